Context: an optimization exercise on an open-source flow, tuned for small area, a short achievable clock period and few clock cycles per item. The choices shown serve that exercise and are no tape-out recipe.
In this exercise RTL edits were held to simulation tests only and were not proved equivalent to the original.
Order is by start time. A run may have started before the one above it ended, and the first run may already hold edits.
The series may have gaps, and a smaller design here may also do less where the tests do not look.

**flow/design.v**
```verilog
module sum_node (
    input  wire         clk,
    input  wire         rst,         
    input  wire         in_valid,
    output wire         in_ready,
    input  wire [255:0] in_x,        
    input  wire [31:0]  in_cs,       
    input  wire [31:0]  in_ce,       
    input  wire         in_last,     
    output wire         out_valid,
    input  wire         out_ready,
    output wire [255:0] out_y,       
    output wire         out_sat      
);
    localparam [2:0] S_IDLE  = 3'd0,
                     S_MAC   = 3'd1,
                     S_ROUND = 3'd2,
                     S_OUT   = 3'd3;
    reg  [2:0]   state;
    reg  [2:0]   i;
    reg          first;           
    reg          last;
    reg  [255:0] x;
    reg  [31:0]  cs;
    reg  [31:0]  ce;
    reg  [639:0] acc;             
    reg  [255:0] y;
    reg          sat;
    wire signed [32:0] c_diff  = $signed({ce[31], ce}) - $signed({cs[31], cs});
    wire signed [36:0] c_scl   = c_diff * $signed({1'b0, {1'b0, i} + 4'd1});
    wire signed [33:0] c_q     = c_scl[36:3];                       
    wire        [2:0]  c_r     = c_scl[2:0];
    wire               c_up    = (c_r > 3'd4) || (c_r == 3'd4 && c_q[0]);
    wire signed [33:0] c_step  = c_q + {33'd0, c_up};
    wire signed [33:0] c_full  = $signed({{2{cs[31]}}, cs}) + c_step;
    wire signed [31:0] c_i     = c_full[31:0];
    wire signed [31:0] x_i     = x[32*i +: 32];
    wire signed [63:0] prod    = x_i * c_i;
    wire signed [79:0] prod_x  = {{16{prod[63]}}, prod};
    wire        [79:0] acc_i   = acc[80*i +: 80];
    wire        [79:0] acc_new = (first ? 80'd0 : acc_i) + prod_x;
    wire signed [52:0] r_q     = acc_i[79:27];
    wire        [26:0] r_r     = acc_i[26:0];
    wire               r_up    = (r_r > 27'h400_0000) || (r_r == 27'h400_0000 && r_q[0]);
    wire signed [53:0] r_v     = $signed({r_q[52], r_q}) + $signed({53'd0, r_up});
    wire               r_hi    = r_v > $signed(54'h7FFF_FFFF);
    wire               r_lo    = r_v < -$signed(54'h8000_0000);
    wire        [31:0] r_y     = r_hi ? 32'h7FFF_FFFF : r_lo ? 32'h8000_0000 : r_v[31:0];
    assign in_ready  = (state == S_IDLE);
    assign out_valid = (state == S_OUT);
    assign out_y     = y;
    assign out_sat   = sat;
    always @(posedge clk) begin
        if (rst) begin
            state <= S_IDLE;
            first <= 1'b1;
        end else begin
            case (state)
            S_IDLE: begin
                if (in_valid) begin
                    x     <= in_x;
                    cs    <= in_cs;
                    ce    <= in_ce;
                    last  <= in_last;
                    i     <= 3'd0;
                    state <= S_MAC;
                end
            end
            S_MAC: begin
                acc[80*i +: 80] <= acc_new;
                if (i == 3'd7) begin
                    first <= 1'b0;
                    i     <= 3'd0;
                    sat   <= 1'b0;
                    state <= last ? S_ROUND : S_IDLE;
                end else begin
                    i <= i + 3'd1;
                end
            end
            S_ROUND: begin
                y[32*i +: 32] <= r_y;
                if (r_hi || r_lo)
                    sat <= 1'b1;
                if (i == 3'd7) begin
                    first <= 1'b1;
                    state <= S_OUT;
                end else begin
                    i <= i + 3'd1;
                end
            end
            S_OUT: begin
                if (out_ready)
                    state <= S_IDLE;
            end
            default: state <= S_IDLE;
            endcase
        end
    end
endmodule
```
**flow/run.sh**
```bash
#!/bin/bash
# synth_recipe.tcl (not shown) runs the flow's synth.tcl, then flattens the netlist and writes it again
# the make line also repeats each setting of config.mk as NAME=value (left out here)
make -C /OpenROAD-flow-scripts/flow DESIGN_CONFIG=/design/flow/config.mk WORK_HOME=/design/flow/orfs CLKGATE_MAP_FILE= SYNTH_SCRIPT=/design/flow/synth_recipe.tcl finish
```
**flow/constraint.sdc**
```tcl
create_clock -name core_clock -period 22.0 [get_ports {clk}]
set_input_delay 4.4000 -clock core_clock [delete_from_list [all_inputs] [get_ports {clk}]]
set_output_delay 4.4000 -clock core_clock [all_outputs]
set_load 0.01 [all_outputs]
```
**flow/config.mk**
```make
export PLATFORM = sky130hd
export DESIGN_NAME = sum_node
export DESIGN_NICKNAME = sum_node
export VERILOG_FILES = /design/flow/design.v
export SDC_FILE = /design/flow/constraint.sdc
export NUM_CORES = 4
export LEC_CHECK = 0
export CAP_MARGIN = 20
export CORE_MARGIN = 2
export CORE_UTILIZATION = 40
export SLEW_MARGIN = 20
```
==> results.toml, run 1 <==
[drt]
drc = 0
drt_first_pass_iters = 11
wl_per_cell_um = 35.38
routed_via_density = 6.400
totalWireLength_mm = 518.2
via_count = 93750
final_antenna_net_count = 0
first_iter_violations = 15100

[finish]
area_growth_syn_to_layout_pct = 14.93
drive_gt1_share_pct = 9.538
layout.nets = 12820
fillers = 25230
fin_area_um2 = 125100

[synth]
synth_top_area_cell = "edfxtp_1"
synth_compound_area_share_pct = 13.78
yosysWarnings = 1
synthSimpleGateAreaFrac_pct = 11.24
synth_top_cells_by_area = "edfxtp_1 (34%), fa_1 (21%), nand2_1 (5.3%)"
avgSynthCellArea_um2 = 10.41
synth_most_common_cell = "nand2_1"
yosys.area.top_type_share_pct = 33.68
synthAdderAreaFrac_pct = 25.87
synth_xor_area_share_pct = 2.273
netlist-cell-type-count = 115
synthMuxAreaShare_pct = 6.030
synthTopCellsByCount = "nand2_1 (1543), inv_1 (1364), edfxtp_1 (1221)"
synthCells = 10450
synthFlopType = "edfxtp_1"
synth_seq_cells = 1224
synth_comb_area_leader = "adder cells"
ys_async_sr_fraction_pct = 0
synth_edf_count = 1221
ys_seq_area_share_pct = 33.73
netlist_area_um2 = 108900

[cts]
clkSinkCount = 1224
cts_buffer_depth = 4
clk_latency_ns = 0.94
root_buffer = "clkbuf_16"
cts_resized = 0
numCtsBuffers = 154
htreeDepth = 4
cts_tree = "done"
postCtsSetupBuffers = 0
postCtsHoldBufs = 0
clk_pin_slew_ns = 0.06

[worst_setup_path]
worst-setup-path-type = "reg -> reg"
crit_top_cell = "fa_1"
worstPathRequired_ns = 22.69
critical-path-slowest-cell = "fa_1"
crit_path_end_kind = "register"
cpPeakStageDelay_ns = 0.51
crit_path_start_kind = "register"
arrival_ns = 21.63
path_max_fanout = 14

[timing]
finalSetupViolCount = 0
fmax_ghz = 0.04775
hold_viol = 0
worst_pin_slew_ns = 1.392
maxSlewHeadroom_pct = 5.348
setup_ws_ns = 1.057
skew_ns = 0.1017
post-route-period-util_pct = 95.19
drv_slew = 0
period_needed_ns = 20.94

[floorplanning]
dieArea_um2 = 276400
die_h_um = 525.7
initial_core_util_pct = 40.21
std_cell_rows = 191
die_w_um = 525.7
coreArea_um2 = 270800
pin_count = 584

[hold_path]
hold_path_class = "reg -> reg"

[global_routing]
grt_max_degree = 185
gr-total-overflow = 0
grt_pass1_wl_mm = 719.3
grt_pass1_vias = 91310
grt_usage_pct = 36.77
antenna_found_initial = 46

[place]
dpl.hpwl_mm = 375.1
place_ws_ns = 0.2604
gp_congestion = 1.054
placedInstanceArea_um2 = 120100
portBuffers = 583

[run_status]
status = "timing/DRC/antenna clean"

[flow_run]
cap_viol_max_count = 0
-- flip-flops by register name, indices dropped and copies added, names as in the netlist --
| signal | cells |
|---|---|
| acc | 640 |
| y | 256 |
| cs | 32 |
| first | 1 |
| sat | 1 |
| state | 2 |
| last | 1 |
| i | 3 |
| x | 256 |
| ce | 32 |
-- final timing paths --
check | from | endpoint | slack [ns] | cells after the start
max | cs[0]$_DFFE_PP_ | acc[479]$_DFFE_PP_ | 1.06 | 86
min | state[0]$_SDFFE_PP0P_ | state[0]$_SDFFE_PP0P_ | 0.55 | 2
max reg2reg | cs[0]$_DFFE_PP_ | acc[479]$_DFFE_PP_ | 1.06 | 86
min reg2reg | state[0]$_SDFFE_PP0P_ | state[0]$_SDFFE_PP0P_ | 0.55 | 2
-- cell families after synthesis --
group,Yosys count
buffers and inverters,1962
flip-flops,1224
AO/OA/AOI/OAI,2297
AND/OR/NAND/NOR,2773
adder cells (fa/ha/maj),1562
XOR/XNOR,275
multiplexers,360
-- final cells by class --
cell class	count	area, um^2	share of cell area, %
multi-input combinational	7267	65510	52.36
sequential	1224	36730	29.36
timing repair buffer	920	8497	6.791
inverter	1369	5149	4.115
tap	3570	4467	3.570
clock buffer	181	3955	3.161
clock inverter	89	737.0	0.5890
antenna	29	72.57	0.05800
-- through the flow --
stage                     util [%]  TNS (ns)  hold WS, ns  instances
after floorplan                  -         0       0.4880      10450
after global placement       44.34         0       0.5111      14340
after detailed placement     44.35         0       0.5415      14350
after CTS                    46.09         0       0.5543      14620
after global routing         46.19   -0.4292       0.5788      14630
final                        46.21         0       0.5499      14650
-- per-layer routing --
metal  up-vias  track usage (%)  part of all wire (%)
li1      37130                -                     -
met1     47700            47.80                    38
met5         -            1.541                  0.23
met2      7042            51.38                    41
met3      1839            14.16                    14
met4        44            22.22                   7.7
-- cell usage in the layout (no fill, tap or decap), drive strengths merged, types with 81 or more instances in the layout --
master and instances:
o221ai 224, buf 337, clkbuf 181, edfxtp 1221, inv 1373, nor2 511
nand3 84, nor3 88, mux4 224, a21oi 573, and2 248, xnor2 193
xor2 81, ha 411, clkdlybuf4s50 583, o21ai 648, nand2 1553, mux2i 123
a21o 128, a22oi 175, fa 1149, a22o 126
-- worst max-delay path, delay by kind of cell, from the launching register on --
family	cells	cell delay, ns
fa+ha+maj	17	7.12
xor+xnor	6	1.24
simple gates	12	2.45
buf+inv	7	0.79
compound gates	43	8.45
flops	1	0.43
mux	1	0.24
Testbench counts, summed over its fixed seeds: cycles 72,459, sends 7,571.
Power of run 1 is left out: the tool's default activity adds up to more than one toggle a clock period on the data nets, which glitch-free logic cannot reach.
==> run 2: too many edits to list; what changed since run 1 <==
flow/design.v: 99 -> 4838 lines; modules unchanged: 0
  sum_node: edited, 99 -> 138 lines
  sn_mac: new, 2551 lines, shown in part
  sn_ha: new, 4 lines
  sn_fa: new, 4 lines
  sn_bsel: new, 3 lines
  sn_bseln: new, 3 lines
  sn_round: new, 394 lines, not shown
  sn_coef0: new, 239 lines, not shown
  sn_coef1: new, 233 lines, not shown
  sn_coef2: new, 330 lines, not shown
  sn_coef3: new, 137 lines
  sn_coef4: new, 330 lines, not shown
  sn_coef5: new, 233 lines, not shown
  sn_coef6: new, 239 lines, not shown
==> module sum_node as of run 2 <==
module sum_node (
    input  wire         clk,
    input  wire         rst,         
    input  wire         in_valid,
    output wire         in_ready,
    input  wire [255:0] in_x,        
    input  wire [31:0]  in_cs,       
    input  wire [31:0]  in_ce,       
    input  wire         in_last,     
    output wire         out_valid,
    input  wire         out_ready,
    output wire [255:0] out_y,       
    output wire         out_sat      
);
    reg          rdy;             
    reg          nf;              
    reg          s0_v, s0_l, s0_f;
    reg  [255:0] x0;
    reg  [31:0]  cs0, ce0;
    reg          s1_v, s1_l;
    reg          clr;             
    reg  [255:0] x1;
    reg  [127:0] one1, two1, neg1;   
    reg  [639:0] acc_s, acc_c;    
    reg          r_v;             
    reg          y_v;
    reg  [255:0] y;
    reg          sat;
    wire block  = (s1_v & s1_l) | r_v | y_v;
    wire s0_go  = s0_v & ~(s0_l & block);
    wire n_s0_v  = rdy ? in_valid : s0_v;
    wire n_s0_l  = rdy ? in_last  : s0_l;
    wire n_s1_cl = s0_go & s0_l;
    wire n_r_v   = s1_v & s1_l;
    wire n_y_v   = r_v | (y_v & ~out_ready);
    wire n_rdy   = ~n_s0_v | ~(n_s0_l & (n_s1_cl | n_r_v | n_y_v));
    assign in_ready  = rdy;
    assign out_valid = y_v;
    assign out_y     = y;
    assign out_sat   = sat;
    always @(posedge clk) begin
        if (rst) begin
            rdy  <= 1'b1;
            nf   <= 1'b1;
            s0_v <= 1'b0;
            s1_v <= 1'b0;
            r_v  <= 1'b0;
            y_v  <= 1'b0;
        end else begin
            rdy  <= n_rdy;
            if (rdy & in_valid)
                nf <= in_last;
            s0_v <= n_s0_v;
            s1_v <= s0_go;
            r_v  <= n_r_v;
            y_v  <= n_y_v;
        end
    end
    always @(posedge clk) begin
        if (rdy) begin
            s0_l <= in_last;
            s0_f <= nf;
            x0   <= in_x;
            cs0  <= in_cs;
            ce0  <= in_ce;
        end
    end
    wire [255:0] c_n;
    genvar gi;
    generate
        for (gi = 0; gi < 8; gi = gi + 1) begin : g_coef
            if (gi == 7) begin : g_last
                assign c_n[32*gi +: 32] = ce0;
            end else if (gi == 0) begin : g_0
                sn_coef0 u_coef (.cs(cs0), .ce(ce0), .c(c_n[32*gi +: 32]));
            end else if (gi == 1) begin : g_1
                sn_coef1 u_coef (.cs(cs0), .ce(ce0), .c(c_n[32*gi +: 32]));
            end else if (gi == 2) begin : g_2
                sn_coef2 u_coef (.cs(cs0), .ce(ce0), .c(c_n[32*gi +: 32]));
            end else if (gi == 3) begin : g_3
                sn_coef3 u_coef (.cs(cs0), .ce(ce0), .c(c_n[32*gi +: 32]));
            end else if (gi == 4) begin : g_4
                sn_coef4 u_coef (.cs(cs0), .ce(ce0), .c(c_n[32*gi +: 32]));
            end else if (gi == 5) begin : g_5
                sn_coef5 u_coef (.cs(cs0), .ce(ce0), .c(c_n[32*gi +: 32]));
            end else begin : g_6
                sn_coef6 u_coef (.cs(cs0), .ce(ce0), .c(c_n[32*gi +: 32]));
            end
        end
    endgenerate
    wire [127:0] one_n, two_n, neg_n;
    generate
        for (gi = 0; gi < 128; gi = gi + 1) begin : g_benc
            wire b2 = c_n[2*gi + 1];
            wire b1 = c_n[2*gi];
            wire b0 = (gi % 16 == 0) ? 1'b0 : c_n[2*gi - 1];
            assign one_n[gi] = s0_go & (b1 ^ b0);
            assign two_n[gi] = s0_go & ((b2 & ~b1 & ~b0) | (~b2 & b1 & b0));
            assign neg_n[gi] = s0_go & b2;
        end
    endgenerate
    always @(posedge clk) begin
        s1_l <= s0_l;
        clr  <= s0_go & s0_f;
        x1   <= x0;
        one1 <= one_n;
        two1 <= two_n;
        neg1 <= neg_n;
    end
    wire [639:0] ns, nc;
    generate
        for (gi = 0; gi < 8; gi = gi + 1) begin : g_mac
            sn_mac u_mac (
                .x(x1[32*gi +: 32]), .one(one1[16*gi +: 16]), .two(two1[16*gi +: 16]),
                .neg(neg1[16*gi +: 16]), .clr(clr),
                .acc_s(acc_s[80*gi +: 80]), .acc_c(acc_c[80*gi +: 80]),
                .ns(ns[80*gi +: 80]), .nc(nc[80*gi +: 80]));
        end
    endgenerate
    always @(posedge clk) begin
        acc_s <= ns;
        acc_c <= nc;
    end
    wire [255:0] y_n;
    wire [7:0]   sat_n;
    generate
        for (gi = 0; gi < 8; gi = gi + 1) begin : g_round
            sn_round u_round (.a(acc_s[80*gi +: 80]), .b(acc_c[80*gi +: 80]),
                              .y(y_n[32*gi +: 32]), .sat(sat_n[gi]));
        end
    endgenerate
    always @(posedge clk) begin
        if (r_v) begin
            y   <= y_n;
            sat <= |sat_n;
        end
    end
endmodule
==> module sn_mac as of run 2, first 153 of 2551 lines <==
module sn_mac (input wire [31:0] x, input wire [15:0] one, input wire [15:0] two, input wire [15:0] neg, input wire clr,
               input wire [79:0] acc_s, input wire [79:0] acc_c,
               output wire [79:0] ns, output wire [79:0] nc);
wire s1;
wire c2;
wire s3;
wire c4;
wire s5;
wire c6;
wire s7;
wire c8;
wire s9;
wire c10;
wire s11;
wire c12;
wire s13;
wire c14;
wire s15;
wire c16;
wire s17;
wire c18;
wire s19;
wire c20;
wire s21;
wire c22;
wire s23;
wire c24;
wire s25;
wire c26;
wire s27;
wire c28;
wire s29;
wire c30;
wire s31;
wire c32;
wire s33;
wire c34;
wire s35;
wire c36;
wire s37;
wire c38;
wire s39;
wire c40;
wire s41;
wire c42;
wire s43;
wire c44;
wire s45;
wire c46;
wire s47;
wire c48;
wire s49;
wire c50;
wire s51;
wire c52;
wire s53;
wire c54;
wire s55;
wire c56;
wire s57;
wire c58;
wire s59;
wire c60;
wire s61;
wire c62;
wire s63;
wire c64;
wire s65;
wire c66;
wire s67;
wire c68;
wire s69;
wire c70;
wire s71;
wire c72;
wire s73;
wire c74;
wire s75;
wire c76;
wire s77;
wire c78;
wire s79;
wire c80;
wire s81;
wire c82;
wire s83;
wire c84;
wire s85;
wire c86;
wire s87;
wire c88;
wire s89;
wire c90;
wire s91;
wire c92;
wire s93;
wire c94;
wire s95;
wire c96;
wire s97;
wire c98;
wire s99;
wire c100;
wire s101;
wire c102;
wire s103;
wire c104;
wire s105;
wire c106;
wire s107;
wire c108;
wire s109;
wire c110;
wire s111;
wire c112;
wire s113;
wire c114;
wire s115;
wire c116;
wire s117;
wire c118;
wire s119;
wire c120;
wire s121;
wire c122;
wire s123;
wire c124;
wire s125;
wire c126;
wire s127;
wire c128;
wire s129;
wire c130;
wire s131;
wire c132;
wire s133;
wire c134;
wire s135;
wire c136;
wire s137;
wire c138;
wire s139;
wire c140;
wire s141;
wire c142;
wire s143;
wire c144;
wire s145;
wire c146;
wire s147;
wire c148;
wire s149;
wire c150;
==> module sn_ha as of run 2 <==
module sn_ha (input wire a, input wire b, output wire s, output wire co);
assign s  = a ^ b;
assign co = a & b;
endmodule
==> module sn_fa as of run 2 <==
module sn_fa (input wire a, input wire b, input wire c, output wire s, output wire co);
assign s  = a ^ b ^ c;
assign co = (a & b) | (a & c) | (b & c);
endmodule
==> module sn_bsel as of run 2 <==
module sn_bsel (input wire one, input wire two, input wire neg, input wire a, input wire b, output wire p);
assign p = ((one & a) | (two & b)) ^ neg;
endmodule
==> module sn_bseln as of run 2 <==
module sn_bseln (input wire one, input wire two, input wire neg, input wire a, input wire b, output wire p);
assign p = ~(((one & a) | (two & b)) ^ neg);
endmodule
==> module sn_coef3 as of run 2 <==
module sn_coef3 (input wire [31:0] cs, input wire [31:0] ce, output wire [31:0] c);
wire [3:0] lo = (ce[3:0] - cs[3:0]) * 4'd4;
wire cin = ~((lo[2:0] == 3'd4) & ~lo[3]);
wire [35:0] qa = {1'b1, 1'b1, ~cs[31], cs[30], cs[29], cs[28], cs[27], cs[26], cs[25], cs[24], cs[23], cs[22], cs[21], cs[20], cs[19], cs[18], cs[17], cs[16], cs[15], cs[14], cs[13], cs[12], cs[11], cs[10], cs[9], cs[8], cs[7], cs[6], cs[5], cs[4], cs[3], cs[2], cs[1], cs[0], 1'b1, 1'b1};
wire [35:0] qb = {1'b0, 1'b0, ~ce[31], ce[30], ce[29], ce[28], ce[27], ce[26], ce[25], ce[24], ce[23], ce[22], ce[21], ce[20], ce[19], ce[18], ce[17], ce[16], ce[15], ce[14], ce[13], ce[12], ce[11], ce[10], ce[9], ce[8], ce[7], ce[6], ce[5], ce[4], ce[3], ce[2], ce[1], ce[0], 1'b0, cin};
wire [35:0] qp = qa ^ qb;
wire [35:0] qg = qa & qb;
wire qG1 = qg[1] | (qp[1] & qg[0]);
wire qP1 = qp[1] & qp[0];
wire qG2 = qg[3] | (qp[3] & qg[2]);
wire qP2 = qp[3] & qp[2];
wire qG3 = qg[5] | (qp[5] & qg[4]);
wire qP3 = qp[5] & qp[4];
wire qG4 = qg[7] | (qp[7] & qg[6]);
wire qP4 = qp[7] & qp[6];
wire qG5 = qg[9] | (qp[9] & qg[8]);
wire qP5 = qp[9] & qp[8];
wire qG6 = qg[11] | (qp[11] & qg[10]);
wire qP6 = qp[11] & qp[10];
wire qG7 = qg[13] | (qp[13] & qg[12]);
wire qP7 = qp[13] & qp[12];
wire qG8 = qg[15] | (qp[15] & qg[14]);
wire qP8 = qp[15] & qp[14];
wire qG9 = qg[17] | (qp[17] & qg[16]);
wire qP9 = qp[17] & qp[16];
wire qG10 = qg[19] | (qp[19] & qg[18]);
wire qP10 = qp[19] & qp[18];
wire qG11 = qg[21] | (qp[21] & qg[20]);
wire qP11 = qp[21] & qp[20];
wire qG12 = qg[23] | (qp[23] & qg[22]);
wire qP12 = qp[23] & qp[22];
wire qG13 = qg[25] | (qp[25] & qg[24]);
wire qP13 = qp[25] & qp[24];
wire qG14 = qg[27] | (qp[27] & qg[26]);
wire qP14 = qp[27] & qp[26];
wire qG15 = qg[29] | (qp[29] & qg[28]);
wire qP15 = qp[29] & qp[28];
wire qG16 = qg[31] | (qp[31] & qg[30]);
wire qP16 = qp[31] & qp[30];
wire qG17 = qg[33] | (qp[33] & qg[32]);
wire qP17 = qp[33] & qp[32];
wire qG18 = qg[35] | (qp[35] & qg[34]);
wire qP18 = qp[35] & qp[34];
wire qG19 = qG2 | (qP2 & qG1);
wire qP19 = qP2 & qP1;
wire qG20 = qG4 | (qP4 & qG3);
wire qP20 = qP4 & qP3;
wire qG21 = qG6 | (qP6 & qG5);
wire qP21 = qP6 & qP5;
wire qG22 = qG8 | (qP8 & qG7);
wire qP22 = qP8 & qP7;
wire qG23 = qG10 | (qP10 & qG9);
wire qP23 = qP10 & qP9;
wire qG24 = qG12 | (qP12 & qG11);
wire qP24 = qP12 & qP11;
wire qG25 = qG14 | (qP14 & qG13);
wire qP25 = qP14 & qP13;
wire qG26 = qG16 | (qP16 & qG15);
wire qP26 = qP16 & qP15;
wire qG27 = qG18 | (qP18 & qG17);
wire qP27 = qP18 & qP17;
wire qG28 = qG20 | (qP20 & qG19);
wire qP28 = qP20 & qP19;
wire qG29 = qG22 | (qP22 & qG21);
wire qP29 = qP22 & qP21;
wire qG30 = qG24 | (qP24 & qG23);
wire qP30 = qP24 & qP23;
wire qG31 = qG26 | (qP26 & qG25);
wire qP31 = qP26 & qP25;
wire qG32 = qG29 | (qP29 & qG28);
wire qP32 = qP29 & qP28;
wire qG33 = qG31 | (qP31 & qG30);
wire qP33 = qP31 & qP30;
wire qG34 = qG33 | (qP33 & qG32);
wire qP34 = qP33 & qP32;
wire qG35 = qG30 | (qP30 & qG32);
wire qP35 = qP30 & qP32;
wire qG36 = qG21 | (qP21 & qG28);
wire qP36 = qP21 & qP28;
wire qG37 = qG23 | (qP23 & qG32);
wire qP37 = qP23 & qP32;
wire qG38 = qG25 | (qP25 & qG35);
wire qP38 = qP25 & qP35;
wire qG39 = qG27 | (qP27 & qG34);
wire qP39 = qP27 & qP34;
wire qG40 = qG3 | (qP3 & qG19);
wire qP40 = qP3 & qP19;
wire qG41 = qG5 | (qP5 & qG28);
wire qP41 = qP5 & qP28;
wire qG42 = qG7 | (qP7 & qG36);
wire qP42 = qP7 & qP36;
wire qG43 = qG9 | (qP9 & qG32);
wire qP43 = qP9 & qP32;
wire qG44 = qG11 | (qP11 & qG37);
wire qP44 = qP11 & qP37;
wire qG45 = qG13 | (qP13 & qG35);
wire qP45 = qP13 & qP35;
wire qG46 = qG15 | (qP15 & qG38);
wire qP46 = qP15 & qP38;
wire qG47 = qG17 | (qP17 & qG34);
wire qP47 = qP17 & qP34;
wire qG48 = qg[2] | (qp[2] & qG1);
wire qP48 = qp[2] & qP1;
wire qG49 = qg[4] | (qp[4] & qG19);
wire qP49 = qp[4] & qP19;
wire qG50 = qg[6] | (qp[6] & qG40);
wire qP50 = qp[6] & qP40;
wire qG51 = qg[8] | (qp[8] & qG28);
wire qP51 = qp[8] & qP28;
wire qG52 = qg[10] | (qp[10] & qG41);
wire qP52 = qp[10] & qP41;
wire qG53 = qg[12] | (qp[12] & qG36);
wire qP53 = qp[12] & qP36;
wire qG54 = qg[14] | (qp[14] & qG42);
wire qP54 = qp[14] & qP42;
wire qG55 = qg[16] | (qp[16] & qG32);
wire qP55 = qp[16] & qP32;
wire qG56 = qg[18] | (qp[18] & qG43);
wire qP56 = qp[18] & qP43;
wire qG57 = qg[20] | (qp[20] & qG37);
wire qP57 = qp[20] & qP37;
wire qG58 = qg[22] | (qp[22] & qG44);
wire qP58 = qp[22] & qP44;
wire qG59 = qg[24] | (qp[24] & qG35);
wire qP59 = qp[24] & qP35;
wire qG60 = qg[26] | (qp[26] & qG45);
wire qP60 = qp[26] & qP45;
wire qG61 = qg[28] | (qp[28] & qG38);
wire qP61 = qp[28] & qP38;
wire qG62 = qg[30] | (qp[30] & qG46);
wire qP62 = qp[30] & qP46;
wire qG63 = qg[32] | (qp[32] & qG34);
wire qP63 = qp[32] & qP34;
wire qG64 = qg[34] | (qp[34] & qG47);
wire qP64 = qp[34] & qP47;
assign c = {(qp[34] ^ qG47), (qp[33] ^ qG63), (qp[32] ^ qG34), (qp[31] ^ qG62), (qp[30] ^ qG46), (qp[29] ^ qG61), (qp[28] ^ qG38), (qp[27] ^ qG60), (qp[26] ^ qG45), (qp[25] ^ qG59), (qp[24] ^ qG35), (qp[23] ^ qG58), (qp[22] ^ qG44), (qp[21] ^ qG57), (qp[20] ^ qG37), (qp[19] ^ qG56), (qp[18] ^ qG43), (qp[17] ^ qG55), (qp[16] ^ qG32), (qp[15] ^ qG54), (qp[14] ^ qG42), (qp[13] ^ qG53), (qp[12] ^ qG36), (qp[11] ^ qG52), (qp[10] ^ qG41), (qp[9] ^ qG51), (qp[8] ^ qG28), (qp[7] ^ qG50), (qp[6] ^ qG40), (qp[5] ^ qG49), (qp[4] ^ qG19), (qp[3] ^ qG48)};
endmodule
--- a/flow/config.mk
+++ b/flow/config.mk
@@ -6,6 +6,10 @@
 export NUM_CORES = 4
 export LEC_CHECK = 0
+export ABC_CLOCK_PERIOD_IN_PS = 4000
 export CAP_MARGIN = 20
 export CORE_MARGIN = 2
-export CORE_UTILIZATION = 40
+export CORE_UTILIZATION = 50
+export GPL_TIMING_DRIVEN = 0
 export SLEW_MARGIN = 20
+export SYNTH_HIERARCHICAL = 1
+export SYNTH_MINIMUM_KEEP_SIZE = 0
==> run 2 against run 1 <==
- register-to-register slack better by 14 ns
- clock skew is 0.028 ns lower
- setup slack better by 14 ns
- hold slack lost 0.23 ns
- via count grew 140%
- fmax rose to 2.8 times the previous value
- global-route usage down 0.098 points
- synthesized cell count rose to 2.7 times the previous value
==> results.toml, run 2 <==
[floorplanning]
std_cell_rows = 287
initial_core_util_pct = 50.17
coreArea_um2 = 610800
die_h_um = 786.8
pin_count = 584
dieArea_um2 = 619100
die_w_um = 786.8

[drt]
routed_via_density = 5.930
final_antenna_net_count = 0
totalWireLength_mm = 1151
via_count = 220800
drt_first_pass_iters = 10
first_iter_violations = 23500
drc = 0
wl_per_cell_um = 30.92

[synth]
yosys.area.top_type_share_pct = 32.03
synthFlopType = "dfxtp_1"
avgSynthCellArea_um2 = 11.04
yosysWarnings = 7
netlist-cell-type-count = 102
synthCells = 27750
synth_edf_count = 578
netlist_area_um2 = 306400
ys_async_sr_fraction_pct = 0
synth_most_common_cell = "fa_1"
synthTopCellsByCount = "fa_1 (4903), xnor2_1 (4487), a22oi_1 (3417)"
synth_seq_cells = 2507
ys_seq_area_share_pct = 18.27
synth_top_cells_by_area = "fa_1 (32%), xnor2_1 (13%), dfxtp_1 (13%)"
synth_top_area_cell = "fa_1"

[finish]
fin_area_um2 = 336400
final_cell_mix = "fa_1 (4903), xnor2_1 (4487), a22oi_1 (3417)"
fillers = 53830
drive_gt1_share_pct = 17.18
layout.nets = 35660
layout_commonest_cell = "fa_1"
largestRegisters = "acc_c (640), acc_s (640)"
area_growth_syn_to_layout_pct = 9.788

[flow_run]
cap_viol_max_count = 0

[worst_setup_path]
crit_path_start = "acc_s[435]$_DFF_P_"
r2r-start = "acc_s[435]$_DFF_P_"
worstPathRequired_ns = 22.76
worst-setup-path-type = "reg -> reg"
crit_path_end_kind = "register"
crit_path_start_kind = "register"
path_max_fanout = 10
arrival_ns = 8.20

[global_routing]
grt_pass1_vias = 230600
grt_max_degree = 50
grt_pass1_wl_mm = 1652
antenna_found_initial = 81
gr-total-overflow = 0
grt_usage_pct = 36.68

[timing]
skew_ns = 0.07317
fmax_ghz = 0.1345
maxSlewHeadroom_pct = 19.89
tns_ns = 0
worst_pin_slew_ns = 1.191
grt_setup_unrepaired = "no"
hold_viol = 0
drv_slew = 0
period_needed_ns = 7.437
post-route-period-util_pct = 33.80
finalSetupViolCount = 0

[place]
placedInstanceArea_um2 = 325500
portBuffers = 583
gp_congestion = 1.014
dpl.hpwl_mm = 950.6

[hold_path]
min_from = "x0[247]$_DFFE_PP_"
hold_path_class = "reg -> reg"

[cts]
postCtsHoldBufs = 0
root_buffer = "clkbuf_16"
htreeDepth = 5
cts_buffer_depth = 4
numCtsBuffers = 315
clk_latency_ns = 1.05
clk_pin_slew_ns = 0.06
postCtsSetupBuffers = 0
cts_resized = 0
clkSinkCount = 2507
cts_tree = "done"

[run_status]
status = "timing/DRC/antenna clean"
run 2: cells by family (layout without fill, tap and decap cells):
kind of cell             Yosys count  in the layout  synth area share, %
buffers and inverters           5224           6556                9.610
AND/OR/NAND/NOR                 3011           3011                5.466
multiplexers                       1              1             0.003675
adder cells (fa/ha/maj)         6513           6513                38.61
other                              4             71             0.004898
flip-flops                      2507           2507                18.27
AO/OA/AOI/OAI                   5572           5572                13.97
XOR/XNOR                        4914           4914                14.07
run 2: worst max-delay path, cell delays in order, from the launching register on:
cell and delay [ns]:
dfxtp_1 0.38, ha_1 0.48, nand4_1 0.21, nor4_2 1.02
nand3_1 0.21, a21oi_2 0.44, a211oi_4 0.16, o21ai_4 0.31
a21oi_1 0.15, o21a_1 0.21, fa_1 0.37, xor2_1 0.25
nand4_1 0.12, nor4_1 0.29, a31o_2 0.30, clkbuf_1 0.47
nand2_1 0.62, nor4_1 1.09, nand2_1 0.09
run 2: layout make-up:
type / instances / area [um^2] / share of cell area [%]
multi-input cells: 20020 / 221100 / 65.72
diodes: 63 / 157.7 / 0.04686
flip-flops and latches: 2507 / 55980 / 16.64
clock inverters: 183 / 2251 / 0.6691
inverters: 1542 / 5788 / 1.721
clock buffers: 399 / 8504 / 2.528
plain buffers: 3682 / 23660 / 7.034
repair buffers: 750 / 8865 / 2.635
well taps: 8092 / 10120 / 3.010
run 2: Yosys stat by module, one instance, submodules excluded, a selection:
module    times used  area, um^2
sn_coef0           1        1650
sn_coef1           1        1445
sn_coef2           1        1540
sn_coef4           1        1559
sn_coef5           1        1469
sn_fa           4584       20.02
sn_ha            274       12.51
sum_node           1       61200
run 2: final timing paths:
path	end	slack [ns]	cells past startpoint
max	sat$_DFFE_PP_	14.56	18
min reg2reg	x1[247]$_DFF_P_	0.32	0
min	x1[247]$_DFF_P_	0.32	0
max reg2reg	sat$_DFFE_PP_	14.56	18
run 2: stage by stage:
step	std cells	setup WS (ns)	util, %	hold WS (ns)
2_1_floorplan	27750	10.16	-	0.3233
3_3_place_gp	36430	1.858	52.78	0.3253
3_5_place_dp	36590	14.57	53.29	0.3269
4_1_cts	37170	14.58	55.05	0.3154
5_1_grt	37200	14.43	55.06	0.3232
6_report	37240	14.56	55.08	0.3213
run 2: per-layer routing:
| metal | wire (um) | global-route usage, % | up-vias |
|---|---|---|---|
| met5 | 460 | 0.3232 | - |
| met4 | 76400 | 19.46 | 24 |
| met3 | 105900 | 8.368 | 2658 |
| met2 | 503300 | 55.63 | 11080 |
| met1 | 465200 | 49.03 | 113300 |
| li1 | - | - | 93700 |
Testbench counts for the RTL of run 2, summed over its fixed seeds: cycles 7,706, sends 7,571.
Power of run 2 is left out for the same reason.
## Run 3: large edit since run 2, in outline
flow/design.v: 4838 -> 4705 lines; modules unchanged: 11
  sum_node: edited, 138 -> 141 lines
  sn_mac: edited, 2551 -> 2809 lines, shown in part
  removed: sn_round
==> module sum_node, changes in run 3 <==
@@ -22,5 +22,5 @@
     reg  [255:0] x1;
     reg  [127:0] one1, two1, neg1;   
-    reg  [639:0] acc_s, acc_c;    
+    reg  [639:0] acc;            
     reg          r_v;             
     reg          y_v;
@@ -108,5 +108,5 @@
         neg1 <= neg_n;
     end
-    wire [639:0] ns, nc;
+    wire [639:0] acc_n;
     generate
         for (gi = 0; gi < 8; gi = gi + 1) begin : g_mac
@@ -114,11 +114,9 @@
                 .x(x1[32*gi +: 32]), .one(one1[16*gi +: 16]), .two(two1[16*gi +: 16]),
                 .neg(neg1[16*gi +: 16]), .clr(clr),
-                .acc_s(acc_s[80*gi +: 80]), .acc_c(acc_c[80*gi +: 80]),
-                .ns(ns[80*gi +: 80]), .nc(nc[80*gi +: 80]));
+                .acc(acc[80*gi +: 80]), .acc_n(acc_n[80*gi +: 80]));
         end
     endgenerate
     always @(posedge clk) begin
-        acc_s <= ns;
-        acc_c <= nc;
+        acc <= acc_n;
     end
     wire [255:0] y_n;
@@ -126,6 +124,11 @@
     generate
         for (gi = 0; gi < 8; gi = gi + 1) begin : g_round
-            sn_round u_round (.a(acc_s[80*gi +: 80]), .b(acc_c[80*gi +: 80]),
-                              .y(y_n[32*gi +: 32]), .sat(sat_n[gi]));
+            wire [79:0] t   = acc[80*gi +: 80];
+            wire        tie = (t[26:0] == 27'd0);
+            wire        hi  = ~t[79] & ~(t[78:58] == 21'd0);
+            wire        lo  =  t[79] & ~(t[78:58] == 21'h1F_FFFF);
+            assign y_n[32*gi +: 32] = hi ? 32'h7FFF_FFFF : lo ? 32'h8000_0000
+                                         : {t[58:28], t[27] & ~tie};
+            assign sat_n[gi] = hi | lo;
         end
     endgenerate
==> module sn_mac as of run 3, first 158 of 2809 lines <==
module sn_mac (input wire [31:0] x, input wire [15:0] one, input wire [15:0] two, input wire [15:0] neg, input wire clr,
               input wire [79:0] acc, output wire [79:0] acc_n);
wire s1;
wire c2;
wire s3;
wire c4;
wire s5;
wire c6;
wire s7;
wire c8;
wire s9;
wire c10;
wire s11;
wire c12;
wire s13;
wire c14;
wire s15;
wire c16;
wire s17;
wire c18;
wire s19;
wire c20;
wire s21;
wire c22;
wire s23;
wire c24;
wire s25;
wire c26;
wire s27;
wire c28;
wire s29;
wire c30;
wire s31;
wire c32;
wire s33;
wire c34;
wire s35;
wire c36;
wire s37;
wire c38;
wire s39;
wire c40;
wire s41;
wire c42;
wire s43;
wire c44;
wire s45;
wire c46;
wire s47;
wire c48;
wire s49;
wire c50;
wire s51;
wire c52;
wire s53;
wire c54;
wire s55;
wire c56;
wire s57;
wire c58;
wire s59;
wire c60;
wire s61;
wire c62;
wire s63;
wire c64;
wire s65;
wire c66;
wire s67;
wire c68;
wire s69;
wire c70;
wire s71;
wire c72;
wire s73;
wire c74;
wire s75;
wire c76;
wire s77;
wire c78;
wire s79;
wire c80;
wire s81;
wire c82;
wire s83;
wire c84;
wire s85;
wire c86;
wire s87;
wire c88;
wire s89;
wire c90;
wire s91;
wire c92;
wire s93;
wire c94;
wire s95;
wire c96;
wire s97;
wire c98;
wire s99;
wire c100;
wire s101;
wire c102;
wire s103;
wire c104;
wire s105;
wire c106;
wire s107;
wire c108;
wire s109;
wire c110;
wire s111;
wire c112;
wire s113;
wire c114;
wire s115;
wire c116;
wire s117;
wire c118;
wire s119;
wire c120;
wire s121;
wire c122;
wire s123;
wire c124;
wire s125;
wire c126;
wire s127;
wire c128;
wire s129;
wire c130;
wire s131;
wire c132;
wire s133;
wire c134;
wire s135;
wire c136;
wire s137;
wire c138;
wire s139;
wire c140;
wire s141;
wire c142;
wire s143;
wire c144;
wire s145;
wire c146;
wire s147;
wire c148;
wire s149;
wire c150;
wire s151;
wire c152;
wire s153;
wire c154;
wire s155;
wire c156;
==> run 3 against run 2 <==
- still clean on timing, DRC and antenna
- final area decreased by 16%
- sequential cell count decreased by 640
- global-route usage increased by 5.3 points
- fmax decreased by 20%
- clock skew about the same
- die area decreased by 16%
- register-to-register slack got worse by 1.8 ns
- critical path type unchanged
==> results.toml, run 3 <==
[synth]
synth_most_common_cell = "xnor2_1"
avgSynthCellArea_um2 = 10.56
synth_top_cells_by_area = "fa_1 (33%), xnor2_1 (15%), a22oi_1 (12%)"
netlist-cell-type-count = 102
ys_seq_area_share_pct = 16.80
netlist_area_um2 = 256900
yosys.area.top_type_share_pct = 33.10
synthCells = 24320
synthFlopType = "dfxtp_1"
yosysWarnings = 7
synth_edf_count = 578
synth_top_area_cell = "fa_1"
synth_seq_cells = 1867
synthTopCellsByCount = "xnor2_1 (4463), fa_1 (4247), a22oi_1 (3969)"
ys_async_sr_fraction_pct = 0

[timing]
post-route-period-util_pct = 42.02
hold_viol = 0
tns_ns = 0
maxSlewHeadroom_pct = 7.433
period_needed_ns = 9.244
setup_ws_ns = 12.76
fmax_ghz = 0.1082
grt_setup_unrepaired = "no"
skew_ns = 0.07351
drv_slew = 0
worst_pin_slew_ns = 1.389
finalSetupViolCount = 0

[worst_setup_path]
arrival_ns = 10.08
worstPathRequired_ns = 22.84
path_max_fanout = 10
path_buf_inv = 2
r2r_slack_ns = 12.76
crit_path_start_kind = "register"
critical-path-slowest-cell = "nor3_1"
crit_path_end_kind = "register"
path_cells = "clkbuf_1 > buf_1 > xnor2_1 > fa_1 > fa_1 > fa_1 > fa_1 > fa_1 > fa_1 > fa_1 > ha_1 > nand4_1 > nor3_1 > nand3_1 > a21oi_1 > o21ai_0 > a211oi_1 > a21oi_1 > xnor2_1"
crit_top_cell = "fa_1"
worst-setup-path-type = "reg -> reg"
cpPeakStageDelay_ns = 0.97
cpLargestDelayFamily = "adder cells"

[place]
gp_congestion = 1.077
dpl.hpwl_mm = 909.5
placedInstanceArea_um2 = 275000
place_ws_ns = 13.14
portBuffers = 583

[drt]
final_antenna_net_count = 0
drt_first_pass_iters = 9
first_iter_violations = 26070
via_count = 206900
wl_per_cell_um = 34.31
totalWireLength_mm = 1108
routed_via_density = 6.405
drc = 0

[run_status]
status = "timing/DRC/antenna clean"

[finish]
area_growth_syn_to_layout_pct = 10.11
layout.nets = 31280
fin_area_um2 = 282900
layout_commonest_cell = "xnor2_1"
largest_reg_flops = 640
drive_gt1_share_pct = 2.960
top_register = "acc"
final_cell_mix = "xnor2_1 (4463), fa_1 (4247), a22oi_1 (3969)"

[floorplanning]
coreArea_um2 = 512400
die_h_um = 720.8
initial_core_util_pct = 50.14
dieArea_um2 = 519600
die_w_um = 720.8
std_cell_rows = 263
pin_count = 584

[flow_run]
cap_viol_max_count = 0

[global_routing]
grt_pass1_vias = 213000
gr-total-overflow = 0
antenna_found_initial = 45
grt_usage_pct = 42.02
grt_max_degree = 52
grt_pass1_wl_mm = 1570

[cts]
clk_pin_slew_ns = 0.06
cts_tree = "done"
clkSinkCount = 1867
numCtsBuffers = 223
htreeDepth = 4
clk_latency_ns = 1.02
cts_resized = 0
root_buffer = "clkbuf_16"
cts_buffer_depth = 4
postCtsHoldBufs = 0
postCtsSetupBuffers = 0

[hold_path]
hold_path_class = "reg -> reg"
run 3: cell families (layout without fill, tap and decap cells):
family | count (synthesis) | in the layout | share of synthesized area [%]
AND/OR/NAND/NOR | 3389 | 3389 | 6.519
adder cells (fa/ha/maj) | 5641 | 5641 | 39.88
XOR/XNOR | 4994 | 4994 | 17.06
other | 4 | 43 | 0.005843
buffers and inverters | 3008 | 4192 | 4.395
flip-flops | 1867 | 1867 | 16.80
multiplexers | 10 | 10 | 0.03994
AO/OA/AOI/OAI | 5406 | 5406 | 15.30
run 3: final timing paths:
check | startpoint | end | depth (start not counted)
hold / removal | x0[29]$_DFFE_PP_ | x1[29]$_DFF_P_ | 0
hold reg to reg | x0[29]$_DFFE_PP_ | x1[29]$_DFF_P_ | 0
setup reg to reg | neg1[26]$_DFF_P_ | acc[132]$_DFF_P_ | 19
setup / recovery | neg1[26]$_DFF_P_ | acc[132]$_DFF_P_ | 19
run 3: area by class of cell:
cell class                 instances  area, um^2
antenna                           35       87.58
buffer                          2337        8793
clock buffer                     285        6299
clock inverter                   130        1494
fill                           46110      229500
inverter                         671        2519
multi-input combinational      19450      202600
sequential                      1867       43170
tap                             6757        8454
timing repair buffer             769        9434
run 3: per-module statistics from Yosys (local to each module, per instance), excerpt:
| module | cells inside | cell area, um^2 | times used | flops+latches |
|---|---|---|---|---|
| sn_fa | 1 | 20.02 | 4088 | 0 |
| sn_coef6 | 219 | 1769 | 1 | 0 |
| sn_coef4 | 167 | 1560 | 1 | 0 |
| sn_ha | 1 | 12.51 | 386 | 0 |
| sn_mac | 1866 | 13470 | 8 | 0 |
| sn_coef1 | 163 | 1445 | 1 | 0 |
| sn_coef3 | 151 | 1348 | 1 | 0 |
| sn_coef5 | 163 | 1471 | 1 | 0 |
| sn_coef2 | 178 | 1559 | 1 | 0 |
run 3: layer usage:
metal,vias to the layer above,part of all wire [%],wire length [um],global-route usage (%)
met3,2806,12,134400,13.62
li1,85430,-,-,-
met4,26,6.8,75150,22.81
met2,12740,42,463900,61.00
met5,-,0.013,147,0
met1,105900,39,434600,55.63
run 3: through the flow:
step	hold slack (ns)	instances	utilization, %
after floorplan	0.3233	24320	-
after global placement	0.3238	31660	52.93
after detailed placement	0.3269	31850	53.67
after CTS	0.3300	32260	55.19
after global routing	0.3387	32270	55.20
final	0.3173	32300	55.21
run 3: worst reg2reg max path: stages (launching register included):
cell and delay, ns:
dfxtp_1 0.66, clkbuf_1 0.52, buf_1 0.89, xnor2_1 0.25, fa_1 0.47, fa_1 0.46, fa_1 0.44, fa_1 0.41
fa_1 0.47, fa_1 0.44, fa_1 0.44, ha_1 0.37, nand4_1 0.19, nor3_1 0.97, nand3_1 0.16, a21oi_1 0.75
o21ai_0 0.30, a211oi_1 0.57, a21oi_1 0.17, xnor2_1 0.15
Testbench counts for the RTL of run 3, summed over its fixed seeds: cycles 7,706, sends 7,571.
Power of run 3 is left out for the same reason.
==> run 4: too many edits to list; what changed since run 3 <==
flow/design.v: 4705 -> 4853 lines; modules unchanged: 11
  sum_node: edited, 141 -> 150 lines
  sn_rdy: new, 3 lines
  sn_mac: edited, 2809 -> 2551 lines, shown in part
  sn_round: new, 394 lines, not shown
==> module sum_node, changes in run 4 <==
@@ -22,10 +22,13 @@
     reg  [255:0] x1;
     reg  [127:0] one1, two1, neg1;   
-    reg  [639:0] acc;            
+    reg  [639:0] acc_s, acc_c;    
     reg          r_v;             
+    reg          q_v;             
+    reg  [7:0]   satv;            
+    reg          rdy_o;           
     reg          y_v;
     reg  [255:0] y;
     reg          sat;
-    wire block  = (s1_v & s1_l) | r_v | y_v;
+    wire block  = (s1_v & s1_l) | r_v | q_v | y_v;
     wire s0_go  = s0_v & ~(s0_l & block);
     wire n_s0_v  = rdy ? in_valid : s0_v;
@@ -33,7 +36,10 @@
     wire n_s1_cl = s0_go & s0_l;
     wire n_r_v   = s1_v & s1_l;
-    wire n_y_v   = r_v | (y_v & ~out_ready);
-    wire n_rdy   = ~n_s0_v | ~(n_s0_l & (n_s1_cl | n_r_v | n_y_v));
-    assign in_ready  = rdy;
+    wire n_q_v   = r_v;
+    wire n_y_v   = q_v | (y_v & ~out_ready);
+    wire n_rdy, n_rdy_o;
+    sn_rdy u_rdy   (.s0_v(n_s0_v), .s0_l(n_s0_l), .busy(n_s1_cl | n_r_v | n_q_v | n_y_v), .rdy(n_rdy));
+    sn_rdy u_rdy_o (.s0_v(n_s0_v), .s0_l(n_s0_l), .busy(n_s1_cl | n_r_v | n_q_v | n_y_v), .rdy(n_rdy_o));
+    assign in_ready  = rdy_o;
     assign out_valid = y_v;
     assign out_y     = y;
@@ -42,11 +48,14 @@
         if (rst) begin
             rdy  <= 1'b1;
+            rdy_o <= 1'b1;
             nf   <= 1'b1;
             s0_v <= 1'b0;
             s1_v <= 1'b0;
             r_v  <= 1'b0;
+            q_v  <= 1'b0;
             y_v  <= 1'b0;
         end else begin
             rdy  <= n_rdy;
+            rdy_o <= n_rdy_o;
             if (rdy & in_valid)
                 nf <= in_last;
@@ -54,4 +63,5 @@
             s1_v <= s0_go;
             r_v  <= n_r_v;
+            q_v  <= n_q_v;
             y_v  <= n_y_v;
         end
@@ -108,5 +118,5 @@
         neg1 <= neg_n;
     end
-    wire [639:0] acc_n;
+    wire [639:0] ns, nc;
     generate
         for (gi = 0; gi < 8; gi = gi + 1) begin : g_mac
@@ -114,9 +124,11 @@
                 .x(x1[32*gi +: 32]), .one(one1[16*gi +: 16]), .two(two1[16*gi +: 16]),
                 .neg(neg1[16*gi +: 16]), .clr(clr),
-                .acc(acc[80*gi +: 80]), .acc_n(acc_n[80*gi +: 80]));
+                .acc_s(acc_s[80*gi +: 80]), .acc_c(acc_c[80*gi +: 80]),
+                .ns(ns[80*gi +: 80]), .nc(nc[80*gi +: 80]));
         end
     endgenerate
     always @(posedge clk) begin
-        acc <= acc_n;
+        acc_s <= ns;
+        acc_c <= nc;
     end
     wire [255:0] y_n;
@@ -124,18 +136,15 @@
     generate
         for (gi = 0; gi < 8; gi = gi + 1) begin : g_round
-            wire [79:0] t   = acc[80*gi +: 80];
-            wire        tie = (t[26:0] == 27'd0);
-            wire        hi  = ~t[79] & ~(t[78:58] == 21'd0);
-            wire        lo  =  t[79] & ~(t[78:58] == 21'h1F_FFFF);
-            assign y_n[32*gi +: 32] = hi ? 32'h7FFF_FFFF : lo ? 32'h8000_0000
-                                         : {t[58:28], t[27] & ~tie};
-            assign sat_n[gi] = hi | lo;
+            sn_round u_round (.a(acc_s[80*gi +: 80]), .b(acc_c[80*gi +: 80]),
+                              .y(y_n[32*gi +: 32]), .sat(sat_n[gi]));
         end
     endgenerate
     always @(posedge clk) begin
         if (r_v) begin
-            y   <= y_n;
-            sat <= |sat_n;
+            y    <= y_n;
+            satv <= sat_n;
         end
+        if (q_v)
+            sat <= |satv;
     end
 endmodule
==> module sn_rdy as of run 4 <==
module sn_rdy (input wire s0_v, input wire s0_l, input wire busy, output wire rdy);
    assign rdy = ~s0_v | ~(s0_l & busy);
endmodule
==> module sn_mac, changes in run 4, first 109 of 2073 lines <==
@@ -1,4 +1,5 @@
 module sn_mac (input wire [31:0] x, input wire [15:0] one, input wire [15:0] two, input wire [15:0] neg, input wire clr,
-               input wire [79:0] acc, output wire [79:0] acc_n);
+               input wire [79:0] acc_s, input wire [79:0] acc_c,
+               output wire [79:0] ns, output wire [79:0] nc);
 wire s1;
 wire c2;
@@ -1121,4 +1122,100 @@
 wire s1119;
 wire c1120;
+wire s1121;
+wire c1122;
+wire s1123;
+wire c1124;
+wire s1125;
+wire c1126;
+wire s1127;
+wire c1128;
+wire s1129;
+wire c1130;
+wire s1131;
+wire c1132;
+wire s1133;
+wire c1134;
+wire s1135;
+wire c1136;
+wire s1137;
+wire c1138;
+wire s1139;
+wire c1140;
+wire s1141;
+wire c1142;
+wire s1143;
+wire c1144;
+wire s1145;
+wire c1146;
+wire s1147;
+wire c1148;
+wire s1149;
+wire c1150;
+wire s1151;
+wire c1152;
+wire s1153;
+wire c1154;
+wire s1155;
+wire c1156;
+wire s1157;
+wire c1158;
+wire s1159;
+wire c1160;
+wire s1161;
+wire c1162;
+wire s1163;
+wire c1164;
+wire s1165;
+wire c1166;
+wire s1167;
+wire c1168;
+wire s1169;
+wire c1170;
+wire s1171;
+wire c1172;
+wire s1173;
+wire c1174;
+wire s1175;
+wire c1176;
+wire s1177;
+wire c1178;
+wire s1179;
+wire c1180;
+wire s1181;
+wire c1182;
+wire s1183;
+wire c1184;
+wire s1185;
+wire c1186;
+wire s1187;
+wire c1188;
+wire s1189;
+wire c1190;
+wire s1191;
+wire c1192;
+wire s1193;
+wire c1194;
+wire s1195;
+wire c1196;
+wire s1197;
+wire c1198;
+wire s1199;
+wire c1200;
+wire s1201;
+wire c1202;
+wire s1203;
+wire c1204;
+wire s1205;
+wire c1206;
+wire s1207;
+wire c1208;
+wire s1209;
+wire c1210;
+wire s1211;
+wire c1212;
+wire s1213;
+wire c1214;
+wire s1215;
+wire c1216;
 wire p0_0 = ((one[0] & x[0]) | (two[0] & 1'b0)) ^ neg[0];
 wire p0_1 = ((one[0] & x[1]) | (two[0] & x[0])) ^ neg[0];
@@ -1649,1161 +1746,806 @@
removed: flow/run.sh
==> flow/flow/run.sh (new file) <==
#!/bin/bash
# The standard layout, with every input and output port buffered by a buf_4
# instead of the default port buffer (a slow delay cell on sky130hd).
# The whole make output goes to standard.log in the work folder; ORFS keeps
# each step's log under orfs/logs.
set -euo pipefail
bash standard.sh 'BUFFER_PORTS_ARGS=-buffer_cell sky130_fd_sc_hd__buf_4' finish > standard.log 2>&1
==> flow/standard.sh (new file) <==
#!/bin/bash
# synth_recipe.tcl (not shown) runs the flow's synth.tcl, then flattens the netlist and writes it again
# the make line also repeats each setting of config.mk as NAME=value (left out here)
make -C /OpenROAD-flow-scripts/flow DESIGN_CONFIG=/design/flow/config.mk WORK_HOME=/design/flow/orfs CLKGATE_MAP_FILE= SYNTH_SCRIPT=/design/flow/synth_recipe.tcl "${@:-finish}"
--- a/flow/config.mk
+++ b/flow/config.mk
@@ -6,5 +6,5 @@
 export NUM_CORES = 4
 export LEC_CHECK = 0
-export ABC_CLOCK_PERIOD_IN_PS = 4000
+export ABC_CLOCK_PERIOD_IN_PS = 2500
 export CAP_MARGIN = 20
 export CORE_MARGIN = 2
==> run 4 against run 3 <==
- sequential cell count grew 650
- hold slack worse by 0.0061 ns
- routed wire length rose by 3.6%
- synthesized cell count rose by 14%
- sequential share of layout area increased by 1.5 points
==> results.toml, run 4 <==
[run_status]
status = "timing/DRC/antenna clean"

[timing]
tns_ns = 0
post-route-period-util_pct = 30.35
skew_ns = 0.05835
drv_slew = 0
worst_pin_slew_ns = 1.295
finalSetupViolCount = 0
period_needed_ns = 6.677
maxSlewHeadroom_pct = 12.77
setup_ws_ns = 15.32
hold_viol = 0
fmax_ghz = 0.1498
grt_setup_unrepaired = "no"

[finish]
layout_commonest_cell = "fa_1"
area_growth_syn_to_layout_pct = 9.244
fillers = 53790
largestRegisters = "acc_c (640), acc_s (640)"
final_cell_mix = "fa_1 (4903), xnor2_1 (4485), a22oi_1 (3417)"
layout.nets = 35640
post-route-util_pct = 54.89
drive_gt1_share_pct = 19.57

[drt]
first_iter_violations = 26250
totalWireLength_mm = 1148
routed_via_density = 5.951
wl_per_cell_um = 30.83
drc = 0
via_count = 221600
final_antenna_net_count = 0
drt_first_pass_iters = 10

[synth]
synthTopCellsByCount = "fa_1 (4903), xnor2_1 (4487), a22oi_1 (3417)"
yosysWarnings = 7
netlist-cell-type-count = 103
synthFlopType = "dfxtp_1"
synth_edf_count = 586
synth_seq_cells = 2517
synthCells = 27760
netlist_area_um2 = 307300
synth_most_common_cell = "fa_1"
synth_top_area_cell = "fa_1"
avgSynthCellArea_um2 = 11.07
yosys.area.top_type_share_pct = 31.94
synth_top_cells_by_area = "fa_1 (32%), xnor2_1 (13%), dfxtp_1 (13%)"
ys_async_sr_fraction_pct = 0
ys_seq_area_share_pct = 18.31

[cts]
clk_latency_ns = 1.05
numCtsBuffers = 316
htreeDepth = 5
postCtsSetupBuffers = 0
cts_buffer_depth = 4
root_buffer = "clkbuf_16"
postCtsHoldBufs = 0
clk_pin_slew_ns = 0.06
cts_tree = "done"
clkSinkCount = 2517
cts_resized = 0

[floorplanning]
die_w_um = 788.0
die_h_um = 788.0
initial_core_util_pct = 50.25
std_cell_rows = 287
coreArea_um2 = 611500
dieArea_um2 = 620900
pin_count = 584

[worst_setup_path]
crit_path_start_kind = "register"
cpPeakStageDelay_ns = 1.02
path_cells = "inv_1 > ha_1 > a21oi_1 > o21ai_0 > a221oi_1 > a21oi_2 > a211oi_4 > nor3_1 > nor2_1 > o21ai_0 > fa_1 > xor2_1 > nor4_1 > a31o_2 > clkbuf_1 > o21ai_0"
cpLargestDelayFamily = "compound AO/OA/AOI/OAI gates"
worstPathRequired_ns = 22.57
arrival_ns = 7.25
crit_path_end_kind = "register"
critical-path-slowest-cell = "a221oi_1"
path_buf_inv = 2
crit_cells = 16
reg2reg_depth = 16
crit_top_cell = "o21ai_0"
path_max_fanout = 10
worst-setup-path-type = "reg -> reg"

[hold_path]
min_path_cells = 0
hold_path_class = "reg -> reg"

[global_routing]
grt_pass1_vias = 228500
gr-total-overflow = 0
antenna_found_initial = 82
grt_usage_pct = 36.45
grt_pass1_wl_mm = 1645
grt_max_degree = 57

[place]
gp_congestion = 1.032
dpl.hpwl_mm = 948.9
place_ws_ns = 15.35
portBuffers = 583

[flow_run]
cap_viol_max_count = 0
-- run 4: stage by stage --
| stage | hold slack [ns] | instance area [um^2] | cells |
|---|---|---|---|
| 3_3_place_gp | 0.3241 | 321800 | 36440 |
| 2_1_floorplan | 0.3233 | 307300 | 27760 |
| 4_1_cts | 0.3103 | 335400 | 37160 |
| 6_report | 0.3112 | 335700 | 37240 |
| 3_5_place_dp | 0.3269 | 324500 | 36580 |
| 5_1_grt | 0.3328 | 335600 | 37210 |
-- run 4: cell families (layout without fill, tap and decap cells) --
| family | count (synthesis) | in the layout | share of synthesized area (%) |
|---|---|---|---|
| buf+inv | 5224 | 6535 | 9.615 |
| fa+ha+maj | 6513 | 6513 | 38.50 |
| other cells | 4 | 80 | 0.004885 |
| simple gates | 3016 | 3016 | 5.461 |
| flops | 2517 | 2517 | 18.31 |
| mux | 2 | 2 | 0.007328 |
| xor+xnor | 4914 | 4914 | 14.03 |
| compound gates | 5569 | 5569 | 14.07 |
-- run 4: cell type report --
cell class,instances,area (um^2),share of cell area (%)
multi-input cells,20020,221600,66.02
flip-flops and latches,2517,56270,16.76
plain buffers,3682,23760,7.078
repair buffers,725,6987,2.081
clock buffers,410,8770,2.612
inverters,1542,5788,1.724
diodes,72,180.2,0.05367
clock inverters,176,2200,0.6552
well taps,8092,10120,3.016
-- run 4: Yosys stat by module (local to each module, per instance), a selection --
module | area (um^2) | cells inside | flip-flops and latches
sn_mac | 13380 | 1761 | 0
sn_ha | 12.51 | 1 | 0
sn_coef4 | 1559 | 167 | 0
sn_rdy | 5.005 | 1 | 0
sn_coef6 | 1829 | 224 | 0
sn_coef5 | 1469 | 163 | 0
sn_coef0 | 1650 | 206 | 0
sn_coef2 | 1540 | 177 | 0
-- run 4: worst paths after layout --
path	startpoint	to	slack (ns)
hold reg to reg	x0[69]$_DFFE_PP_	x1[69]$_DFF_P_	0.31
setup / recovery	acc_s[403]$_DFF_P_	y[178]$_DFFE_PP_	15.32
hold / removal	x0[69]$_DFFE_PP_	x1[69]$_DFF_P_	0.31
setup reg to reg	acc_s[403]$_DFF_P_	y[178]$_DFFE_PP_	15.32
-- run 4: worst register-to-register path: stages, from the launching register on --
cell and delay (ns):
dfxtp_1 0.36, inv_1 0.06, ha_1 0.33, a21oi_1 0.13, o21ai_0 0.25, a221oi_1 1.02
a21oi_2 0.28, a211oi_4 0.58, nor3_1 0.10, nor2_1 0.28, o21ai_0 0.15, fa_1 0.40
xor2_1 0.21, nor4_1 0.35, a31o_2 0.30, clkbuf_1 0.72, o21ai_0 0.68
-- run 4: per-layer routing --
metal  up-vias  GRT usage, %  part of all wire (%)
li1      93730             -                     -
met2     11790         53.13                    42
met5         -             0                 0.016
met1    113600         50.18                    41
met4        24         17.58                   6.0
met3      2492         10.07                    11
Testbench counts for the RTL of run 4, summed over its fixed seeds: cycles 7,778, sends 7,571.
Power of run 4 is left out for the same reason.
==> run 5, diff against run 4 <==
==> flow/run.sh (new file) <==
#!/bin/bash
# synth_recipe.tcl (not shown) runs the flow's synth.tcl, then flattens the netlist and writes it again
# the make line also repeats each setting of config.mk as NAME=value (left out here)
make -C /OpenROAD-flow-scripts/flow DESIGN_CONFIG=/design/flow/config.mk WORK_HOME=/design/flow/orfs CLKGATE_MAP_FILE= SYNTH_SCRIPT=/design/flow/synth_recipe.tcl finish
removed: flow/flow/run.sh
removed: flow/standard.sh
==> run 5 against run 4 <==
- sequential cell count did not move
- hold slack got worse by 0.0076 ns
- non-clock buffer count down 12
- setup slack got worse by 0.19 ns
- register-to-register slack worse by 0.19 ns
- via count about the same
- area after synthesis is the same
- fmax decreased by 2.7%
- die area stayed put
- count of clock-buffer cells in the layout down 5
- critical path depth up 1
==> results.toml, run 5 <==
[synth]
synth_top_cells_by_area = "fa_1 (32%), xnor2_1 (13%), dfxtp_1 (13%)"
avgSynthCellArea_um2 = 11.07
netlist-cell-type-count = 103
ys_async_sr_fraction_pct = 0
synthTopCellsByCount = "fa_1 (4903), xnor2_1 (4487), a22oi_1 (3417)"
synth_seq_cells = 2517
synth_top_area_cell = "fa_1"
synthFlopType = "dfxtp_1"
synthCells = 27760
synth_edf_count = 586
synth_most_common_cell = "fa_1"
netlist_area_um2 = 307300
yosysWarnings = 7
ys_seq_area_share_pct = 18.31
yosys.area.top_type_share_pct = 31.94

[timing]
skew_ns = 0.05520
fmax_ghz = 0.1457
drv_slew = 0
grt_setup_unrepaired = "no"
period_needed_ns = 6.862
worst_pin_slew_ns = 1.248
tns_ns = 0
maxSlewHeadroom_pct = 16.03
hold_viol = 0
post-route-period-util_pct = 31.19
finalSetupViolCount = 0

[hold_path]
min_path_cells = 0
holdPathEnd = "x1[164]$_DFF_P_"
hold_path_class = "reg -> reg"
min_from = "x0[164]$_DFFE_PP_"

[cts]
clk_latency_ns = 1.04
postCtsHoldBufs = 0
cts_resized = 0
cts_tree = "done"
clk_pin_slew_ns = 0.07
cts_buffer_depth = 4
root_buffer = "clkbuf_16"
postCtsSetupBuffers = 0
clkSinkCount = 2517
htreeDepth = 5
numCtsBuffers = 317

[worst_setup_path]
reg2reg_depth = 17
reg2reg_to = "satv[3]$_DFFE_PP_"
path_cells = "inv_1 > ha_1 > a21oi_1 > nand2_1 > a221oi_1 > a21oi_2 > a211oi_4 > nor3_1 > nor2_1 > o31a_1 > fa_1 > xor2_1 > nand4_1 > nor4_1 > a31o_2 > clkbuf_1 > nand2_1"
critical-path-slowest-cell = "a221oi_1"
crit_top_cell = "nand2_1"
path_buf_inv = 2
crit_path_start_kind = "register"
cpPeakStageDelay_ns = 0.98
worstPathRequired_ns = 22.47
worst-setup-path-type = "reg -> reg"
cpLargestDelayFamily = "compound AO/OA/AOI/OAI gates"
r2r_slack_ns = 15.14
r2r-start = "acc_s[254]$_DFF_P_"
crit_path_end_kind = "register"
path_max_fanout = 12
arrival_ns = 7.34

[place]
dp.cells = 36570
gp_congestion = 1.028
dpl.hpwl_mm = 965.9
portBuffers = 583

[drt]
routed_via_density = 5.952
wl_per_cell_um = 31.46
via_count = 221600
drt_first_pass_iters = 10
first_iter_violations = 24240
drc = 0
final_antenna_net_count = 0
totalWireLength_mm = 1171

[finish]
area_growth_syn_to_layout_pct = 9.709
layout_commonest_cell = "fa_1"
layout.nets = 35630
finalNonFillerCells = 37230
final_cell_mix = "fa_1 (4903), xnor2_1 (4484), a22oi_1 (3417)"
drive_gt1_share_pct = 17.56
largestRegisters = "acc_c (640), acc_s (640)"

[global_routing]
grt_pass1_wl_mm = 1670
grt_pass1_vias = 228900
grt_usage_pct = 37.19
gr-total-overflow = 0
antenna_found_initial = 79
grt_max_degree = 57

[floorplanning]
die_h_um = 788.0
coreArea_um2 = 611500
die_w_um = 788.0
dieArea_um2 = 620900
initial_core_util_pct = 50.25
pin_count = 584
std_cell_rows = 287

[flow_run]
cap_viol_max_count = 0

[run_status]
status = "timing/DRC/antenna clean"
run 5: how the worst max path moves through the flow:
stage | slack (ns) | cells past startpoint | start | to
floorplan | 12.97 | 3 | rdy$_SDFF_PP1_ | rdy$_SDFF_PP1_
global placement | 5.79 | 2 | rdy$_SDFF_PP1_ | s0_v$_SDFF_PP0_
detailed placement | 15.24 | 16 | acc_s[83]$_DFF_P_ | y[58]$_DFFE_PP_
CTS | 15.24 | 16 | acc_s[401]$_DFF_P_ | y[178]$_DFFE_PP_
global route | 14.96 | 17 | acc_s[254]$_DFF_P_ | satv[3]$_DFFE_PP_
finish | 15.14 | 17 | acc_s[254]$_DFF_P_ | satv[3]$_DFFE_PP_
run 5: worst reg2reg max path: stages (launching register included):
cell	delay, ns
dfxtp_1	0.45
inv_1	0.08
ha_1	0.37
a21oi_1	0.18
nand2_1	0.09
a221oi_1	0.98
a21oi_2	0.18
a211oi_4	0.57
nor3_1	0.11
nor2_1	0.30
o31a_1	0.21
fa_1	0.19
xor2_1	0.26
nand4_1	0.13
nor4_1	0.33
a31o_2	0.28
clkbuf_1	0.60
nand2_1	0.93
run 5: stage by stage:
stage               util, %  hold slack (ns)  setup slack, ns  cell area (um^2)
CTS                   55.09           0.2967            15.24            336900
floorplan                 -           0.3233            12.97            307300
detailed placement    53.28           0.3269            15.24            325800
global route          55.11           0.3063            14.96            337000
global placement      52.86           0.3254            5.788            323300
finish                55.13           0.3036            15.14            337100
run 5: Yosys stat by module (local to each module, per instance):
| module | cell area, um^2 | times used | cells |
|---|---|---|---|
| sn_coef2 | 1540 | 1 | 177 |
| sn_coef1 | 1445 | 1 | 163 |
| sn_coef0 | 1650 | 1 | 206 |
| sn_coef3 | 1348 | 1 | 151 |
| sum_node | 62070 | 1 | 3448 |
| sn_coef4 | 1559 | 1 | 167 |
| sn_fa | 20.02 | 4584 | 1 |
| sn_ha | 12.51 | 274 | 1 |
| sn_mac | 13380 | 8 | 1761 |
| sn_coef5 | 1469 | 1 | 163 |
| sn_round | 4015 | 8 | 514 |
| sn_coef6 | 1829 | 1 | 224 |
| sn_rdy | 5.005 | 2 | 1 |
run 5: metal layers:
layer  wire length, um  global-route usage, %
met1            486000                  51.60
met2            496900                  54.70
met3            123500                  9.916
met4             64490                  16.46
met5               201                      0
run 5: cells by family after synthesis:
logic type	count (synthesis)	synth area share, %
other	4	0.004885
AND/OR/NAND/NOR	3016	5.461
AO/OA/AOI/OAI	5569	14.07
buffers and inverters	5224	9.615
adder cells (fa/ha/maj)	6513	38.50
multiplexers	2	0.007328
flip-flops	2517	18.31
XOR/XNOR	4914	14.03
run 5: area by class of cell:
class	count	area (um^2)
Clock inverter	184	2422
Tap cell	8092	10120
Fill cell	53750	274400
Antenna cell	71	177.7
Multi-Input combinational cell	20020	221600
Buffer	3682	23760
Clock buffer	405	8680
Inverter	1542	5788
Timing Repair Buffer	713	8282
Sequential cell	2517	56270
Power of run 5 is left out for the same reason.
==> run 6, diff against run 5 <==
==> flow/flow/run.sh (new file) <==
#!/bin/bash
set -euo pipefail
bash standard.sh 'BUFFER_PORTS_ARGS=-buffer_cell sky130_fd_sc_hd__buf_4' \
    SETUP_SLACK_MARGIN=15.5 finish > standard.log 2>&1
==> flow/standard.sh (new file) <==
#!/bin/bash
# synth_recipe.tcl (not shown) runs the flow's synth.tcl, then flattens the netlist and writes it again
# the make line also repeats each setting of config.mk as NAME=value (left out here)
make -C /OpenROAD-flow-scripts/flow DESIGN_CONFIG=/design/flow/config.mk WORK_HOME=/design/flow/orfs CLKGATE_MAP_FILE= SYNTH_SCRIPT=/design/flow/synth_recipe.tcl "${@:-finish}"
removed: flow/run.sh
==> run 6 against run 5 <==
- synthesized cell count unchanged
- area after synthesis unchanged
- setup slack improved by 0.45 ns
- die area unchanged
- register-to-register slack improved by 0.45 ns
- largest cell class unchanged
- via count about the same
- routed wire length increased by 1.2%
- critical path depth decreased by 2
- count of clock-buffer cells in the layout increased by 4
- sequential cell count unchanged
- final cell count about the same
- critical endpoint is now y[172]$_DFFE_PP_
- first-iteration DRC count about the same
==> results.toml, run 6 <==
[run_status]
status = "timing/DRC/antenna clean"

[finish]
drive_gt1_share_pct = 19.64
layout_commonest_cell = "fa_1"
area_growth_syn_to_layout_pct = 9.419
multi_input_area_um2 = 221700
largestRegisters = "acc_c (640), acc_s (640)"
fillers = 53820
layout.nets = 35660
final_cell_mix = "fa_1 (4903), xnor2_1 (4485), a22oi_1 (3417)"
regArea_um2 = 56270

[floorplanning]
dieArea_um2 = 620900
die_h_um = 788.0
std_cell_rows = 287
coreArea_um2 = 611500
pin_count = 584
initial_core_util_pct = 50.25
die_w_um = 788.0

[global_routing]
gr-total-overflow = 0
grt_usage_pct = 37.68
grt_pass1_wl_mm = 1687
grt_max_degree = 56
grt_pass1_vias = 228700
antenna_found_initial = 73

[synth]
synth_edf_count = 586
synthCells = 27760
synth_top_area_cell = "fa_1"
ys_async_sr_fraction_pct = 0
synthMuxAreaShare_pct = 0.007329
synth_compound_area_share_pct = 14.07
ys_seq_area_share_pct = 18.31
netlist_area_um2 = 307300
yosysWarnings = 7
synth_top_cells_by_area = "fa_1 (32%), xnor2_1 (13%), dfxtp_1 (13%)"
synth_comb_area_leader = "adder cells"
yosys.area.top_type_share_pct = 31.94
netlist-cell-type-count = 103
synth_seq_cells = 2517
synthFlopType = "dfxtp_1"
synthAdderAreaFrac_pct = 38.50
avgSynthCellArea_um2 = 11.07
synthSimpleGateAreaFrac_pct = 5.461
synth_xor_area_share_pct = 14.03
synthTopCellsByCount = "fa_1 (4903), xnor2_1 (4487), a22oi_1 (3417)"
synth_most_common_cell = "fa_1"

[drt]
first_iter_violations = 24230
drc = 0
drt_first_pass_iters = 8
routed_via_density = 5.953
totalWireLength_mm = 1186
wl_per_cell_um = 31.83
final_antenna_net_count = 0
via_count = 221700

[cts]
htreeDepth = 5
clk_latency_ns = 1.08
clk_pin_slew_ns = 0.07
root_buffer = "clkbuf_16"
numCtsBuffers = 318
cts_buffer_depth = 4
cts_tree = "done"
cts_resized = 4
postCtsHoldBufs = 0
postCtsSetupBuffers = 0
clkSinkCount = 2517

[timing]
post-route-period-util_pct = 29.12
tns_ns = 0
drv_slew = 0
hold_viol = 0
period_needed_ns = 6.407
worst_pin_slew_ns = 1.318
finalSetupViolCount = 0
maxSlewHeadroom_pct = 11.53
fmax_ghz = 0.1561
setup_ws_ns = 15.59
grt_setup_unrepaired = "no"
skew_ns = 0.07091

[hold_path]
min_from = "x0[68]$_DFFE_PP_"
hold_path_class = "reg -> reg"
holdPathEnd = "x1[68]$_DFF_P_"
min_path_cells = 0

[worst_setup_path]
crit_path_start_kind = "register"
reg2reg_depth = 15
path_max_fanout = 10
reg2reg_to = "y[172]$_DFFE_PP_"
worstPathRequired_ns = 22.61
r2r-start = "acc_c[439]$_DFF_P_"
worst-setup-path-type = "reg -> reg"
crit_path_end_kind = "register"
r2r_slack_ns = 15.59
arrival_ns = 7.02

[place]
gp_congestion = 1.017
dpl.hpwl_mm = 979.4
portBuffers = 583
place_ws_ns = 15.28

[flow_run]
cap_viol_max_count = 0
-- run 6: cell counts after synthesis --
Identical to the previous run, type by type.
-- run 6: worst max-delay path by stage --
| stage | slack [ns] | startpoint | cells after the start | to |
|---|---|---|---|---|
| 2_1_floorplan | 16.75 | in_valid | 4 | rdy$_SDFF_PP1_ |
| 4_1_cts | 15.50 | acc_s[113]$_DFF_P_ | 15 | satv[1]$_DFFE_PP_ |
| 6_report | 15.59 | acc_c[439]$_DFF_P_ | 15 | y[172]$_DFFE_PP_ |
| 3_3_place_gp | 11.49 | clr$_DFF_P_ | 12 | acc_c[278]$_DFF_P_ |
| 5_1_grt | 15.48 | acc_s[443]$_DFF_P_ | 15 | satv[5]$_DFFE_PP_ |
| 3_5_place_dp | 15.28 | acc_s[83]$_DFF_P_ | 17 | satv[1]$_DFFE_PP_ |
-- run 6: cells by family after synthesis --
logic type | count (synthesis)
buffers and inverters | 5224
and+or+nand+nor | 3016
xor gates and xnor gates | 4914
muxes | 2
adders and majority gates | 6513
DFF | 2517
other | 4
AOI/OAI and AO/OA | 5569
-- run 6: layout make-up --
cell class / instances / share of cell area, %
antenna: 58 / 0.04317
tap: 8092 / 3.011
clock inverter: 185 / 0.7137
sequential: 2517 / 16.73
multi-input combinational: 20020 / 65.92
inverter: 1542 / 1.721
clock buffer: 409 / 2.595
buffer: 3682 / 7.067
timing repair buffer: 740 / 2.191
-- run 6: worst max-delay path, cell delays in order (launching register included) --
cell,delay [ns]
dfxtp_1,0.49
ha_1,0.34
nand4_1,0.17
inv_1,0.07
a221oi_2,0.59
o221ai_2,0.41
a211oi_4,0.66
o21ai_4,0.19
a211oi_1,0.32
o31a_1,0.21
fa_1,0.20
xor2_1,0.08
xnor2_1,0.55
o31a_1,0.50
clkbuf_1,0.56
o21ai_0,0.57
-- run 6: stage by stage --
stage	cell area [um^2]	util [%]	hold WS, ns	cells
after floorplan	307300	-	0.3233	27760
after global placement	321800	52.62	0.3253	36440
after detailed placement	324900	53.12	0.3269	36590
after CTS	336000	54.95	0.3040	37190
after global routing	336200	54.97	0.3288	37210
final	336200	54.98	0.3186	37250
-- run 6: layer usage --
metal	share of wire, %	routed length [um]	GRT usage (%)	vias to the layer above
met1	42	494500	52.39	114200
li1	-	-	-	93800
met2	42	496100	54.52	11480
met3	11	126700	10.63	2286
met5	0.019	221	0	-
met4	5.7	68110	17.40	28
-- run 6: per-module statistics from Yosys (local to each module, per instance) --
module    cell area, um^2  copies in the design  cells  flip-flops and latches
sn_rdy              5.005                     2      1                       0
sn_coef2             1540                     1    177                       0
sn_mac              13380                     8   1761                       0
sum_node            62070                     1   3448                    2517
sn_coef1             1445                     1    163                       0
sn_coef0             1650                     1    206                       0
sn_round             4015                     8    514                       0
sn_ha               12.51                   274      1                       0
sn_coef3             1348                     1    151                       0
sn_coef5             1469                     1    163                       0
sn_fa               20.02                  4584      1                       0
sn_coef6             1829                     1    224                       0
sn_coef4             1559                     1    167                       0
Power of run 6 is left out for the same reason.
--- run 7: outline of the changes from run 6 ---
flow/design.v: 4853 -> 4720 lines; modules unchanged: 12
  sum_node: edited, 150 -> 153 lines
  sn_mac: edited, 2551 -> 2809 lines, shown in part
  removed: sn_round
==> module sum_node, changes in run 7 <==
@@ -22,5 +22,5 @@
     reg  [255:0] x1;
     reg  [127:0] one1, two1, neg1;   
-    reg  [639:0] acc_s, acc_c;    
+    reg  [639:0] acc;            
     reg          r_v;             
     reg          q_v;             
@@ -118,5 +118,5 @@
         neg1 <= neg_n;
     end
-    wire [639:0] ns, nc;
+    wire [639:0] acc_n;
     generate
         for (gi = 0; gi < 8; gi = gi + 1) begin : g_mac
@@ -124,11 +124,9 @@
                 .x(x1[32*gi +: 32]), .one(one1[16*gi +: 16]), .two(two1[16*gi +: 16]),
                 .neg(neg1[16*gi +: 16]), .clr(clr),
-                .acc_s(acc_s[80*gi +: 80]), .acc_c(acc_c[80*gi +: 80]),
-                .ns(ns[80*gi +: 80]), .nc(nc[80*gi +: 80]));
+                .acc(acc[80*gi +: 80]), .acc_n(acc_n[80*gi +: 80]));
         end
     endgenerate
     always @(posedge clk) begin
-        acc_s <= ns;
-        acc_c <= nc;
+        acc <= acc_n;
     end
     wire [255:0] y_n;
@@ -136,6 +134,11 @@
     generate
         for (gi = 0; gi < 8; gi = gi + 1) begin : g_round
-            sn_round u_round (.a(acc_s[80*gi +: 80]), .b(acc_c[80*gi +: 80]),
-                              .y(y_n[32*gi +: 32]), .sat(sat_n[gi]));
+            wire [79:0] t   = acc[80*gi +: 80];
+            wire        tie = (t[26:0] == 27'd0);
+            wire        hi  = ~t[79] & ~(t[78:58] == 21'd0);
+            wire        lo  =  t[79] & ~(t[78:58] == 21'h1F_FFFF);
+            assign y_n[32*gi +: 32] = hi ? 32'h7FFF_FFFF : lo ? 32'h8000_0000
+                                         : {t[58:28], t[27] & ~tie};
+            assign sat_n[gi] = hi | lo;
         end
     endgenerate
==> module sn_mac as of run 7, first 158 of 2809 lines <==
module sn_mac (input wire [31:0] x, input wire [15:0] one, input wire [15:0] two, input wire [15:0] neg, input wire clr,
               input wire [79:0] acc, output wire [79:0] acc_n);
wire s1;
wire c2;
wire s3;
wire c4;
wire s5;
wire c6;
wire s7;
wire c8;
wire s9;
wire c10;
wire s11;
wire c12;
wire s13;
wire c14;
wire s15;
wire c16;
wire s17;
wire c18;
wire s19;
wire c20;
wire s21;
wire c22;
wire s23;
wire c24;
wire s25;
wire c26;
wire s27;
wire c28;
wire s29;
wire c30;
wire s31;
wire c32;
wire s33;
wire c34;
wire s35;
wire c36;
wire s37;
wire c38;
wire s39;
wire c40;
wire s41;
wire c42;
wire s43;
wire c44;
wire s45;
wire c46;
wire s47;
wire c48;
wire s49;
wire c50;
wire s51;
wire c52;
wire s53;
wire c54;
wire s55;
wire c56;
wire s57;
wire c58;
wire s59;
wire c60;
wire s61;
wire c62;
wire s63;
wire c64;
wire s65;
wire c66;
wire s67;
wire c68;
wire s69;
wire c70;
wire s71;
wire c72;
wire s73;
wire c74;
wire s75;
wire c76;
wire s77;
wire c78;
wire s79;
wire c80;
wire s81;
wire c82;
wire s83;
wire c84;
wire s85;
wire c86;
wire s87;
wire c88;
wire s89;
wire c90;
wire s91;
wire c92;
wire s93;
wire c94;
wire s95;
wire c96;
wire s97;
wire c98;
wire s99;
wire c100;
wire s101;
wire c102;
wire s103;
wire c104;
wire s105;
wire c106;
wire s107;
wire c108;
wire s109;
wire c110;
wire s111;
wire c112;
wire s113;
wire c114;
wire s115;
wire c116;
wire s117;
wire c118;
wire s119;
wire c120;
wire s121;
wire c122;
wire s123;
wire c124;
wire s125;
wire c126;
wire s127;
wire c128;
wire s129;
wire c130;
wire s131;
wire c132;
wire s133;
wire c134;
wire s135;
wire c136;
wire s137;
wire c138;
wire s139;
wire c140;
wire s141;
wire c142;
wire s143;
wire c144;
wire s145;
wire c146;
wire s147;
wire c148;
wire s149;
wire c150;
wire s151;
wire c152;
wire s153;
wire c154;
wire s155;
wire c156;
==> run 7 against run 6 <==
- first-iteration DRC count is 5.3% higher
- fmax shrank 9.7%
- sequential share of layout area fell by 2.4 points
- core utilization rose by 5.0 points
- final area is 8.4% lower
- routed wire length is 3.1% lower
- highest routed layer unchanged
==> results.toml, run 7 <==
[worst_setup_path]
path_buf_inv = 7
arrival_ns = 7.92
worst-setup-path-type = "reg -> reg"
cpPeakStageDelay_ns = 0.56
crit_path_start = "clr$_DFF_P_"
crit_top_cell = "fa_2"
crit_path_end_kind = "register"
r2r-start = "clr$_DFF_P_"
crit_path_start_kind = "register"
critical-path-slowest-cell = "fa_2"
cpLargestDelayFamily = "adder cells"
crit_cells = 25
worstPathRequired_ns = 22.82
r2r_slack_ns = 14.91
reg2reg_depth = 25
path_max_fanout = 5

[drt]
top_layer = "met5"
wl_per_cell_um = 34.96
routed_via_density = 6.436
met2_length_mm = 483.0
first_iter_violations = 25520
dr_wl_met3_mm = 135.9
via_count = 211600
final_antenna_net_count = 0
drt_first_pass_iters = 8
met1_length_mm = 440.6
drc = 0
totalWireLength_mm = 1150

[finish]
area_growth_syn_to_layout_pct = 19.22
largest_reg_flops = 640
top_register = "acc"
layout.nets = 31730
fin_area_um2 = 307900
layout_commonest_cell = "xnor2_1"
finalNonFillerCells = 32880
final_cell_mix = "xnor2_1 (4279), a22oi_1 (3782), fa_1 (3688)"
drive_gt1_share_pct = 22.29

[floorplanning]
std_cell_rows = 263
dieArea_um2 = 522300
die_w_um = 722.7
coreArea_um2 = 513700
die_h_um = 722.7
initial_core_util_pct = 50.28
pin_count = 584

[place]
gp_congestion = 1.066
place_ws_ns = 13.27
portBuffers = 583
placedInstanceArea_um2 = 275000
dpl.hpwl_mm = 919.1
dp.cells = 32050

[global_routing]
grt_max_degree = 53
gr-total-overflow = 0
grt_pass1_wl_mm = 1614
antenna_found_initial = 42
grt_usage_pct = 43.23
grt_pass1_vias = 218400

[timing]
tns_ns = 0
post-route-period-util_pct = 32.25
fmax_ghz = 0.1409
maxSlewHeadroom_pct = 9.549
grt_setup_unrepaired = "yes"
period_needed_ns = 7.095
skew_ns = 0.1312
drv_slew = 0
setup_ws_ns = 14.91
worst_pin_slew_ns = 1.343
finalSetupViolCount = 0
hold_viol = 0

[hold_path]
hold_path_class = "reg -> reg"
min_from = "x0[119]$_DFFE_PP_"
min_path_cells = 0

[cts]
cts_tree = "done"
htreeDepth = 4
root_buffer = "clkbuf_16"
clk_pin_slew_ns = 0.08
postCtsHoldBufs = 0
numCtsBuffers = 224
clk_latency_ns = 1.06
cts_buffer_depth = 4
clkSinkCount = 1877

[flow_run]
cap_viol_max_count = 0

[synth]
synthTopCellsByCount = "xnor2_1 (4463), fa_1 (4247), a22oi_1 (3969)"
avgSynthCellArea_um2 = 10.59
yosys.area.top_type_share_pct = 32.92
synth_top_cells_by_area = "fa_1 (33%), xnor2_1 (15%), a22oi_1 (12%)"
synthFlopType = "dfxtp_1"
ys_async_sr_fraction_pct = 0
synth_top_area_cell = "fa_1"
synth_edf_count = 586
netlist_area_um2 = 258300
yosysWarnings = 7
ys_seq_area_share_pct = 16.82
synth_seq_cells = 1877
netlist-cell-type-count = 105
synthCells = 24400
synth_most_common_cell = "xnor2_1"

[run_status]
status = "timing/DRC/antenna clean"
==> run 7: metal layers <==
layer  global-route usage (%)  vias up
met5                   0.4623        -
met4                    26.95       32
met3                    13.85     3320
met2                    62.56    13190
met1                    56.07   108400
li1                         -    86670
==> run 7: per-module statistics from Yosys, one instance, submodules excluded, excerpt <==
| module | area [um^2] | cells inside | copies in the design | flip-flops and latches |
|---|---|---|---|---|
| sn_mac | 13510 | 1870 | 8 | 0 |
| sn_coef3 | 1348 | 151 | 1 | 0 |
| sn_rdy | 5.005 | 1 | 2 | 0 |
| sn_ha | 12.51 | 1 | 386 | 0 |
| sn_coef4 | 1559 | 167 | 1 | 0 |
| sn_coef2 | 1559 | 178 | 1 | 0 |
| sn_coef6 | 1769 | 219 | 1 | 0 |
==> run 7: cells by family after synthesis <==
kind of cell | after synthesis | synth area share, %
xor+xnor | 4962 | 16.86
buf+inv | 3258 | 4.849
other cells | 4 | 0.005812
compound gates | 5730 | 15.94
flops | 1877 | 16.82
mux | 1 | 0.004360
fa+ha+maj | 5641 | 39.67
simple gates | 2924 | 5.843
==> run 7: per-stage QoR <==
stage,util [%],hold WS (ns)
after global routing,59.93,0.3391
after detailed placement,53.54,0.3269
after CTS,58.56,0.3181
after global placement,52.91,0.3240
final,59.94,0.3219
after floorplan,-,0.3233
==> run 7: final cells by class <==
cell class	count	area, um^2
Inverter	905	3445
Multi-Input combinational cell	19270	212100
Timing Repair Buffer	1137	11670
Clock buffer	281	6155
Clock inverter	139	1575
Fill cell	43460	205800
Sequential cell	1877	44260
Tap cell	6890	8621
Buffer	2353	20010
Antenna cell	29	72.57
==> run 7: worst paths after layout <==
check,to
setup / recovery,acc[316]$_DFF_P_
hold / removal,x1[119]$_DFF_P_
setup reg to reg,acc[316]$_DFF_P_
hold reg to reg,x1[119]$_DFF_P_
==> run 7: repair_timing <==
item	4_1_cts	5_1_grt
setup buffers	219	150
pin swaps	530	657
cloned	6	2
endpoints found under the setup margin	439	407
resized for setup	5332	2103
Testbench counts for the RTL of run 7, summed over its fixed seeds: cycles 7,778, sends 7,571.
Power of run 7 is left out for the same reason.
==> run 8, diff against run 7 <==
==> flow/design.v: back to that of run 4 <==
==> flow/flow/run.sh (replaced) <==
#!/bin/bash
set -euo pipefail
bash standard.sh 'BUFFER_PORTS_ARGS=-buffer_cell sky130_fd_sc_hd__buf_4' \
    SETUP_SLACK_MARGIN=15.8 finish > standard.log 2>&1
--- a/flow/config.mk
+++ b/flow/config.mk
@@ -9,5 +9,6 @@
 export CAP_MARGIN = 20
 export CORE_MARGIN = 2
-export CORE_UTILIZATION = 50
+export CORE_UTILIZATION = 60
+export CTS_CLUSTER_SIZE = 40
 export GPL_TIMING_DRIVEN = 0
 export SLEW_MARGIN = 20
==> run 8 against run 7 <==
- area after synthesis grew 19%
- setup slack better by 0.78 ns
- core utilization rose by 5.6 points
- sequential share of layout area increased by 2.5 points
- die area is 0.84% lower
- critical path type is now reg -> out
- largest cell class unchanged
==> results.toml, run 8 <==
[timing]
grt_setup_unrepaired = "yes"
period_needed_ns = 6.311
skew_ns = 0.07303
worst_pin_slew_ns = 1.284
maxSlewHeadroom_pct = 14.37
hold_viol = 0
fmax_ghz = 0.1584
tns_ns = 0
post-route-period-util_pct = 28.69
finalSetupViolCount = 0
setup_ws_ns = 15.69
drv_slew = 0

[place]
place_ws_ns = 15.52
dpl.hpwl_mm = 942.4
gp_congestion = 1.057
portBuffers = 583

[drt]
via_count = 227200
drt_first_pass_iters = 9
routed_via_density = 6.331
totalWireLength_mm = 1145
drc = 0
wl_per_cell_um = 31.91
final_antenna_net_count = 0
first_iter_violations = 28240

[synth]
synth_most_common_cell = "fa_1"
netlist-cell-type-count = 103
ys_async_sr_fraction_pct = 0
synth_compound_area_share_pct = 14.07
yosys.area.top_type_share_pct = 31.94
synthFlopType = "dfxtp_1"
synth_comb_area_leader = "adder cells"
synthMuxAreaShare_pct = 0.007329
synth_top_cells_by_area = "fa_1 (32%), xnor2_1 (13%), dfxtp_1 (13%)"
synthTopCellsByCount = "fa_1 (4903), xnor2_1 (4487), a22oi_1 (3417)"
synth_seq_cells = 2517
synth_xor_area_share_pct = 14.03
netlist_area_um2 = 307300
synthSimpleGateAreaFrac_pct = 5.461
synth_edf_count = 586
synthAdderAreaFrac_pct = 38.50
avgSynthCellArea_um2 = 11.07
synthCells = 27760
ys_seq_area_share_pct = 18.31
yosysWarnings = 7
synth_top_area_cell = "fa_1"

[hold_path]
holdPathEnd = "x1[113]$_DFF_P_"
min_path_cells = 0
hold_path_class = "reg -> reg"
min_from = "x0[113]$_DFFE_PP_"

[global_routing]
gr-usage-met2_pct = 62.36
grt_usage_pct = 43.67
use_met1_pct = 58.67
grt_pass1_vias = 232600
grt_max_degree = 53
gr-total-overflow = 0
antenna_found_initial = 71
top_usage_layer = "met2"
grt_pass1_wl_mm = 1636
gr-usage-met3_pct = 14.99

[floorplanning]
std_cell_rows = 262
die_w_um = 719.7
dieArea_um2 = 517900
die_h_um = 719.7
initial_core_util_pct = 60.28
coreArea_um2 = 509800
pin_count = 584

[flow_run]
cap_viol_max_count = 0

[finish]
layout_commonest_cell = "fa_1"
area_growth_syn_to_layout_pct = 8.748
layout.nets = 35670
drive_gt1_share_pct = 19.66
final_cell_mix = "fa_1 (4903), xnor2_1 (4478), a22oi_1 (3416)"
fillers = 39960
largestRegisters = "acc_c (640), acc_s (640)"

[cts]
root_buffer = "clkbuf_16"
clk_latency_ns = 1.05
htreeDepth = 5
cts_tree = "done"
cts_buffer_depth = 4
postCtsHoldBufs = 0
numCtsBuffers = 305
clkSinkCount = 2517
clk_pin_slew_ns = 0.06

[worst_setup_path]
r2r-start = "acc_s[435]$_DFF_P_"
critical-path-slowest-cell = "edfxtp_1"
cpPeakStageDelay_ns = 0.71
r2r_slack_ns = 15.81
crit_path_end_kind = "output pin"
path_max_fanout = 1
reg2reg_to = "y[165]$_DFFE_PP_"
crit_path_start_kind = "register"
path_buf_inv = 1
arrival_ns = 1.91
cpLargestDelayFamily = "flip-flops"
crit_cells = 1
worstPathRequired_ns = 17.60
worst-setup-path-type = "reg -> out"
reg2reg_depth = 15
path_cells = "buf_6"

[run_status]
status = "timing/DRC/antenna clean"
run 8: cell count changes after synthesis, moves of 252 or more:
cell / before / now
nor2b_1: 435 / 902
nor2_1: 793 / 386
buf_1: 352 / 0
fa_1: 4247 / 4903
buf_6: 32 / 316
a22oi_2: 0 / 561
inv_1: 897 / 1541
buf_4: 1 / 1408
o21ai_1: 261 / 9
clkbuf_1: 1944 / 135
buf_2: 13 / 1695
a22oi_1: 3969 / 3417
dfxtp_1: 1291 / 1931
run 8: kinds of logic (layout without fill, tap and decap cells):
kind of cell,count (synthesis),in the layout
AOI/OAI and AO/OA,5569,5569
xor gates and xnor gates,4914,4914
adders and majority gates,6513,6513
buffers and inverters,5224,6546
DFF,2517,2517
muxes,2,2
other,4,69
and+or+nand+nor,3016,3016
run 8: worst max path at each step:
stage,startpoint,to
2_1_floorplan,in_valid,rdy$_SDFF_PP1_
3_3_place_gp,clr$_DFF_P_,acc_c[276]$_DFF_P_
3_5_place_dp,acc_s[254]$_DFF_P_,satv[3]$_DFFE_PP_
4_1_cts,y[83]$_DFFE_PP_,out_y[83]
5_1_grt,y[83]$_DFFE_PP_,out_y[83]
6_report,y[83]$_DFFE_PP_,out_y[83]
run 8: layout make-up:
type	count	area, um^2	area share [%]
multi-input combinational	20020	221700	66.35
timing repair buffer	757	7516	2.249
inverter	1542	5788	1.732
clock buffer	400	8481	2.538
buffer	3682	23790	7.119
antenna	61	152.6	0.04568
sequential	2517	56270	16.84
tap	6732	8423	2.521
clock inverter	165	2032	0.6080
run 8: through the flow:
| stage | util, % | cells | instance area, um^2 | hold WS (ns) |
|---|---|---|---|---|
| 6_report | 65.56 | 35880 | 334200 | 0.3338 |
| 3_3_place_gp | 62.80 | 35080 | 320100 | 0.3245 |
| 2_1_floorplan | - | 27760 | 307300 | 0.3233 |
| 4_1_cts | 65.49 | 35810 | 333800 | 0.3367 |
| 3_5_place_dp | 63.42 | 35250 | 323300 | 0.3269 |
| 5_1_grt | 65.53 | 35830 | 334100 | 0.3416 |
run 8: per-layer routing:
layer  wire [um]  share of wire (%)  vias to the layer above
met5         358              0.031                        -
met4       76330                6.7                       40
met1      443200                 39                   115800
met3      149800                 13                     3032
li1            -                  -                    93790
met2      475100                 42                    14520
run 8: modules after synthesis, one instance, submodules excluded:
module,cell area (um^2),cells inside
sn_fa,20.02,1
sn_coef1,1445,163
sn_coef5,1469,163
sn_coef3,1348,151
sn_coef0,1650,206
sn_coef4,1559,167
sn_ha,12.51,1
sn_coef6,1829,224
sn_round,4015,514
sn_mac,13380,1761
sum_node,62070,3448
sn_coef2,1540,177
sn_rdy,5.005,1
run 8: timing repair:
action                                  in CTS  in global routing
setup buffers                                0                  4
pin swaps                                    0                  2
gates resized for setup                     11                 30
endpoints found under the setup margin      18                 47
Testbench counts for the RTL of run 8, summed over its fixed seeds: cycles 7,778, sends 7,571.
Power of run 8 is left out for the same reason.
--- run 9: outline of the changes from run 8 ---
flow/design.v: 4853 -> 4730 lines; modules unchanged: 12
  sum_node: edited, 150 -> 160 lines
  sn_and: new, 3 lines
  sn_mac: edited, 2551 -> 2809 lines, shown in part
  removed: sn_round
==> module sum_node, changes in run 9 <==
@@ -19,8 +19,8 @@
     reg  [31:0]  cs0, ce0;
     reg          s1_v, s1_l;
-    reg          clr;             
+    reg  [7:0]   clr;             
     reg  [255:0] x1;
     reg  [127:0] one1, two1, neg1;   
-    reg  [639:0] acc_s, acc_c;    
+    reg  [639:0] acc;            
     reg          r_v;             
     reg          q_v;             
@@ -112,5 +112,4 @@
     always @(posedge clk) begin
         s1_l <= s0_l;
-        clr  <= s0_go & s0_f;
         x1   <= x0;
         one1 <= one_n;
@@ -118,17 +117,23 @@
         neg1 <= neg_n;
     end
-    wire [639:0] ns, nc;
+    wire [639:0] acc_n;
     generate
         for (gi = 0; gi < 8; gi = gi + 1) begin : g_mac
             sn_mac u_mac (
                 .x(x1[32*gi +: 32]), .one(one1[16*gi +: 16]), .two(two1[16*gi +: 16]),
-                .neg(neg1[16*gi +: 16]), .clr(clr),
-                .acc_s(acc_s[80*gi +: 80]), .acc_c(acc_c[80*gi +: 80]),
-                .ns(ns[80*gi +: 80]), .nc(nc[80*gi +: 80]));
+                .neg(neg1[16*gi +: 16]), .clr(clr[gi]),
+                .acc(acc[80*gi +: 80]), .acc_n(acc_n[80*gi +: 80]));
         end
     endgenerate
+    wire [7:0] clr_n;
+    generate
+        for (gi = 0; gi < 8; gi = gi + 1) begin : g_clr
+            sn_and u_clr (.a(s0_go), .b(s0_f), .y(clr_n[gi]));
+        end
+    endgenerate
+    always @(posedge clk)
+        clr <= clr_n;
     always @(posedge clk) begin
-        acc_s <= ns;
-        acc_c <= nc;
+        acc <= acc_n;
     end
     wire [255:0] y_n;
@@ -136,6 +141,11 @@
     generate
         for (gi = 0; gi < 8; gi = gi + 1) begin : g_round
-            sn_round u_round (.a(acc_s[80*gi +: 80]), .b(acc_c[80*gi +: 80]),
-                              .y(y_n[32*gi +: 32]), .sat(sat_n[gi]));
+            wire [79:0] t   = acc[80*gi +: 80];
+            wire        tie = (t[26:0] == 27'd0);
+            wire        hi  = ~t[79] & ~(t[78:58] == 21'd0);
+            wire        lo  =  t[79] & ~(t[78:58] == 21'h1F_FFFF);
+            assign y_n[32*gi +: 32] = hi ? 32'h7FFF_FFFF : lo ? 32'h8000_0000
+                                         : {t[58:28], t[27] & ~tie};
+            assign sat_n[gi] = hi | lo;
         end
     endgenerate
==> module sn_and as of run 9 <==
module sn_and (input wire a, input wire b, output wire y);
    assign y = a & b;
endmodule
==> module sn_mac as of run 9, first 158 of 2809 lines <==
module sn_mac (input wire [31:0] x, input wire [15:0] one, input wire [15:0] two, input wire [15:0] neg, input wire clr,
               input wire [79:0] acc, output wire [79:0] acc_n);
wire s1;
wire c2;
wire s3;
wire c4;
wire s5;
wire c6;
wire s7;
wire c8;
wire s9;
wire c10;
wire s11;
wire c12;
wire s13;
wire c14;
wire s15;
wire c16;
wire s17;
wire c18;
wire s19;
wire c20;
wire s21;
wire c22;
wire s23;
wire c24;
wire s25;
wire c26;
wire s27;
wire c28;
wire s29;
wire c30;
wire s31;
wire c32;
wire s33;
wire c34;
wire s35;
wire c36;
wire s37;
wire c38;
wire s39;
wire c40;
wire s41;
wire c42;
wire s43;
wire c44;
wire s45;
wire c46;
wire s47;
wire c48;
wire s49;
wire c50;
wire s51;
wire c52;
wire s53;
wire c54;
wire s55;
wire c56;
wire s57;
wire c58;
wire s59;
wire c60;
wire s61;
wire c62;
wire s63;
wire c64;
wire s65;
wire c66;
wire s67;
wire c68;
wire s69;
wire c70;
wire s71;
wire c72;
wire s73;
wire c74;
wire s75;
wire c76;
wire s77;
wire c78;
wire s79;
wire c80;
wire s81;
wire c82;
wire s83;
wire c84;
wire s85;
wire c86;
wire s87;
wire c88;
wire s89;
wire c90;
wire s91;
wire c92;
wire s93;
wire c94;
wire s95;
wire c96;
wire s97;
wire c98;
wire s99;
wire c100;
wire s101;
wire c102;
wire s103;
wire c104;
wire s105;
wire c106;
wire s107;
wire c108;
wire s109;
wire c110;
wire s111;
wire c112;
wire s113;
wire c114;
wire s115;
wire c116;
wire s117;
wire c118;
wire s119;
wire c120;
wire s121;
wire c122;
wire s123;
wire c124;
wire s125;
wire c126;
wire s127;
wire c128;
wire s129;
wire c130;
wire s131;
wire c132;
wire s133;
wire c134;
wire s135;
wire c136;
wire s137;
wire c138;
wire s139;
wire c140;
wire s141;
wire c142;
wire s143;
wire c144;
wire s145;
wire c146;
wire s147;
wire c148;
wire s149;
wire c150;
wire s151;
wire c152;
wire s153;
wire c154;
wire s155;
wire c156;
--- a/flow/config.mk
+++ b/flow/config.mk
@@ -10,5 +10,4 @@
 export CORE_MARGIN = 2
 export CORE_UTILIZATION = 60
-export CTS_CLUSTER_SIZE = 40
 export GPL_TIMING_DRIVEN = 0
 export SLEW_MARGIN = 20
==> run 9 against run 8 <==
- routed wire length decreased by 2.5%
- highest routed layer unchanged
- global-route usage increased by 6.3 points
- first-iteration DRC count increased by 7.2%
- clock skew increased by 0.011 ns
- sequential cell count decreased by 633
==> results.toml, run 9 <==
[run_status]
status = "timing/DRC/antenna clean"

[cts]
clk_pin_slew_ns = 0.08
htreeDepth = 4
root_buffer = "clkbuf_16"
cts_buffer_depth = 4
clk_latency_ns = 1.04
postCtsHoldBufs = 0
numCtsBuffers = 215
clkSinkCount = 1884
cts_tree = "done"

[synth]
yosys.area.top_type_share_pct = 32.89
synth_top_area_cell = "fa_1"
synth_seq_cells = 1884
yosysWarnings = 7
synth_top_cells_by_area = "fa_1 (33%), xnor2_1 (15%), a22oi_1 (12%)"
netlist-cell-type-count = 103
synthCells = 24410
avgSynthCellArea_um2 = 10.59
synth_edf_count = 586
synth_most_common_cell = "xnor2_1"
ys_async_sr_fraction_pct = 0
synthTopCellsByCount = "xnor2_1 (4463), fa_1 (4247), a22oi_1 (3969)"
synthFlopType = "dfxtp_1"
ys_seq_area_share_pct = 16.86
netlist_area_um2 = 258500

[worst_setup_path]
arrival_ns = 7.85
crit_path_end_kind = "register"
worstPathRequired_ns = 22.92
path_cells = "clkbuf_16 > a22oi_1 > xnor2_2 > fa_1 > fa_2 > fa_2 > fa_2 > fa_1 > fa_2 > fa_1 > ha_4 > and4_1 > a221o_2 > a221o_1 > a21o_1 > a22o_4 > a21oi_4 > buf_6 > buf_8 > nor3_4 > xnor2_1"
r2r_slack_ns = 15.07
critical-path-slowest-cell = "fa_1"
path_max_fanout = 10
crit_top_cell = "fa_2"
worst-setup-path-type = "reg -> reg"
cpPeakStageDelay_ns = 0.57
crit_path_start_kind = "register"

[finish]
layout.nets = 31830
post-route-util_pct = 73.62
drive_gt1_share_pct = 26.11
final_cell_mix = "xnor2_1 (4077), fa_1 (3523), a22oi_1 (3403)"
largest_reg_flops = 640
top_register = "acc"
area_growth_syn_to_layout_pct = 22.47
layout_commonest_cell = "xnor2_1"

[timing]
finalSetupViolCount = 0
post-route-period-util_pct = 31.51
drv_slew = 0
worst_pin_slew_ns = 1.217
period_needed_ns = 6.932
hold_viol = 0
fmax_ghz = 0.1443
skew_ns = 0.08381
tns_ns = 0
grt_setup_unrepaired = "yes"
maxSlewHeadroom_pct = 18.89

[global_routing]
grt_usage_pct = 49.98
grt_pass1_wl_mm = 1573
antenna_found_initial = 52
gr-total-overflow = 0
grt_pass1_vias = 224700
grt_max_degree = 55

[flow_run]
cap_viol_max_count = 0

[floorplanning]
coreArea_um2 = 430000
die_w_um = 660.4
dieArea_um2 = 436100
initial_core_util_pct = 60.11
die_h_um = 660.4
pin_count = 584
std_cell_rows = 241

[drt]
totalWireLength_mm = 1116
final_antenna_net_count = 0
routed_via_density = 6.897
wl_per_cell_um = 35.11
drc = 0
first_iter_violations = 30280
via_count = 219200
drt_first_pass_iters = 12

[hold_path]
hold_path_class = "reg -> reg"

[place]
gp_congestion = 1.119
dpl.hpwl_mm = 870.9
portBuffers = 583
run 9: cell count changes after synthesis, moves of 352 or more:
cell,change
dfxtp_1,-633
a22oi_1,+552
fa_1,-656
buf_4,-1397
nor2_1,+407
buf_2,-1692
nor2b_1,-467
a22oi_2,-561
inv_1,-644
buf_1,+352
clkbuf_1,+1820
run 9: repair_timing:
item	4_1_cts	5_1_grt
gates cloned	9	6
gates resized for setup	5681	1754
setup buffers	291	171
pin swaps	1023	990
endpoints found under the setup margin	459	415
run 9: worst paths after layout:
path / from / cells past startpoint / to
max: x1[221]$_DFF_P_ / 21 / acc[552]$_DFF_P_
min: x0[128]$_DFFE_PP_ / 0 / x1[128]$_DFF_P_
max reg2reg: x1[221]$_DFF_P_ / 21 / acc[552]$_DFF_P_
min reg2reg: x0[128]$_DFFE_PP_ / 0 / x1[128]$_DFF_P_
run 9: final cells by class:
| class | count | area [um^2] |
|---|---|---|
| Tap cell | 5710 | 7144 |
| Inverter | 906 | 3451 |
| Clock buffer | 267 | 5912 |
| Clock inverter | 138 | 1669 |
| Buffer | 2353 | 24290 |
| Antenna cell | 26 | 65.06 |
| Fill cell | 29590 | 113400 |
| Sequential cell | 1884 | 44640 |
| Timing Repair Buffer | 1228 | 12240 |
| Multi-Input combinational cell | 19270 | 217100 |
run 9: metal layers:
layer,share of wire [%],routed length (um),track usage (%),vias up
met5,0.046,517,0,-
met1,35,389300,62.31,110000
met3,14,159300,18.79,4759
met4,9.8,109000,37.70,44
met2,41,457800,70.42,17500
li1,-,-,-,86920
run 9: kinds of logic (layout without fill, tap and decap cells):
kind of cell	after synthesis	after routing	synth area share, %
AO/OA/AOI/OAI	5729	5729	15.94
adder cells (fa/ha/maj)	5641	5641	39.64
XOR/XNOR	4962	4962	16.84
buffers and inverters	3259	4892	4.851
AND/OR/NAND/NOR	2931	2931	5.855
flip-flops	1884	1884	16.86
other	4	34	0.005807
multiplexers	1	1	0.004356
run 9: modules after synthesis, one instance, submodules excluded, a selection:
module / cells / times used / flops+latches
sn_coef2: 178 / 1 / 0
sn_coef5: 163 / 1 / 0
sn_coef1: 163 / 1 / 0
sn_rdy: 1 / 2 / 0
sn_coef6: 219 / 1 / 0
sn_coef4: 167 / 1 / 0
sn_ha: 1 / 386 / 0
run 9: critical path, delay by kind of cell, from the launching register on:
family          cells  cell delay [ns]
simple gates        2             0.24
flops               1             0.41
compound gates      6             1.65
buf+inv             3             0.50
xor+xnor            2             0.72
fa+ha+maj           8             3.28
run 9: through the flow:
step | cell area [um^2] | hold slack [ns] | worst slack [ns] | std cells
final | 316600 | 0.3169 | 15.07 | 31780
after global routing | 316500 | 0.3310 | 14.99 | 31770
after CTS | 308800 | 0.3189 | 15.11 | 31580
after detailed placement | 276700 | 0.3269 | 13.60 | 30880
after global placement | 273500 | 0.3235 | 12.44 | 30710
after floorplan | 262000 | 0.3233 | 15.80 | 24420
Testbench counts for the RTL of run 9, summed over its fixed seeds: cycles 7,778, sends 7,571.
Power of run 9 is left out for the same reason.
--- run 10: outline of the changes from run 9 ---
flow/design.v: 4730 -> 4858 lines; modules unchanged: 12
  sum_node: edited, 160 -> 152 lines
  sn_hold: new, 3 lines
  sn_mac: edited, 2809 -> 2551 lines, shown in part
  sn_round: new, 394 lines, not shown
  removed: sn_and
==> module sum_node, changes in run 10 <==
@@ -19,8 +19,8 @@
     reg  [31:0]  cs0, ce0;
     reg          s1_v, s1_l;
-    reg  [7:0]   clr;             
+    reg          clr;             
     reg  [255:0] x1;
     reg  [127:0] one1, two1, neg1;   
-    reg  [639:0] acc;            
+    reg  [639:0] acc_s, acc_c;    
     reg          r_v;             
     reg          q_v;             
@@ -112,4 +112,5 @@
     always @(posedge clk) begin
         s1_l <= s0_l;
+        clr  <= s0_go & s0_f;
         x1   <= x0;
         one1 <= one_n;
@@ -117,23 +118,17 @@
         neg1 <= neg_n;
     end
-    wire [639:0] acc_n;
+    wire [639:0] ns, nc;
     generate
         for (gi = 0; gi < 8; gi = gi + 1) begin : g_mac
             sn_mac u_mac (
                 .x(x1[32*gi +: 32]), .one(one1[16*gi +: 16]), .two(two1[16*gi +: 16]),
-                .neg(neg1[16*gi +: 16]), .clr(clr[gi]),
-                .acc(acc[80*gi +: 80]), .acc_n(acc_n[80*gi +: 80]));
+                .neg(neg1[16*gi +: 16]), .clr(clr),
+                .acc_s(acc_s[80*gi +: 80]), .acc_c(acc_c[80*gi +: 80]),
+                .ns(ns[80*gi +: 80]), .nc(nc[80*gi +: 80]));
         end
     endgenerate
-    wire [7:0] clr_n;
-    generate
-        for (gi = 0; gi < 8; gi = gi + 1) begin : g_clr
-            sn_and u_clr (.a(s0_go), .b(s0_f), .y(clr_n[gi]));
-        end
-    endgenerate
-    always @(posedge clk)
-        clr <= clr_n;
     always @(posedge clk) begin
-        acc <= acc_n;
+        acc_s <= ns;
+        acc_c <= nc;
     end
     wire [255:0] y_n;
@@ -141,20 +136,17 @@
     generate
         for (gi = 0; gi < 8; gi = gi + 1) begin : g_round
-            wire [79:0] t   = acc[80*gi +: 80];
-            wire        tie = (t[26:0] == 27'd0);
-            wire        hi  = ~t[79] & ~(t[78:58] == 21'd0);
-            wire        lo  =  t[79] & ~(t[78:58] == 21'h1F_FFFF);
-            assign y_n[32*gi +: 32] = hi ? 32'h7FFF_FFFF : lo ? 32'h8000_0000
-                                         : {t[58:28], t[27] & ~tie};
-            assign sat_n[gi] = hi | lo;
+            sn_round u_round (.a(acc_s[80*gi +: 80]), .b(acc_c[80*gi +: 80]),
+                              .y(y_n[32*gi +: 32]), .sat(sat_n[gi]));
         end
     endgenerate
+    wire [255:0] y_d;
+    wire         sat_d;
+    sn_hold #(.W(256)) u_hold_y   (.s(r_v), .a(y_n), .b(y), .y(y_d));
+    sn_hold #(.W(1))   u_hold_sat (.s(q_v), .a(|satv), .b(sat), .y(sat_d));
     always @(posedge clk) begin
-        if (r_v) begin
-            y    <= y_n;
+        if (r_v)
             satv <= sat_n;
-        end
-        if (q_v)
-            sat <= |satv;
+        y   <= y_d;
+        sat <= sat_d;
     end
 endmodule
==> module sn_hold as of run 10 <==
module sn_hold #(parameter W = 1) (input wire s, input wire [W-1:0] a, input wire [W-1:0] b, output wire [W-1:0] y);
    assign y = s ? a : b;
endmodule
==> module sn_mac, changes in run 10, first 109 of 2073 lines <==
@@ -1,4 +1,5 @@
 module sn_mac (input wire [31:0] x, input wire [15:0] one, input wire [15:0] two, input wire [15:0] neg, input wire clr,
-               input wire [79:0] acc, output wire [79:0] acc_n);
+               input wire [79:0] acc_s, input wire [79:0] acc_c,
+               output wire [79:0] ns, output wire [79:0] nc);
 wire s1;
 wire c2;
@@ -1121,4 +1122,100 @@
 wire s1119;
 wire c1120;
+wire s1121;
+wire c1122;
+wire s1123;
+wire c1124;
+wire s1125;
+wire c1126;
+wire s1127;
+wire c1128;
+wire s1129;
+wire c1130;
+wire s1131;
+wire c1132;
+wire s1133;
+wire c1134;
+wire s1135;
+wire c1136;
+wire s1137;
+wire c1138;
+wire s1139;
+wire c1140;
+wire s1141;
+wire c1142;
+wire s1143;
+wire c1144;
+wire s1145;
+wire c1146;
+wire s1147;
+wire c1148;
+wire s1149;
+wire c1150;
+wire s1151;
+wire c1152;
+wire s1153;
+wire c1154;
+wire s1155;
+wire c1156;
+wire s1157;
+wire c1158;
+wire s1159;
+wire c1160;
+wire s1161;
+wire c1162;
+wire s1163;
+wire c1164;
+wire s1165;
+wire c1166;
+wire s1167;
+wire c1168;
+wire s1169;
+wire c1170;
+wire s1171;
+wire c1172;
+wire s1173;
+wire c1174;
+wire s1175;
+wire c1176;
+wire s1177;
+wire c1178;
+wire s1179;
+wire c1180;
+wire s1181;
+wire c1182;
+wire s1183;
+wire c1184;
+wire s1185;
+wire c1186;
+wire s1187;
+wire c1188;
+wire s1189;
+wire c1190;
+wire s1191;
+wire c1192;
+wire s1193;
+wire c1194;
+wire s1195;
+wire c1196;
+wire s1197;
+wire c1198;
+wire s1199;
+wire c1200;
+wire s1201;
+wire c1202;
+wire s1203;
+wire c1204;
+wire s1205;
+wire c1206;
+wire s1207;
+wire c1208;
+wire s1209;
+wire c1210;
+wire s1211;
+wire c1212;
+wire s1213;
+wire c1214;
+wire s1215;
+wire c1216;
 wire p0_0 = ((one[0] & x[0]) | (two[0] & 1'b0)) ^ neg[0];
 wire p0_1 = ((one[0] & x[1]) | (two[0] & x[0])) ^ neg[0];
@@ -1649,1161 +1746,806 @@
--- a/flow/config.mk
+++ b/flow/config.mk
@@ -10,4 +10,5 @@
 export CORE_MARGIN = 2
 export CORE_UTILIZATION = 60
+export CTS_CLUSTER_SIZE = 40
 export GPL_TIMING_DRIVEN = 0
 export SLEW_MARGIN = 20
==> run 10 against run 9 <==
- still clean on timing, DRC and antenna
- sequential cell count grew 633
- sequential share of layout area grew 2.0 points
- routed wire length is 2.4% higher
- die area grew 19%
- core utilization fell by 8.3 points
- final area grew 5.6%
- first-iteration DRC count decreased by 15%
- register-to-register slack improved by 0.79 ns
- via count rose by 3.1%
- clock skew is 0.020 ns lower
- setup slack better by 0.79 ns
- critical endpoint is now acc_c[598]$_DFF_P_
- highest routed layer unchanged
==> results.toml, run 10 <==
[synth]
synthSimpleGateAreaFrac_pct = 5.442
synth_most_common_cell = "fa_1"
yosysWarnings = 7
synth_edf_count = 329
avgSynthCellArea_um2 = 10.98
netlist_area_um2 = 307900
ys_async_sr_fraction_pct = 0
synth_seq_cells = 2517
synth_comb_area_leader = "adder cells"
netlist-cell-type-count = 101
synth_xor_area_share_pct = 14.01
yosys.area.top_type_share_pct = 31.88
synthCells = 28040
synthMuxAreaShare_pct = 0.9486
synthFlopType = "dfxtp_1"
synthTopCellsByCount = "fa_1 (4903), xnor2_1 (4486), a22oi_1 (3416)"
synth_top_area_cell = "fa_1"
synth_compound_area_share_pct = 14.04
synthAdderAreaFrac_pct = 38.43
synth_top_cells_by_area = "fa_1 (32%), dfxtp_1 (14%), xnor2_1 (13%)"
ys_seq_area_share_pct = 17.44

[drt]
wl_per_cell_um = 31.61
via_count = 226000
final_antenna_net_count = 0
totalWireLength_mm = 1143
first_iter_violations = 25790
routed_via_density = 6.250
drc = 0
drt_first_pass_iters = 8

[place]
gp_congestion = 1.058
dpl.hpwl_mm = 932.4
placedInstanceArea_um2 = 323500
portBuffers = 583

[timing]
grt_setup_unrepaired = "no"
fmax_ghz = 0.1629
worst_pin_slew_ns = 1.260
hold_viol = 0
maxSlewHeadroom_pct = 16.01
tns_ns = 0
post-route-period-util_pct = 27.91
drv_slew = 0
skew_ns = 0.06347
finalSetupViolCount = 0
period_needed_ns = 6.140

[worst_setup_path]
cpPeakStageDelay_ns = 0.77
worstPathRequired_ns = 22.88
crit_path_end_kind = "register"
path_buf_inv = 6
worst-setup-path-type = "reg -> reg"
path_cells = "buf_12 > buf_12 > buf_2 > clkbuf_2 > nand2b_1 > ha_1 > inv_1 > fa_1 > fa_1 > fa_1 > fa_1 > fa_1 > fa_1 > buf_4"
crit_path_start_kind = "register"
crit_top_cell = "fa_1"
arrival_ns = 7.02
critical-path-slowest-cell = "dfxtp_4"
path_max_fanout = 16
cpLargestDelayFamily = "adder cells"

[finish]
layout_commonest_cell = "fa_1"
largestRegisters = "acc_c (640), acc_s (640)"
fin_area_um2 = 334400
final_cell_mix = "fa_1 (4903), xnor2_1 (4484), a22oi_1 (3416)"
drive_gt1_share_pct = 20.38
layout.nets = 35940
area_growth_syn_to_layout_pct = 8.633

[cts]
htreeDepth = 5
cts_tree = "done"
root_buffer = "clkbuf_16"
clkSinkCount = 2517
numCtsBuffers = 305
cts_buffer_depth = 4
postCtsHoldBufs = 0
clk_pin_slew_ns = 0.06
clk_latency_ns = 1.02

[flow_run]
cap_viol_max_count = 0

[floorplanning]
die_w_um = 720.3
coreArea_um2 = 512000
dieArea_um2 = 518800
std_cell_rows = 263
die_h_um = 720.3
pin_count = 584
initial_core_util_pct = 60.13

[global_routing]
antenna_found_initial = 69
grt_max_degree = 56
gr-total-overflow = 0
grt_pass1_vias = 235800
grt_usage_pct = 43.59
grt_pass1_wl_mm = 1637

[hold_path]
hold_path_class = "reg -> reg"

[run_status]
status = "timing/DRC/antenna clean"
-- run 10: changes by cell type after synthesis, moves of 408 or more --
cell      change
a22oi_1     -553
a22oi_2     +560
buf_2      +1693
buf_4      +1398
clkbuf_1   -1820
dfxtp_1     +890
fa_1        +656
inv_1       +642
nor2_1      -408
nor2b_1     +465
-- run 10: final timing paths --
| check | start | endpoint | slack (ns) | depth (start not counted) |
|---|---|---|---|---|
| setup / recovery | clr$_DFF_P_ | acc_c[598]$_DFF_P_ | 15.86 | 14 |
| setup reg to reg | clr$_DFF_P_ | acc_c[598]$_DFF_P_ | 15.86 | 14 |
| hold / removal | x0[73]$_DFFE_PP_ | x1[73]$_DFF_P_ | 0.32 | 0 |
| hold reg to reg | x0[73]$_DFFE_PP_ | x1[73]$_DFF_P_ | 0.32 | 0 |
-- run 10: cell type report --
cell class / instances / area, um^2
diodes: 51 / 127.6
plain buffers: 3710 / 24100
clock buffers: 402 / 8531
clock inverters: 160 / 2039
fillers: 40810 / 177600
inverters: 1539 / 5777
multi-input cells: 20280 / 224500
flip-flops and latches: 2517 / 53690
well taps: 6757 / 8454
repair buffers: 746 / 7213
-- run 10: kinds of logic after synthesis --
logic type / after synthesis
adder cells (fa/ha/maj): 6513
buffers and inverters: 5249
AND/OR/NAND/NOR: 3013
multiplexers: 259
XOR/XNOR: 4914
other: 4
AO/OA/AOI/OAI: 5573
flip-flops: 2517
-- run 10: Yosys stat by module (local to each module, per instance), a selection --
| module | cell area [um^2] | cells inside |
|---|---|---|
| sn_coef5 | 1465 | 169 |
| sn_coef6 | 1748 | 214 |
| sn_coef3 | 1348 | 151 |
| sn_coef4 | 1559 | 167 |
| sn_rdy | 5.005 | 1 |
| sn_coef0 | 1652 | 207 |
| sn_round | 4015 | 514 |
-- run 10: worst reg2reg max path, cell delays in order (launching register included) --
cell and delay (ns):
dfxtp_4 0.77, buf_12 0.31, buf_12 0.26, buf_2 0.63, clkbuf_2 0.41, nand2b_1 0.16, ha_1 0.13, inv_1 0.05
fa_1 0.51, fa_1 0.63, fa_1 0.58, fa_1 0.50, fa_1 0.45, fa_1 0.50, buf_4 0.15
-- run 10: timing repair --
item,4_1_cts,5_1_grt
setup buffers,0,6
resized for setup,24,25
pin swaps,1,2
endpoints found under the setup margin,80,40
-- run 10: per-stage QoR --
step	hold slack [ns]	setup WS [ns]	cells	util (%)
2_1_floorplan	0.3233	16.63	28050	-
3_3_place_gp	0.3237	11.27	35390	62.64
3_5_place_dp	0.3269	15.08	35540	63.19
4_1_cts	0.3124	15.81	36110	65.27
5_1_grt	0.3351	15.80	36120	65.29
6_report	0.3193	15.86	36160	65.32
-- run 10: routing by layer --
metal | wire length, um | up-vias | global-route usage (%)
li1 | - | 94590 | -
met1 | 424000 | 114700 | 54.80
met2 | 490500 | 13120 | 64.74
met3 | 127100 | 3516 | 12.75
met4 | 101000 | 44 | 30.54
met5 | 334 | - | 0
Testbench counts for the RTL of run 10, summed over its fixed seeds: cycles 7,778, sends 7,571.
Power of run 10 is left out for the same reason.
==> run 11, diff against run 10 <==
==> flow/flow/run.sh (replaced) <==
#!/bin/bash
set -euo pipefail
bash standard.sh 'BUFFER_PORTS_ARGS=-buffer_cell sky130_fd_sc_hd__buf_4' \
    SETUP_SLACK_MARGIN=16.1 finish > standard.log 2>&1
==> run 11 against run 10 <==
- critical path depth shrank 13
- final area grew 0.28%
- highest routed layer unchanged
- count of clock-buffer cells in the layout is the same
- global-route usage is essentially flat
- core utilization grew 0.18 points
- hold slack lost 0.0032 ns
- synthesized cell count is the same
- register-to-register slack gained 0.31 ns
- area after synthesis is the same
- sequential cell count is the same
- routed wire length is essentially flat
==> results.toml, run 11 <==
[drt]
via_count = 226600
first_iter_violations = 25840
drt_first_pass_iters = 8
wl_per_cell_um = 31.61
totalWireLength_mm = 1144
final_antenna_net_count = 0
drc = 0
routed_via_density = 6.262

[global_routing]
top_usage_layer = "met2"
gr-usage-met3_pct = 12.91
antenna_found_initial = 76
gr-usage-met2_pct = 64.95
grt_usage_pct = 43.63
grt_pass1_vias = 236000
use_met1_pct = 54.78
grt_max_degree = 56
gr-total-overflow = 0
grt_pass1_wl_mm = 1639

[floorplanning]
pin_count = 584
initial_core_util_pct = 60.13
die_h_um = 720.3
dieArea_um2 = 518800
die_w_um = 720.3
std_cell_rows = 263
coreArea_um2 = 512000

[worst_setup_path]
crit_cells = 1
crit_path_start_kind = "register"
crit_path_end_kind = "output pin"
worstPathRequired_ns = 17.60
critical-path-slowest-cell = "dfxtp_4"
path_cells = "buf_6"
path_buf_inv = 1
worst-setup-path-type = "reg -> out"
reg2reg_depth = 16
cpPeakStageDelay_ns = 0.44
path_max_fanout = 2
cpLargestDelayFamily = "flip-flops"
arrival_ns = 1.59

[synth]
yosysWarnings = 7
ys_async_sr_fraction_pct = 0
synth_seq_cells = 2517
synth_edf_count = 329
synth_top_cells_by_area = "fa_1 (32%), dfxtp_1 (14%), xnor2_1 (13%)"
netlist-cell-type-count = 101
ys_seq_area_share_pct = 17.44
avgSynthCellArea_um2 = 10.98
synthCells = 28040
synthTopCellsByCount = "fa_1 (4903), xnor2_1 (4486), a22oi_1 (3416)"
synth_most_common_cell = "fa_1"
synthFlopType = "dfxtp_1"
netlist_area_um2 = 307900
yosys.area.top_type_share_pct = 31.88
synth_top_area_cell = "fa_1"

[timing]
maxSlewHeadroom_pct = 13.65
hold_viol = 0
finalSetupViolCount = 0
grt_setup_unrepaired = "yes"
period_needed_ns = 5.991
drv_slew = 0
worst_pin_slew_ns = 1.295
skew_ns = 0.06464
holdWs_ns = 0.3160
tns_ns = 0
fmax_ghz = 0.1669
post-route-period-util_pct = 27.23

[flow_run]
cap_viol_max_count = 0

[finish]
layout.nets = 35970
post-route-util_pct = 65.50
drive_gt1_share_pct = 20.94
largestRegisters = "acc_c (640), acc_s (640)"
layout_commonest_cell = "fa_1"
area_growth_syn_to_layout_pct = 8.938
final_cell_mix = "fa_1 (4903), xnor2_1 (4482), a22oi_1 (3416)"

[place]
dpl.hpwl_mm = 932.4
portBuffers = 583
gp_congestion = 1.058

[cts]
numCtsBuffers = 305
root_buffer = "clkbuf_16"
cts_tree = "done"
clk_pin_slew_ns = 0.06
clk_latency_ns = 1.03
postCtsHoldBufs = 0
htreeDepth = 5
clkSinkCount = 2517
cts_buffer_depth = 4

[run_status]
status = "timing/DRC/antenna clean"

[hold_path]
min_path_cells = 0
hold_path_class = "reg -> reg"
[run 11: logic make-up (layout without fill, tap and decap cells)]
| family | Yosys count | in the layout | share of synthesized area (%) |
|---|---|---|---|
| adders and majority gates | 6513 | 6513 | 38.43 |
| buffers and inverters | 5249 | 6586 | 9.693 |
| muxes | 259 | 259 | 0.9486 |
| and+or+nand+nor | 3013 | 3013 | 5.442 |
| AOI/OAI and AO/OA | 5573 | 5573 | 14.04 |
| xor gates and xnor gates | 4914 | 4914 | 14.01 |
| other | 4 | 62 | 0.004876 |
| DFF | 2517 | 2517 | 17.44 |
[run 11: worst paths after layout]
| kind | startpoint | end | slack [ns] |
|---|---|---|---|
| max reg2reg | acc_s[275]$_DFF_P_ | y[118]$_DFF_P_ | 16.17 |
| min | x0[73]$_DFFE_PP_ | x1[73]$_DFF_P_ | 0.32 |
| min reg2reg | x0[73]$_DFFE_PP_ | x1[73]$_DFF_P_ | 0.32 |
| max | y_v$_SDFF_PP0_ | out_valid | 16.01 |
[run 11: routing by layer]
layer  part of all wire, %  wire (um)
met1                    37     424100
met4                   8.7      99770
met2                    43     492500
met3                    11     127200
met5                 0.030        345
[run 11: repair_timing]
| item | 4_1_cts | 5_1_grt |
|---|---|---|
| endpoints found under the setup margin | 330 | 161 |
| gates resized for setup | 267 | 38 |
| setup buffers | 16 | 19 |
| hold endpoints to repair | 0 | 0 |
| pin swaps | 5 | 6 |
[run 11: per-stage QoR]
| step | area, um^2 | worst slack, ns | instances |
|---|---|---|---|
| 2_1_floorplan | 307900 | 16.63 | 28050 |
| 3_3_place_gp | 320700 | 11.27 | 35390 |
| 3_5_place_dp | 323500 | 15.08 | 35540 |
| 4_1_cts | 334900 | 15.99 | 36120 |
| 5_1_grt | 335300 | 16.00 | 36150 |
| 6_report | 335400 | 16.01 | 36190 |
[run 11: modules after synthesis (local to each module, per instance), excerpt]
module	cells	area, um^2
sum_node	3448	59490
sn_mac	1761	13380
sn_round	514	4015
sn_coef6	214	1748
sn_coef0	207	1652
sn_coef2	178	1559
sn_coef4	167	1559
sn_coef5	169	1465
sn_coef1	163	1445
sn_coef3	151	1348
sn_fa	1	20.02
sn_ha	1	12.51
sn_rdy	1	5.005
[run 11: area by class of cell]
cell class | instances | area [um^2]
sequential | 2517 | 53880
timing repair buffer | 775 | 7804
fill | 40660 | 176600
buffer | 3710 | 24110
antenna | 54 | 135.1
tap | 6757 | 8454
multi-input combinational | 20280 | 224600
clock buffer | 402 | 8531
clock inverter | 160 | 2039
inverter | 1539 | 5777
Power of run 11 is left out for the same reason.

-- separate check: timing with driven ports --
In the flow no input, the clock included, has a driving cell. The finished layouts below were timed again as built, in two steps. Step 1 sets driving cells, clkbuf_16 on the clock port and buf_2 on the other inputs (assumed; they add their load-dependent delay and slew). Step 2 times the ports against the registers' clock, not the clock port: input delays grow and output delays shrink by t, the midpoint of the rising clock arrivals with the driver on. Three values: ideal ports, drivers, drivers and shift; two values: the first two.
| run | shift t [ns] | slack for setup (ns) | worst setup path after step 2 | latest minus earliest clock arrival (ns) | worst slew at a driven data input, ns |
|---|---|---|---|---|---|
| run 1 | 0.993 | 1.057 / 1.057 / 1.057 | register to register | 0.101 / 0.102 | 0.26 |
| run 2 | 1.166 | 14.563 / 14.563 / 14.563 | register to register | 0.083 / 0.084 | 0.22 |
| run 3 | 1.127 | 12.757 / 12.757 / 12.757 | register to register | 0.081 / 0.080 | 0.31 |
| run 4 | 1.177 | 15.323 / 15.323 / 15.323 | register to register | 0.065 / 0.065 | 0.32 |
| run 5 | 1.168 | 15.138 / 15.138 / 15.138 | register to register | 0.066 / 0.066 | 0.33 |
| run 6 | 1.192 | 15.593 / 15.593 / 15.593 | register to register | 0.079 / 0.079 | 0.36 |
| run 7 | 1.127 | 14.905 / 14.905 / 14.905 | register to register | 0.131 / 0.131 | 0.08 |
| run 8 | 1.169 | 15.689 / 15.537 / 15.809 | register to register | 0.075 / 0.074 | 0.30 |
| run 9 | 1.136 | 15.068 / 15.068 / 15.068 | register to register | 0.087 / 0.088 | 0.28 |
| run 10 | 1.137 | 15.860 / 15.724 / 15.860 | register to register | 0.071 / 0.072 | 0.30 |
| run 11 | 1.145 | 16.009 / 15.862 / 16.059 | input to register | 0.072 / 0.072 | 0.31 |
After both steps every run listed still meets setup and hold.
